This design comes from an exercise in tuning for small area on the open sky130 flow, not from production work.
RTL that was checked went through simulation tests only; none was proved equivalent to the original.
Runs are listed by start time; runs that overlapped did not see each other's results, and the first one shown may already differ from the original design.
Not every run is shown, and edits may drop behaviour that the tests do not exercise.
The RTL of runs 1 to 3 was laid out without a check of its function.

## config.mk

```make
export PLATFORM = sky130hd
export DESIGN_NAME = ce0_loop
export DESIGN_NICKNAME = ce0_loop
export VERILOG_FILES = /design/flow/design.v
export SDC_FILE = /design/flow/constraint.sdc
export NUM_CORES = 4
export LEC_CHECK = 0
export CAP_MARGIN = 20
export CORE_MARGIN = 2
export CORE_UTILIZATION = 40
export SLEW_MARGIN = 20
```

## constraint.sdc

```tcl
create_clock -name core_clock -period 17.0 [get_ports {clk}]
set_input_delay 3.4000 -clock core_clock [delete_from_list [all_inputs] [get_ports {clk}]]
set_output_delay 3.4000 -clock core_clock [all_outputs]
set_load 0.01 [all_outputs]
```

## design.v

```verilog
module ce0_loop (
    input              clk,
    input              rst,
    input      [2:0]   phases,       
    input              polarity,     
    input      [223:0] i_coef,       
    input      [31:0]  i_out_max,    
    input      [31:0]  i_out_min,
    input      [159:0] s_coef,       
    input      [31:0]  s_out_lim,
    input      [15:0]  d_min,        
    input      [15:0]  d_max,
    input              close,
    input      [15:0]  pre_d,
    input              start,
    input      [15:0]  i_ref,        
    input      [15:0]  i_str,
    input      [71:0]  iph,          
    output             ready,
    output reg         done,
    output reg [95:0]  duty,         
    output reg         sat_i,
    output reg         sat_share
);
    localparam S_IDLE = 2'd0, S_AVG = 2'd1, S_MAC = 2'd2, S_FIN = 2'd3;
    reg [1:0] state;
    reg [2:0] sec;       
    reg [2:0] term;
    reg signed [17:0] e_now;             
    reg signed [11:0] iph_l [0:5];
    reg signed [11:0] avg;
    reg signed [17:0] e_h [0:2];
    reg        [15:0] u_h [0:2];
    reg signed [17:0] ex_h1 [0:5];
    reg signed [17:0] ex_h2 [0:5];
    reg signed [20:0] sx_h1 [0:5];
    reg signed [20:0] sx_h2 [0:5];
    reg        [15:0] res [0:5];
    reg signed [57:0] acc;
    integer i;
    wire [2:0] n_ph = (phases > 3'd6) ? 3'd6 : phases;
    wire [2:0] p    = sec - 3'd1;
    reg signed [14:0] iph_sum;
    always @* begin
        iph_sum = 15'sd0;
        for (i = 0; i < 6; i = i + 1)
            if (i < n_ph)
                iph_sum = iph_sum + iph_l[i];
    end
    reg  [3:0]  div_cnt;
    reg  [13:0] div_q;       
    reg  [2:0]  div_r;
    reg         div_neg;
    wire [3:0]  div_t   = {div_r, div_q[13]};
    wire        div_ge  = div_t >= {1'b0, n_ph};
    wire [3:0]  div_d   = div_t - {1'b0, n_ph};
    wire [14:0] iph_mag = iph_sum[14] ? -iph_sum : iph_sum;
    wire signed [12:0] ex_diff = polarity ? (iph_l[p] - avg) : (avg - iph_l[p]);
    wire signed [17:0] ex_now  = {ex_diff, 5'd0};
    reg signed [31:0] coef;
    reg signed [21:0] x;
    reg               neg;
    always @* begin
        coef = 32'sd0;
        x    = 22'sd0;
        neg  = 1'b0;
        if (sec == 3'd0) begin
            coef = i_coef[32*term +: 32];
            case (term)
                3'd0: x = e_now;
                3'd1: x = e_h[0];
                3'd2: x = e_h[1];
                3'd3: x = e_h[2];
                3'd4: x = $signed({1'b0, u_h[0]});
                3'd5: x = $signed({1'b0, u_h[1]});
                default: x = $signed({1'b0, u_h[2]});
            endcase
            neg = (term >= 3'd4);
        end else begin
            coef = s_coef[32*term +: 32];
            case (term)
                3'd0: x = ex_now;
                3'd1: x = ex_h1[p];
                3'd2: x = ex_h2[p];
                3'd3: x = sx_h1[p];
                default: x = sx_h2[p];
            endcase
            neg = (term >= 3'd3);
        end
    end
    wire signed [53:0] prod    = coef * x;
    wire signed [57:0] acc_nxt = neg ? acc - prod : acc + prod;
    wire [2:0] last_term = (sec == 3'd0) ? 3'd6 : 3'd4;
    wire signed [41:0] v = acc >>> 16;
    wire signed [41:0] i_max = $signed(i_out_max);
    wire signed [41:0] i_min = $signed(i_out_min);
    wire               i_hi  = v > i_max;
    wire               i_lo  = v < i_min;
    wire signed [41:0] vi    = i_hi ? i_max : (i_lo ? i_min : v);
    wire signed [29:0] ui_q  = vi >>> 12;
    wire signed [29:0] dmin_s = $signed({14'd0, d_min});
    wire signed [29:0] dmax_s = $signed({14'd0, d_max});
    wire [15:0] u_new = (ui_q > dmax_s) ? d_max : ((ui_q < dmin_s) ? d_min : ui_q[15:0]);
    wire signed [41:0] s_lim = $signed(s_out_lim);
    wire               s_hi  = v > s_lim;
    wire               s_lo  = v < -s_lim;
    wire signed [41:0] vs    = s_hi ? s_lim : (s_lo ? -s_lim : v);
    wire signed [29:0] s_q   = vs >>> 12;
    wire signed [29:0] d_sum = $signed({14'd0, u_h[0]}) + s_q;
    wire [15:0] d_new = (d_sum > dmax_s) ? d_max : ((d_sum < dmin_s) ? d_min : d_sum[15:0]);
    wire [15:0] pre_c = (pre_d > d_max) ? d_max : ((pre_d < d_min) ? d_min : pre_d);
    assign ready = (state == S_IDLE);
    always @(posedge clk) begin
        if (rst) begin
            state     <= S_IDLE;
            sec       <= 3'd0;
            term      <= 3'd0;
            acc       <= 58'sd0;
            e_now     <= 18'sd0;
            avg       <= 12'sd0;
            div_cnt   <= 4'd0;
            div_q     <= 14'd0;
            div_r     <= 3'd0;
            div_neg   <= 1'b0;
            done      <= 1'b0;
            duty      <= 96'd0;
            sat_i     <= 1'b0;
            sat_share <= 1'b0;
            for (i = 0; i < 6; i = i + 1) begin
                iph_l[i] <= 12'sd0;
                ex_h1[i] <= 18'sd0;
                ex_h2[i] <= 18'sd0;
                sx_h1[i] <= 21'sd0;
                sx_h2[i] <= 21'sd0;
                res[i]   <= 16'd0;
            end
            for (i = 0; i < 3; i = i + 1) begin
                e_h[i] <= 18'sd0;
                u_h[i] <= 16'd0;
            end
        end else begin
            done <= 1'b0;
            case (state)
                S_IDLE: begin
                    if (close) begin
                        for (i = 0; i < 6; i = i + 1) begin
                            ex_h1[i] <= 18'sd0;
                            ex_h2[i] <= 18'sd0;
                            sx_h1[i] <= 21'sd0;
                            sx_h2[i] <= 21'sd0;
                        end
                        for (i = 0; i < 3; i = i + 1) begin
                            e_h[i] <= 18'sd0;
                            u_h[i] <= pre_c;
                        end
                        sat_i     <= 1'b0;
                        sat_share <= 1'b0;
                    end else if (start) begin
                        e_now <= polarity ? ({{2{i_str[15]}}, i_str} - {{2{i_ref[15]}}, i_ref}) <<< 1
                                          : ({{2{i_ref[15]}}, i_ref} - {{2{i_str[15]}}, i_str}) <<< 1;
                        for (i = 0; i < 6; i = i + 1)
                            iph_l[i] <= iph[12*i +: 12];
                        sec   <= 3'd0;
                        term  <= 3'd0;
                        acc   <= 58'sd0;
                        div_cnt <= 4'd0;
                        state <= S_AVG;
                    end
                end
                S_AVG: begin
                    if (div_cnt == 4'd0) begin
                        div_q   <= iph_mag[13:0];
                        div_r   <= 3'd0;
                        div_neg <= iph_sum[14];
                        div_cnt <= 4'd1;
                    end else begin
                        div_q   <= {div_q[12:0], div_ge};
                        div_r   <= div_ge ? div_d[2:0] : div_t[2:0];
                        div_cnt <= div_cnt + 4'd1;
                        if (div_cnt == 4'd14) begin
                            avg   <= div_neg ? -$signed({1'b0, div_q[10:0], div_ge})
                                             :  $signed({1'b0, div_q[10:0], div_ge});
                            state <= S_MAC;
                        end
                    end
                end
                S_MAC: begin
                    acc <= acc_nxt;
                    if (term == last_term)
                        state <= S_FIN;
                    else
                        term <= term + 3'd1;
                end
                S_FIN: begin
                    acc  <= 58'sd0;
                    term <= 3'd0;
                    if (sec == 3'd0) begin
                        if (i_hi || i_lo)
                            sat_i <= 1'b1;
                        e_h[0] <= e_now;
                        e_h[1] <= e_h[0];
                        e_h[2] <= e_h[1];
                        u_h[0] <= u_new;
                        u_h[1] <= u_h[0];
                        u_h[2] <= u_h[1];
                        res[0] <= u_new;
                        if (n_ph < 3'd2) begin
                            duty  <= {80'd0, u_new};
                            done  <= 1'b1;
                            state <= S_IDLE;
                        end else begin
                            sec   <= 3'd1;
                            state <= S_MAC;
                        end
                    end else begin
                        if (s_hi || s_lo)
                            sat_share <= 1'b1;
                        ex_h1[p] <= ex_now;
                        ex_h2[p] <= ex_h1[p];
                        sx_h1[p] <= s_q[20:0];
                        sx_h2[p] <= sx_h1[p];
                        res[p]   <= d_new;
                        if (sec == n_ph) begin
                            for (i = 0; i < 6; i = i + 1)
                                if (i < p)
                                    duty[16*i +: 16] <= res[i];
                                else if (i == p)
                                    duty[16*i +: 16] <= d_new;
                                else
                                    duty[16*i +: 16] <= 16'd0;
                            done  <= 1'b1;
                            state <= S_IDLE;
                        end else begin
                            sec   <= sec + 3'd1;
                            state <= S_MAC;
                        end
                    end
                end
            endcase
        end
    end
endmodule
```

## run.sh

```bash
#!/bin/bash
# synth_recipe.tcl (not shown) runs the flow's synth.tcl, then flattens the netlist and writes it again
# the make line also repeats each setting of config.mk as NAME=value (left out here)
make -C /OpenROAD-flow-scripts/flow DESIGN_CONFIG=/design/flow/config.mk WORK_HOME=/design/flow/orfs CLKGATE_MAP_FILE= SYNTH_SCRIPT=/design/flow/synth_recipe.tcl finish
```

==> flow_summary.ini, run 1 <==
[place]
placed_area_um2 = 103000
hpwl_um = 281000
io_buffers = 739
dp.cells = 13400
place.gp.congestion = 0.954

[yosys]
ys_seq_elements = 1027
synth_top_area_frac = 0.213
synth_area_um2 = 90100
yosysUniqueCellTypes = 106
yosys_warnings = 4
seq_area_frac_synth = 0.299
synth_area_leader_cell = edfxtp_1
async_reset_ff_frac = 0
synth_area_leaders = edfxtp_1, fa_1, ha_1
syn_avg_cell_area_um2 = 9.23
synthCells = 9765
synth_fp_nets = 11800
synth_ff_type = edfxtp_1
synth_edf_count = 640

[worst_setup_path]
start_kind = primary input
path_common_cell = fa_1
critical_path.max_fanout = 11
worstPathArrival_ps = 17060
path_class = in2reg
slowest_stage = fa_1
cpPeakStageDelay_ps = 540
worstPathRequired_ps = 17670
cp_num_buf_inv = 9
path_delay_family = compound AO/OA/AOI/OAI gates
end_kind = flip-flop

[job]
cap_viol_max_count = 0

[clock_tree]
cts_buffer_depth = 3
cts_tree = done
htreeDepth = 3
insertion_delay_ps = 790
numCtsBuffers = 112
ctsHoldBuffers = 0
cts.clk_slew.worst_paths_ps = 60
root_buffer = clkbuf_16
clock-sinks = 1027

[outcome]
outcome = timing/DRC/antenna clean

[global_routing]
grt_pass1_vias = 77700
grt_overflow_total = 0
grt_usage = 0.309
grt_pass1_wl_um = 528000
antenna_found_initial = 41
grt_max_degree = 97

[sta]
clock.fmax_mhz = 61.0
period_share = 0.964
worst_pin_slew_ps = 1190
fin_crit_ps = 16390
setup_viol = 0
slew_violations = 0
hold_viol = 0
skew_ps = 101
slew_headroom = 0.194

[floorplan]
core_area_um2 = 224000
die-area_um2 = 229000
ios = 740
rows = 174
die_height_um = 479
initial_core_util = 0.402
die_x_um = 479

[final_layout]
final_cells = 13600
syn_to_final_growth_pct = 18.8
fin_nets = 12500
final_design_area_no_fill_um2 = 107000
drive_above_1_share = 0.0958

[detailed_routing]
detail_route.vias_per_cell = 5.77
wirelength_um = 361000
wl_per_cell_um = 26.5
drc_errors = 0
drt_first_pass_iters = 8
drtAntennaViolNets = 0
drt-initial-drc-count = 7825
via_count = 78500

[worst_hold_path]
hold_path.class = reg2reg
[layout make-up]
cell class	instances	area, um^2
Antenna cell	14	35.0
Sequential cell	1027	27000
Clock buffer	149	3090
Tap cell	2992	3740
Multi-Input combinational cell	7094	57600
Timing Repair Buffer	1181	10800
Fill cell	21100	117000
Inverter	1090	4100
Clock inverter	64	749
[repair_timing]
| item | CTS | global route |
|---|---|---|
| resized for setup | 0 | 10 |
| setup buffers | 0 | 2 |
| setup endpoints to repair | 0 | 10 |
[worst paths after layout]
check	from	endpoint	slack, ps	depth (start not counted)
hold / removal	res[2][8]$_SDFFCE_PN0P_	duty[40]$_SDFFE_PP0P_	460	2
setup reg to reg	sec[1]$_SDFFE_PP0P_	acc[57]$_SDFFE_PP0P_	740	64
setup / recovery	polarity	acc[57]$_SDFFE_PP0P_	610	57
hold reg to reg	res[2][8]$_SDFFCE_PN0P_	duty[40]$_SDFFE_PP0P_	460	2
[registers in the layout, summed over array words and instances (netlist names), 12 cells and up]
signal / count
acc: 58
avg: 12
div_q: 14
duty: 96
e_h: 51
e_now: 17
ex_h1: 104
ex_h2: 104
iph_l: 72
res: 96
sx_h1: 168
sx_h2: 168
u_h: 48
[cells by family after synthesis]
kind of cell,share of synthesized area
flops,0.299
xor+xnor,0.0285
simple gates,0.144
buf+inv,0.0692
fa+ha+maj,0.247
mux,0.0599
compound gates,0.153
[cells in the mapped netlist, types with 27 or more instances]
master and count:
a31oi_1 92, a221oi_1 82, nor2b_1 114, edfxtp_1 640
ha_1 635, nor3_1 89, fa_1 714, buf_1 55
mux4_2 110, xnor2_1 200, mux2_2 59, o221ai_1 36
and3_1 36, nand2b_1 47, clkbuf_1 484, o21bai_1 35
a21o_1 173, xor2_1 91, a22oi_1 227, mux2i_1 222
o211ai_1 44, a21oi_1 627, inv_1 1083, nand4_1 69
o22ai_1 33, o21a_1 59, nand2_1 1195, nand3_1 102
o21ai_1 36, a211oi_1 69, o31ai_1 27, and2_1 87
o21ai_0 338, nor2_1 1053, dfxtp_1 387
[cell usage in the layout (no fill, tap or decap), drive strengths merged, types with 110 or more instances in the layout]
| cell type | instances |
|---|---|
| o21ai | 386 |
| clkdlybuf4s50 | 738 |
| nor2b | 114 |
| inv | 1095 |
| mux2i | 223 |
| clkbuf | 151 |
| edfxtp | 640 |
| ha | 635 |
| dfxtp | 387 |
| fa | 714 |
| nor2 | 1056 |
| xnor2 | 200 |
| a21o | 173 |
| buf | 441 |
| mux4 | 110 |
| nand2 | 1195 |
| a21oi | 627 |
| a22oi | 228 |
[per-stage QoR]
stage | hold WS, ps | util | setup slack, ps | setup TNS [ps]
after floorplan | 432 | - | 11.2 | 0
after detailed placement | 453 | 0.459 | -114 | -138
final | 460 | 0.477 | 608 | 0
after global routing | 485 | 0.477 | -42.0 | -54.7
after CTS | 470 | 0.477 | 573 | 0
after global placement | 437 | 0.459 | -67.5 | -67.5
[layer usage]
| metal | vias to the layer above | track usage | share of wire |
|---|---|---|---|
| met4 | 18 | 0.110 | 0.039 |
| met2 | 3457 | 0.476 | 0.45 |
| li1 | 35100 | - | - |
| met5 | - | 0 | 0.00030 |
| met1 | 39400 | 0.424 | 0.42 |
| met3 | 586 | 0.0715 | 0.095 |
[worst register-to-register path, delay by kind of cell (launching register included)]
kind	cells	cell delay, ps
XOR/XNOR	3	520
multiplexers	1	120
flip-flops	1	480
adder cells (fa/ha/maj)	12	5380
AND/OR/NAND/NOR	10	2520
AO/OA/AOI/OAI	28	5740
buffers and inverters	10	1410
Power of run 1 is not shown: the default activity estimate is doubtful for this run.
==> run 2: changes to the inputs <==
==> design.v (replaced) <==
module ce0_loop (
    input              clk,
    input              rst,
    input      [2:0]   phases,
    input              polarity,
    input      [223:0] i_coef,
    input      [31:0]  i_out_max,
    input      [31:0]  i_out_min,
    input      [159:0] s_coef,
    input      [31:0]  s_out_lim,
    input      [15:0]  d_min,
    input      [15:0]  d_max,
    input              close,
    input      [15:0]  pre_d,
    input              start,
    input      [15:0]  i_ref,
    input      [15:0]  i_str,
    input      [71:0]  iph,
    output             ready,
    output reg         done,
    output reg [95:0]  duty,
    output reg         sat_i,
    output reg         sat_share
);
    localparam ST_IDLE = 2'd0, ST_RUN = 2'd1, ST_CLR = 2'd2;
    reg [1:0] state;
    reg [3:0] tt;        
    reg       h;         
    reg [2:0] x;         
    reg [4:0] dc;        
    integer i;
    wire idle = (state == ST_IDLE);
    wire run  = (state == ST_RUN);
    wire clr  = (state == ST_CLR);
    wire cur  = (tt < 4'd7);
    wire [2:0] n_ph = (phases == 3'd7) ? 3'd6 : phases;
    reg signed [16:0] E [0:3];
    reg        [15:0] U [0:2];
    reg signed [12:0] ex1 [0:5];
    reg signed [12:0] ex2 [0:5];
    reg signed [19:0] sx1 [0:5];
    reg signed [19:0] sx2 [0:5];
    reg        [15:0] F [0:5];
    reg signed [52:0] acc;
    reg        [14:0] dq;    
    reg        [2:0]  dr;    
    wire act = run && !cur && (x < n_ph) && (n_ph >= 3'd2);
    wire signed [12:0] avg = dq[14] ? -$signed({1'b0, dq[11:0]}) : $signed({1'b0, dq[11:0]});
    wire signed [12:0] iph0 = $signed(F[0][11:0]);
    wire signed [12:0] exnow = polarity ? (iph0 - avg) : (avg - iph0);
    reg signed [19:0] opnd;
    reg signed [31:0] coef;
    reg               neg;
    always @* begin
        case (tt)
            4'd0, 4'd1, 4'd2, 4'd3: opnd = {{2{E[0][16]}}, E[0], 1'b0};
            4'd4, 4'd5, 4'd6:       opnd = {4'd0, U[0]};
            4'd7:                   opnd = sx1[0];
            4'd8:                   opnd = sx2[0];
            4'd9:                   opnd = {{2{ex1[0][12]}}, ex1[0], 5'd0};
            4'd10:                  opnd = {{2{ex2[0][12]}}, ex2[0], 5'd0};
            default:                opnd = {{2{exnow[12]}}, exnow, 5'd0};
        endcase
        case (tt)
            4'd0:  coef = i_coef[0*32 +: 32];
            4'd1:  coef = i_coef[1*32 +: 32];
            4'd2:  coef = i_coef[2*32 +: 32];
            4'd3:  coef = i_coef[3*32 +: 32];
            4'd4:  coef = i_coef[4*32 +: 32];
            4'd5:  coef = i_coef[5*32 +: 32];
            4'd6:  coef = i_coef[6*32 +: 32];
            4'd7:  coef = s_coef[3*32 +: 32];
            4'd8:  coef = s_coef[4*32 +: 32];
            4'd9:  coef = s_coef[1*32 +: 32];
            4'd10: coef = s_coef[2*32 +: 32];
            default: coef = s_coef[0*32 +: 32];
        endcase
        neg = (tt >= 4'd4) && (tt <= 4'd8);
    end
    wire signed [10:0] dig  = h ? {opnd[19], opnd[19:10]} : {1'b0, opnd[9:0]};
    wire signed [42:0] prod = coef * dig;
    wire signed [52:0] psh  = h ? {prod, 10'd0} : {{10{prod[42]}}, prod};
    wire first = !h && (tt == 4'd0 || tt == 4'd7);
    wire signed [52:0] acc_nxt = (first ? 53'sd0 : acc) + (neg ? -psh : psh);
    wire signed [36:0] v = acc_nxt[52:16];
    wire signed [31:0] lim_hi = cur ? i_out_max : s_out_lim;
    wire signed [32:0] lim_lo = cur ? {i_out_min[31], i_out_min} : -$signed({1'b0, s_out_lim});
    wire hi = v > lim_hi;
    wire lo = v < lim_lo;
    wire signed [19:0] q = hi ? lim_hi[31:12] : (lo ? lim_lo[31:12] : v[31:12]);
    wire signed [20:0] base = idle ? $signed({5'd0, pre_d}) : (cur ? 21'sd0 : $signed({5'd0, U[0]}));
    wire signed [20:0] qg   = (!idle && (cur || act)) ? q : 20'sd0;
    wire signed [20:0] val  = base + qg;
    wire [15:0] dcl = (val > $signed({5'd0, d_max})) ? d_max :
                      ((val < $signed({5'd0, d_min})) ? d_min : val[15:0]);
    wire fin_cur  = run && (tt == 4'd6) && h;
    wire sh_step  = run && !cur && (!act || (tt == 4'd11 && h));
    wire ring_step = sh_step || clr;
    wire tail_en  = act || (x == 3'd0 && n_ph < 3'd2);
    wire [15:0] tail = tail_en ? dcl : 16'd0;
    wire sum_ph   = run && (dc < 5'd6);
    assign ready = idle;
    wire [3:0] dt  = {dr, dq[11]};
    wire       dge = dt >= {1'b0, n_ph};
    wire [3:0] dd  = dt - {1'b0, n_ph};
    wire [14:0] dabs = dq[14] ? -dq : dq;
    always @(posedge clk) begin
        if (rst) begin
            state <= ST_IDLE;
            done  <= 1'b0;
            duty  <= 96'd0;
            sat_i <= 1'b0;
            sat_share <= 1'b0;
        end else begin
            done <= 1'b0;
            case (state)
                ST_IDLE: begin
                    if (close) begin
                        sat_i     <= 1'b0;
                        sat_share <= 1'b0;
                        x     <= 3'd0;
                        state <= ST_CLR;
                    end else if (start) begin
                        tt    <= 4'd0;
                        h     <= 1'b0;
                        x     <= 3'd0;
                        dc    <= 5'd0;
                        state <= ST_RUN;
                    end
                end
                ST_CLR: begin
                    x <= x + 3'd1;
                    if (x == 3'd5)
                        state <= ST_IDLE;
                end
                default: begin
                    if (dc != 5'd31)
                        dc <= dc + 5'd1;
                    if (cur) begin
                        h <= !h;
                        if (h) tt <= tt + 4'd1;
                        if (fin_cur && (hi || lo))
                            sat_i <= 1'b1;
                    end else if (sh_step) begin
                        tt <= 4'd7;
                        h  <= 1'b0;
                        x  <= x + 3'd1;
                        if (act && (hi || lo))
                            sat_share <= 1'b1;
                        if (x == 3'd5) begin
                            duty  <= {tail, F[5], F[4], F[3], F[2], F[1]};
                            done  <= 1'b1;
                            state <= ST_IDLE;
                        end
                    end else begin
                        h <= !h;
                        if (h) tt <= tt + 4'd1;
                    end
                end
            endcase
        end
        if (run)
            acc <= acc_nxt;
        if (idle && start)
            dq <= 15'd0;
        else if (sum_ph) begin
            if (dc[2:0] < n_ph)
                dq <= dq + {{3{F[0][11]}}, F[0][11:0]};
        end else if (run && dc == 5'd6) begin
            dq <= {dq[14], dabs[13:0]};
            dr <= {1'b0, dabs[13:12]};
        end else if (run && dc >= 5'd7 && dc <= 5'd18) begin
            dq[13:0] <= {dq[12:0], dge};
            dr <= dge ? dd[2:0] : dt[2:0];
        end
        if (idle && start)
            E[0] <= polarity ? ($signed({i_str[15], i_str}) - $signed({i_ref[15], i_ref}))
                             : ($signed({i_ref[15], i_ref}) - $signed({i_str[15], i_str}));
        else if ((run && cur && h && tt <= 4'd2) || clr) begin
            E[0] <= E[1];
            E[1] <= E[2];
            E[2] <= E[3];
            E[3] <= clr ? 17'sd0 : E[0];
        end
        if (run && cur && h && (tt == 4'd4 || tt == 4'd5))
            U[0] <= U[1];
        else if (fin_cur)
            U[0] <= dcl;
        else if (idle && close)
            U[0] <= dcl;
        if ((run && cur && h && (tt == 4'd4 || tt == 4'd5)) || clr) begin
            U[1] <= U[2];
            U[2] <= U[0];
        end
        if (ring_step) begin
            for (i = 0; i < 5; i = i + 1) begin
                ex1[i] <= ex1[i+1];
                ex2[i] <= ex2[i+1];
                sx1[i] <= sx1[i+1];
                sx2[i] <= sx2[i+1];
            end
            ex1[5] <= act ? exnow : 13'sd0;
            ex2[5] <= clr ? 13'sd0 : ex1[0];
            sx1[5] <= act ? q : 20'sd0;
            sx2[5] <= clr ? 20'sd0 : sx1[0];
        end
        if (idle && start) begin
            for (i = 0; i < 6; i = i + 1)
                F[i][11:0] <= iph[12*i +: 12];
        end else if (sum_ph || sh_step) begin
            for (i = 0; i < 5; i = i + 1)
                F[i] <= F[i+1];
            F[5] <= sum_ph ? F[0] : tail;
        end
    end
endmodule
==> run 2 against run 1 <==
Now fails the layout checks on setup timing; final cell count shrank 31%; critical path type unchanged; sequential share of layout area grew 3.4 points; sequential cell count shrank 234; routed wire length shrank 38%; first-iteration DRC count shrank 45%.
==> flow_summary.ini, run 2 <==
[outcome]
outcome = failed layout checks
failed_checks = setup timing

[worst_hold_path]
hold_path.class = reg2reg

[final_layout]
fillCellCount = 12200
final_common_cell = buf_4
mostFrequentLayoutCells = buf_4, nand2_1, clkdlybuf4s50_1, edfxtp_1, inv_1
syn_to_final_growth_pct = 41.4
drive_above_1_share = 0.230
fin_nets = 8689
top_regs = sx1: 120 flops, sx2: 120 flops
final_cells = 9344

[place]
place.gp.congestion = 0.936
dp.cells = 9068
hpwl_um = 178000
io_buffers = 739

[sta]
setup_viol = 48
setup_slack_ps = -3390
slew_violations = 0
clock.fmax_mhz = 49.1
tns_ps = -157120
skew_ps = 59.0
period_share = 1.20
worst_pin_slew_ps = 1200
slew_headroom = 0.191
fin_crit_ps = 20390
hold-worst-slack_ps = 394
rsz0062_at_grt = yes
hold_viol = 0

[worst_setup_path]
path_common_cell = a21oi_2
cp_num_buf_inv = 15
critical_path.max_fanout = 8
end_kind = flip-flop
worstPathArrival_ps = 20780
cpPeakStageDelay_ps = 590
slowest_stage = fa_1
worstPathRequired_ps = 17390
path_delay_family = compound AO/OA/AOI/OAI gates
start_kind = primary input
path_class = in2reg

[global_routing]
met3_usage = 0.0538
grt_usage = 0.305
use_met1 = 0.396
grt_max_degree = 189
grt_pass1_wl_um = 325000
antenna_found_initial = 23
grt_overflow_total = 0
top_usage_layer = met2
grt_pass1_vias = 50700
use_met2 = 0.503

[yosys]
synth_fp_nets = 6966
synthCells = 5661
synth_ff_type = edfxtp_1
synth_area_leader_cell = edfxtp_1
synth_area_leaders = edfxtp_1, fa_1, ha_1
ys_seq_elements = 793
syn_avg_cell_area_um2 = 9.89
yosysUniqueCellTypes = 97
seq_area_frac_synth = 0.405
yosysMostFrequentCell = nand2_1
synth_top_area_frac = 0.363
synth_area_um2 = 56000
synth_common_cells = nand2_1, edfxtp_1, inv_1
synth_edf_count = 677
yosys_warnings = 8
async_reset_ff_frac = 0

[job]
cap_viol_max_count = 0

[detailed_routing]
via_count = 50300
drc_errors = 0
drt_first_pass_iters = 8
drtAntennaViolNets = 0
wirelength_um = 223000
wl_per_cell_um = 23.8
drt-initial-drc-count = 4297
detail_route.vias_per_cell = 5.38

[clock_tree]
clock-sinks = 793
cts_tree = done
numCtsBuffers = 83
htreeDepth = 3
root_buffer = clkbuf_16
cts.clk_slew.worst_paths_ps = 70
cts_buffer_depth = 3
insertion_delay_ps = 690

[floorplan]
die_x_um = 378
die_height_um = 378
core_area_um2 = 139000
initial_core_util = 0.402
die-area_um2 = 143000
ios = 740
rows = 137
==> run 2: cell types whose count changed in the layout (fill, tap and decap cells not counted), moves of 115 or more <==
cell,delta
a21oi_1,-292
a22oi_1,-115
buf_4,+669
dfxtp_1,-267
fa_1,-423
ha_1,-305
inv_1,-591
mux2i_1,-138
nand2_1,-393
nor2_1,-704
o21ai_0,-129
==> run 2: what timing repair did <==
action / CTS / global route
pin swaps: 135 / 168
setup buffers: 65 / 50
hold buffers: 0 / 0
setup endpoints to repair: 52 / 69
resized for setup: 168 / 178
gates cloned: 1 / 4
==> run 2: routing by layer <==
| layer | vias to the layer above | wire, um |
|---|---|---|
| met5 | - | 126 |
| met2 | 1865 | 104000 |
| met1 | 24700 | 92900 |
| li1 | 23300 | - |
| met3 | 344 | 15600 |
| met4 | 18 | 10200 |
==> run 2: cell type report <==
type	instances	area, um^2	share of cell area
tap	1876	2350	0.0296
clock inverter	55	697	0.00880
antenna	15	37.5	0.000474
inverter	515	1940	0.0245
clock buffer	99	2190	0.0276
sequential	793	22700	0.286
timing repair buffer	1930	17200	0.217
multi-input combinational	4061	32100	0.406
==> run 2: logic make-up after synthesis <==
family	share of synthesized area
mux	0.0126
fa+ha+maj	0.191
xor+xnor	0.0361
compound gates	0.154
flops	0.405
buf+inv	0.0548
simple gates	0.147
==> run 2: path summary, 6_finish.rpt <==
kind	start	to	slack, ps	cells after the start
max	polarity	U[0][1]$_DFFE_PP_	-3390	89
min	sx1[4][18]$_DFFE_PP_	sx1[3][18]$_DFFE_PP_	390	0
min reg2reg	sx1[4][18]$_DFFE_PP_	sx1[3][18]$_DFFE_PP_	390	0
max reg2reg	dq[0]$_SDFFE_PP0P_	U[0][1]$_DFFE_PP_	-2570	91
==> run 2: stage by stage <==
| stage | utilization | instance area [um^2] | setup slack (ps) |
|---|---|---|---|
| 3_3_place_gp | 0.531 | 73900 | -4400 |
| 4_1_cts | 0.560 | 78000 | -3180 |
| 2_1_floorplan | - | 56500 | -2910 |
| 5_1_grt | 0.569 | 79200 | -4070 |
| 6_report | 0.569 | 79200 | -3390 |
| 3_5_place_dp | 0.531 | 73900 | -4620 |
Power of run 2 is not shown: default switching activity piles up to over one toggle a cycle in this logic, so the estimate is an artifact.
==> run 3: changes to the inputs <==
--- a/design.v
+++ b/design.v
@@ -30,3 +30,5 @@
     reg [4:0] dc;        
-    integer i;
+    reg       fin_c;     
+    reg       fin_s;     
+    integer i, j;
     wire idle = (state == ST_IDLE);
@@ -36,19 +38,20 @@
     wire [2:0] n_ph = (phases == 3'd7) ? 3'd6 : phases;
-    reg signed [16:0] E [0:3];
-    reg        [15:0] U [0:2];
-    reg signed [12:0] ex1 [0:5];
-    reg signed [12:0] ex2 [0:5];
-    reg signed [19:0] sx1 [0:5];
-    reg signed [19:0] sx2 [0:5];
-    reg        [15:0] F [0:5];
-    reg signed [52:0] acc;
-    reg        [14:0] dq;    
-    reg        [2:0]  dr;    
+    reg [16:0] E [0:3];
+    reg [15:0] U [0:2];
+    reg [12:0] ex1 [0:5];
+    reg [12:0] ex2 [0:5];
+    reg [19:0] sx1 [0:5];
+    reg [19:0] sx2 [0:5];
+    reg [15:0] F [0:5];
+    reg [52:0] acc;
+    reg [14:0] dq;       
+    reg [2:0]  dr;       
     wire act = run && !cur && (x < n_ph) && (n_ph >= 3'd2);
-    wire signed [12:0] avg = dq[14] ? -$signed({1'b0, dq[11:0]}) : $signed({1'b0, dq[11:0]});
-    wire signed [12:0] iph0 = $signed(F[0][11:0]);
-    wire signed [12:0] exnow = polarity ? (iph0 - avg) : (avg - iph0);
-    reg signed [19:0] opnd;
-    reg signed [31:0] coef;
-    reg               neg;
+    wire fin = fin_c || fin_s;
+    wire        sneg  = dq[14];
+    wire        rlast = ({1'b0, dr} == {1'b0, n_ph} - 4'd1);
+    wire [12:0] exnow = {F[0][11], F[0][11:0]} + ({1'b0, dq[11:0]} ^ {13{~sneg}}) + {12'd0, sneg ? rlast : 1'b1};
+    reg [19:0] opnd;
+    reg [31:0] coef;
+    reg        neg;
     always @* begin
@@ -77,31 +80,76 @@
         endcase
-        neg = (tt >= 4'd4) && (tt <= 4'd8);
+        if (tt <= 4'd3)      neg = polarity;
+        else if (tt <= 4'd8) neg = 1'b1;
+        else                 neg = ~polarity;
     end
-    wire signed [10:0] dig  = h ? {opnd[19], opnd[19:10]} : {1'b0, opnd[9:0]};
-    wire signed [42:0] prod = coef * dig;
-    wire signed [52:0] psh  = h ? {prod, 10'd0} : {{10{prod[42]}}, prod};
+    wire [33:0] cs = h ? {coef, 2'b00} : {{2{coef[31]}}, coef};
+    wire [20:0] xo = {opnd, 1'b0};
+    localparam [52:0] KSE = -((53'd1 << 34) + (53'd1 << 38) + (53'd1 << 42) + (53'd1 << 46) + (53'd1 << 50));
+    reg  [52:0] row [0:5];
+    reg  [2:0]  bt;
+    reg         b1, b2, bn;
+    reg  [34:0] br;
+    reg  [52:0] nb;
     wire first = !h && (tt == 4'd0 || tt == 4'd7);
-    wire signed [52:0] acc_nxt = (first ? 53'sd0 : acc) + (neg ? -psh : psh);
-    wire signed [36:0] v = acc_nxt[52:16];
-    wire signed [31:0] lim_hi = cur ? i_out_max : s_out_lim;
-    wire signed [32:0] lim_lo = cur ? {i_out_min[31], i_out_min} : -$signed({1'b0, s_out_lim});
-    wire hi = v > lim_hi;
-    wire lo = v < lim_lo;
-    wire signed [19:0] q = hi ? lim_hi[31:12] : (lo ? lim_lo[31:12] : v[31:12]);
-    wire signed [20:0] base = idle ? $signed({5'd0, pre_d}) : (cur ? 21'sd0 : $signed({5'd0, U[0]}));
-    wire signed [20:0] qg   = (!idle && (cur || act)) ? q : 20'sd0;
+    always @* begin
+        nb = KSE;
+        for (j = 0; j < 5; j = j + 1) begin
+            bt = xo[4*j + 2*h +: 3];
+            b1 = bt[1] ^ bt[0];
+            b2 = (bt[2] & ~bt[1] & ~bt[0]) | (~bt[2] & bt[1] & bt[0]);
+            bn = bt[2] ^ neg;
+            br = (({35{b1}} & {cs[33], cs}) | ({35{b2}} & {cs, 1'b0})) ^ {35{bn}};
+            row[j] = {18'd0, ~br[34], br[33:0]} << (4*j);
+            nb[4*j] = bn;
+        end
+        row[5] = nb;
+    end
+    function [105:0] csa(input [52:0] a, input [52:0] b, input [52:0] d);
+        csa = {a ^ b ^ d, ((a & b) | (a & d) | (b & d)) << 1};
+    endfunction
+    wire [52:0]  acc_in = first ? 53'd0 : acc;
+    wire [105:0] l1a = csa(row[0], row[1], row[2]);
+    wire [105:0] l1b = csa(row[3], row[4], row[5]);
+    wire [105:0] l2a = csa(l1a[105:53], l1a[52:0], l1b[105:53]);
+    wire [105:0] l2b = csa(l1b[52:0], acc_in, l2a[52:0]);
+    wire [105:0] l3  = csa(l2a[105:53], l2b[105:53], l2b[52:0]);
+    wire [52:0]  acc_nxt = l3[105:53] + l3[52:0];
+    wire signed [36:0] v = acc[52:16];
+    function cmpc(input [36:0] a, input [36:0] b, input ci);
+        integer k;
+        reg c, ak, bk;
+        begin
+            c = ci;
+            for (k = 0; k < 37; k = k + 1) begin
+                ak = (k == 36) ? ~a[k] : a[k];
+                bk = (k == 36) ? b[k] : ~b[k];
+                c  = (ak & bk) | (ak & c) | (bk & c);
+            end
+            cmpc = c;
+        end
+    endfunction
+    wire signed [31:0] lim_hi = fin_c ? i_out_max : s_out_lim;
+    wire hi = cmpc(v, {{5{lim_hi[31]}}, lim_hi}, 1'b0);
+    wire signed [31:0] lim_lo = fin_c ? i_out_min : ~s_out_lim;
+    wire lo = ~cmpc(v, {{5{lim_lo[31]}}, lim_lo}, fin_c);
+    wire [19:0] nlq = ~s_out_lim[31:12] + {19'd0, s_out_lim[11:0] == 12'd0};
+    wire [19:0] q = hi ? lim_hi[31:12] : (lo ? (fin_c ? i_out_min[31:12] : nlq) : v[31:12]);
+    wire signed [20:0] base = idle ? $signed({5'd0, pre_d}) : (fin_c ? 21'sd0 : $signed({5'd0, U[0]}));
+    wire signed [20:0] qg   = (!idle && fin) ? $signed(q) : 21'sd0;
     wire signed [20:0] val  = base + qg;
-    wire [15:0] dcl = (val > $signed({5'd0, d_max})) ? d_max :
-                      ((val < $signed({5'd0, d_min})) ? d_min : val[15:0]);
-    wire fin_cur  = run && (tt == 4'd6) && h;
-    wire sh_step  = run && !cur && (!act || (tt == 4'd11 && h));
+    wire [15:0] dcl = cmpc({{16{val[20]}}, val}, {21'd0, d_max}, 1'b0) ? d_max :
+                      (~cmpc({{16{val[20]}}, val}, {21'd0, d_min}, 1'b1) ? d_min : val[15:0]);
+    wire last_mac  = act && (tt == 4'd11) && h;
+    wire inact_rot = run && !cur && !act && !fin && (x != 3'd6);
+    wire sh_step   = last_mac || inact_rot;
     wire ring_step = sh_step || clr;
-    wire tail_en  = act || (x == 3'd0 && n_ph < 3'd2);
+    wire tail_en   = fin_s || (inact_rot && x == 3'd0 && n_ph < 3'd2);
     wire [15:0] tail = tail_en ? dcl : 16'd0;
-    wire sum_ph   = run && (dc < 5'd6);
+    wire sum_ph    = run && (dc < 5'd6);
+    wire u_rot     = run && cur && h && (tt == 4'd4 || tt == 4'd5);
     assign ready = idle;
-    wire [3:0] dt  = {dr, dq[11]};
-    wire       dge = dt >= {1'b0, n_ph};
-    wire [3:0] dd  = dt - {1'b0, n_ph};
-    wire [14:0] dabs = dq[14] ? -dq : dq;
+    wire [3:0]  dt  = {dr, dq[11]};
+    wire        dge = dt >= {1'b0, n_ph};
+    wire [3:0]  dd  = dt - {1'b0, n_ph};
+    wire [13:0] dm  = dq[13:0] ^ {14{dq[14]}};
     always @(posedge clk) begin
@@ -110,2 +158,4 @@
             done  <= 1'b0;
+            fin_c <= 1'b0;
+            fin_s <= 1'b0;
             duty  <= 96'd0;
@@ -114,3 +164,9 @@
         end else begin
-            done <= 1'b0;
+            done  <= 1'b0;
+            fin_c <= run && cur && (tt == 4'd6) && h;
+            fin_s <= last_mac;
+            if (fin_c && (hi || lo))
+                sat_i <= 1'b1;
+            if (fin_s && (hi || lo))
+                sat_share <= 1'b1;
             case (state)
@@ -141,4 +197,6 @@
                         if (h) tt <= tt + 4'd1;
-                        if (fin_cur && (hi || lo))
-                            sat_i <= 1'b1;
+                    end else if (x == 3'd6) begin
+                        duty  <= {tail, F[4], F[3], F[2], F[1], F[0]};
+                        done  <= 1'b1;
+                        state <= ST_IDLE;
                     end else if (sh_step) begin
@@ -147,10 +205,3 @@
                         x  <= x + 3'd1;
-                        if (act && (hi || lo))
-                            sat_share <= 1'b1;
-                        if (x == 3'd5) begin
-                            duty  <= {tail, F[5], F[4], F[3], F[2], F[1]};
-                            done  <= 1'b1;
-                            state <= ST_IDLE;
-                        end
-                    end else begin
+                    end else if (act) begin
                         h <= !h;
@@ -169,4 +220,4 @@
         end else if (run && dc == 5'd6) begin
-            dq <= {dq[14], dabs[13:0]};
-            dr <= {1'b0, dabs[13:12]};
+            dq[13:0] <= dm;
+            dr <= {1'b0, dm[13:12]};
         end else if (run && dc >= 5'd7 && dc <= 5'd18) begin
@@ -176,4 +227,3 @@
         if (idle && start)
-            E[0] <= polarity ? ($signed({i_str[15], i_str}) - $signed({i_ref[15], i_ref}))
-                             : ($signed({i_ref[15], i_ref}) - $signed({i_str[15], i_str}));
+            E[0] <= {i_ref[15], i_ref} - {i_str[15], i_str};
         else if ((run && cur && h && tt <= 4'd2) || clr) begin
@@ -182,11 +232,9 @@
             E[2] <= E[3];
-            E[3] <= clr ? 17'sd0 : E[0];
-        end
-        if (run && cur && h && (tt == 4'd4 || tt == 4'd5))
+            E[3] <= clr ? 17'd0 : E[0];
+        end
+        if (u_rot)
             U[0] <= U[1];
-        else if (fin_cur)
+        else if (fin_c || (idle && close))
             U[0] <= dcl;
-        else if (idle && close)
-            U[0] <= dcl;
-        if ((run && cur && h && (tt == 4'd4 || tt == 4'd5)) || clr) begin
+        if (u_rot || clr) begin
             U[1] <= U[2];
@@ -201,7 +249,8 @@
             end
-            ex1[5] <= act ? exnow : 13'sd0;
-            ex2[5] <= clr ? 13'sd0 : ex1[0];
-            sx1[5] <= act ? q : 20'sd0;
-            sx2[5] <= clr ? 20'sd0 : sx1[0];
-        end
+            ex1[5] <= act ? exnow : 13'd0;
+            ex2[5] <= clr ? 13'd0 : ex1[0];
+            sx2[5] <= clr ? 20'd0 : sx1[0];
+        end
+        if (ring_step || fin_s)
+            sx1[5] <= fin_s ? q : 20'd0;
         if (idle && start) begin
@@ -213,3 +262,4 @@
             F[5] <= sum_ph ? F[0] : tail;
-        end
+        end else if (fin_s)
+            F[5] <= tail;
     end
==> flow/run.sh (new file) <==
#!/bin/bash
# Layout flow: the standard ORFS flow with these changes.
#  - Synthesis is the standard one, but ABC maps the logic with an
#    area-oriented script (flow/abc_area.script); registers are untouched.
#  - Port buffers are the smallest buffer cell (buf_1).
#  - Clock tree built from small clock buffers, without dummy loads.
# The make output goes to flow.log; ORFS keeps each step's log in orfs/logs.
set -euo pipefail
W=$PWD
F=$W/flow
cat > $W/my_synth.tcl <<EOS
proc abc {args} {
  set i [lsearch -exact \$args -script]
  if {\$i >= 0} { set args [lreplace \$args [expr {\$i + 1}] [expr {\$i + 1}] $F/abc_area.script] }
  yosys abc {*}\$args
}
source $W/synth_recipe.tcl
EOS
sed "s|SYNTH_SCRIPT=[^ ]*|SYNTH_SCRIPT=$W/my_synth.tcl|" standard.sh > my_standard.sh
grep -q "SYNTH_SCRIPT=$W/my_synth.tcl" my_standard.sh
export BUFFER_PORTS_ARGS="-buffer_cell sky130_fd_sc_hd__buf_1"
export CTS_ARGS="-sink_clustering_enable -repair_clock_nets -dont_use_dummy_load -buf_list {sky130_fd_sc_hd__clkbuf_4 sky130_fd_sc_hd__clkbuf_8}"
bash my_standard.sh > flow.log 2>&1
==> flow/abc_area.script (new file) <==
strash
&get -n
&fraig -x
&put
scorr
dc2
strash
&get -n
&syn2
&dch -f
&nf
&st
&syn2
&dch -f
&nf
&put
topo
dnsize -c
stime -c
==> standard.sh (new file) <==
#!/bin/bash
# synth_recipe.tcl (not shown) runs the flow's synth.tcl, then flattens the netlist and writes it again
# the make line also repeats each setting of config.mk as NAME=value (left out here)
make -C /OpenROAD-flow-scripts/flow DESIGN_CONFIG=/design/flow/config.mk WORK_HOME=/design/flow/orfs CLKGATE_MAP_FILE= SYNTH_SCRIPT=/design/flow/synth_recipe.tcl "${@:-finish}"
removed: run.sh
==> run 3 against run 2 <==
Now clean on timing, DRC and antenna; worst hold slack worse by 21 ps; sequential cell count up 2; global-route usage fell by 2.9 points; synthesized cell count down 29%; critical path type unchanged; largest cell class is now sequential cells.
==> flow_summary.ini, run 3 <==
[worst_setup_path]
slowest_stage = fa_1
crit-reg2reg-launch = fin_c$_SDFF_PP0_
startpoint = s_out_lim[1]
path_class = in2reg
ff2ff_setup_slack_ps = 3160
worstPathArrival_ps = 16220
critical_path.max_fanout = 16
cpPeakStageDelay_ps = 480
path_common_cell = maj3_1
r2r_cells = 54
worstPathRequired_ps = 17500
r2r_end = F[5][0]$_DFFE_PP_
start_kind = primary input
endpoint = F[5][0]$_DFFE_PP_
end_kind = flip-flop

[sta]
tns_ps = 0
period_share = 0.925
rsz0062_at_grt = no
skew_ps = 85.4
clock.fmax_mhz = 63.6
setup_viol = 0
fin_crit_ps = 15720
slew_violations = 0
hold_viol = 0
slew_headroom = 0.208
worst_pin_slew_ps = 1180

[detailed_routing]
via_count = 36300
drt-initial-drc-count = 3877
wirelength_um = 162000
wl_per_cell_um = 24.9
drt_first_pass_iters = 8
detail_route.vias_per_cell = 5.58
drc_errors = 0
drtAntennaViolNets = 0

[clock_tree]
post_cts_buffers = 0
root_buffer = clkbuf_8
numCtsBuffers = 135
cts_buffer_depth = 3
htreeDepth = 4
cts_tree = done
ctsHoldBuffers = 0
clock-sinks = 795
insertion_delay_ps = 810
postCtsResizedCells = 0
cts.clk_slew.worst_paths_ps = 60

[yosys]
synth_edf_count = 677
synth_ff_type = edfxtp_1
synth_fp_nets = 4982
yosysMostFrequentCell = edfxtp_1
yosysUniqueCellTypes = 56
synth_common_cells = edfxtp_1, nand2_1, nor2_1
synth_area_leader_cell = edfxtp_1
async_reset_ff_frac = 0
ys_seq_elements = 795
seq_area_frac_synth = 0.507
synth_area_um2 = 44800
synthCells = 4002
yosys_warnings = 9
synth_top_area_frac = 0.454
synth_area_leaders = edfxtp_1, fa_1, ha_1
syn_avg_cell_area_um2 = 11.2

[floorplan]
die_height_um = 339
ios = 740
core_area_um2 = 111000
die-area_um2 = 115000
initial_core_util = 0.404
rows = 122
die_x_um = 339

[worst_hold_path]
hold_path.class = reg2reg

[global_routing]
grt_pass1_wl_um = 234000
grt_max_degree = 105
grt_pass1_vias = 35400
grt_overflow_total = 0
antenna_found_initial = 43
grt_usage = 0.276

[final_layout]
mostFrequentLayoutCells = buf_1, edfxtp_1, nand2_1, nor2_1, clkinv_1
fin_nets = 5967
top_regs = sx1: 120 flops, sx2: 120 flops
drive_above_1_share = 0.0586
final_common_cell = buf_1
syn_to_final_growth_pct = 17.1
fillCellCount = 10500

[place]
place.gp.congestion = 0.948
hpwl_um = 123000
io_buffers = 739

[job]
cap_viol_max_count = 0

[outcome]
outcome = timing/DRC/antenna clean
## run 3: how the worst min path moves through the flow
stage | from | end | slack (ps) | depth (start not counted)
floorplan | E[2][0]$_DFFE_PP_ | E[1][0]$_DFFE_PP_ | 400 | 0
global placement | E[2][13]$_DFFE_PP_ | E[1][13]$_DFFE_PP_ | 400 | 0
detailed placement | ex1[2][1]$_DFFE_PP_ | ex1[1][1]$_DFFE_PP_ | 400 | 0
CTS | sx1[5][3]$_SDFFCE_PN0P_ | sx1[4][3]$_DFFE_PP_ | 370 | 0
global route | sx1[5][3]$_SDFFCE_PN0P_ | sx1[4][3]$_DFFE_PP_ | 370 | 0
finish | sx1[5][3]$_SDFFCE_PN0P_ | sx1[4][3]$_DFFE_PP_ | 370 | 0
## run 3: area by class of cell
type / instances / area [um^2] / area share
sequential: 795 / 22700 / 0.433
multi-input combinational: 2900 / 21200 / 0.404
timing repair buffer: 848 / 3600 / 0.0687
tap: 1488 / 1860 / 0.0355
clock buffer: 135 / 1860 / 0.0354
inverter: 307 / 1150 / 0.0220
antenna: 28 / 70.1 / 0.00134
## run 3: per-stage QoR
| step | hold slack [ps] | util | std cells | cell area, um^2 | setup slack (ps) |
|---|---|---|---|---|---|
| floorplan | 400 | - | 4002 | 44800 | 278 |
| global placement | 401 | 0.456 | 6337 | 50500 | 481 |
| detailed placement | 405 | 0.456 | 6337 | 50500 | 515 |
| CTS | 368 | 0.472 | 6472 | 52300 | 1340 |
| global route | 371 | 0.473 | 6486 | 52400 | 703 |
| finish | 373 | 0.473 | 6501 | 52400 | 1280 |
## run 3: cells by family after synthesis
logic type | after synthesis | synth area share
multiplexers | 82 | 0.0188
buffers and inverters | 307 | 0.0257
XOR/XNOR | 305 | 0.0597
adder cells (fa/ha/maj) | 371 | 0.125
AO/OA/AOI/OAI | 1046 | 0.156
AND/OR/NAND/NOR | 1096 | 0.108
flip-flops | 795 | 0.507
## run 3: critical path, delay by kind of cell
kind / cells / cell delay [ps]
mux: 2 / 620
compound gates: 26 / 3450
simple gates: 4 / 540
fa+ha+maj: 21 / 7710
buf+inv: 3 / 520
## run 3: routing by layer
layer | track usage | vias up | wire length [um]
met4 | 0.121 | 22 | 7410
met1 | 0.356 | 17600 | 64800
met5 | 0 | - | 147
met2 | 0.443 | 1655 | 74500
met3 | 0.0636 | 342 | 14700
li1 | - | 16700 | -
Power of run 3 is left out for the same reason.
==> run 4: changes to the inputs <==
--- a/design.v
+++ b/design.v
@@ -117,19 +117,6 @@
     wire signed [36:0] v = acc[52:16];
-    function cmpc(input [36:0] a, input [36:0] b, input ci);
-        integer k;
-        reg c, ak, bk;
-        begin
-            c = ci;
-            for (k = 0; k < 37; k = k + 1) begin
-                ak = (k == 36) ? ~a[k] : a[k];
-                bk = (k == 36) ? b[k] : ~b[k];
-                c  = (ak & bk) | (ak & c) | (bk & c);
-            end
-            cmpc = c;
-        end
-    endfunction
     wire signed [31:0] lim_hi = fin_c ? i_out_max : s_out_lim;
-    wire hi = cmpc(v, {{5{lim_hi[31]}}, lim_hi}, 1'b0);
+    wire hi = v > lim_hi;
     wire signed [31:0] lim_lo = fin_c ? i_out_min : ~s_out_lim;
-    wire lo = ~cmpc(v, {{5{lim_lo[31]}}, lim_lo}, fin_c);
+    wire lo = fin_c ? (v < lim_lo) : (v <= lim_lo);
     wire [19:0] nlq = ~s_out_lim[31:12] + {19'd0, s_out_lim[11:0] == 12'd0};
@@ -139,4 +126,4 @@
     wire signed [20:0] val  = base + qg;
-    wire [15:0] dcl = cmpc({{16{val[20]}}, val}, {21'd0, d_max}, 1'b0) ? d_max :
-                      (~cmpc({{16{val[20]}}, val}, {21'd0, d_min}, 1'b1) ? d_min : val[15:0]);
+    wire [15:0] dcl = (val > $signed({5'd0, d_max})) ? d_max :
+                      ((val < $signed({5'd0, d_min})) ? d_min : val[15:0]);
     wire last_mac  = act && (tt == 4'd11) && h;
==> run.sh (new file) <==
#!/bin/bash
# synth_recipe.tcl (not shown) runs the flow's synth.tcl, then flattens the netlist and writes it again
# the make line also repeats each setting of config.mk as NAME=value (left out here)
make -C /OpenROAD-flow-scripts/flow DESIGN_CONFIG=/design/flow/config.mk WORK_HOME=/design/flow/orfs CLKGATE_MAP_FILE= SYNTH_SCRIPT=/design/flow/synth_recipe.tcl finish
removed: flow/run.sh
removed: flow/abc_area.script
removed: standard.sh
==> run 4 against run 3 <==
Critical endpoint is now acc[52]$_DFFE_PN_; sequential cell count stayed put; critical path depth is 15 lower; worst setup slack better by 2200 ps; global-route usage is 2.2 points higher; count of clock-buffer cells in the layout is 24 lower; routed wire length is 20% higher; clock skew is 43 ps lower.
==> flow_summary.ini, run 4 <==
[sta]
skew_ps = 42.0
slew_headroom = 0.205
clock.fmax_mhz = 74.1
setup_slack_ps = 3510
worst_pin_slew_ps = 1190
setup_viol = 0
rsz0062_at_grt = no
tns_ps = 0
fin_crit_ps = 13490
slew_violations = 0
period_share = 0.794
hold_viol = 0

[clock_tree]
numCtsBuffers = 85
root_buffer = clkbuf_16
htreeDepth = 3
post_cts_buffers = 0
cts.clk_slew.worst_paths_ps = 60
postCtsResizedCells = 0
cts_buffer_depth = 3
insertion_delay_ps = 680
cts_tree = done
clock-sinks = 795
ctsHoldBuffers = 0

[final_layout]
final_design_area_no_fill_um2 = 61800
mostFrequentLayoutCells = clkdlybuf4s50_1, edfxtp_1, nand2_1, inv_1, ha_1
fin_nets = 6449
final_common_cell = clkdlybuf4s50_1
syn_to_final_growth_pct = 24.7
fillCellCount = 11100
top_regs = sx1: 120 flops, sx2: 120 flops
drive_above_1_share = 0.0608
multi_input_area_um2 = 24700
regArea_um2 = 22700

[worst_setup_path]
path_class = in2reg
endpoint = acc[52]$_DFFE_PN_
ff2ff_setup_slack_ps = 5680
path_delay_family = compound AO/OA/AOI/OAI gates
worstPathRequired_ps = 17420
start_kind = primary input
slowest_stage = nor2_1
r2r_end = U[0][7]$_DFFE_PP_
cp_num_buf_inv = 4
crit-reg2reg-launch = fin_c$_SDFF_PP0_
end_kind = flip-flop
cpPeakStageDelay_ps = 850
crit_cells = 41
worstPathArrival_ps = 13910
critical_path.max_fanout = 16
r2r_cells = 34
startpoint = phases[1]

[place]
placed_area_um2 = 58700
io_buffers = 739
place.gp.congestion = 0.966
place_ws_ps = 2990
hpwl_um = 148000

[yosys]
synth_mux_area_frac = 0.0252
synth_fp_nets = 5833
synth_compound_area_frac = 0.165
synthXorXnorAreaFrac = 0.0538
seq_area_frac_synth = 0.458
synth_area_leaders = edfxtp_1, ha_1, fa_1
synthCells = 4749
synth_comb_area_leader = compound AO/OA/AOI/OAI gates
async_reset_ff_frac = 0
synth_common_cells = edfxtp_1, nand2_1, inv_1
synth_adder_area_share = 0.136
synth-simple-area-share = 0.114
yosysUniqueCellTypes = 92
yosys_warnings = 9
synth_area_leader_cell = edfxtp_1
synth_ff_type = edfxtp_1
synth_area_um2 = 49600
synth_edf_count = 677
ys_seq_elements = 795
synth_top_area_frac = 0.410
yosysMostFrequentCell = edfxtp_1
syn_avg_cell_area_um2 = 10.4

[detailed_routing]
drc_errors = 0
via_count = 40800
wl_per_cell_um = 27.5
wirelength_um = 195000
drt-initial-drc-count = 4620
drtAntennaViolNets = 0
drt_first_pass_iters = 8
detail_route.vias_per_cell = 5.76

[global_routing]
grt_overflow_total = 0
grt_pass1_vias = 39300
antenna_found_initial = 31
grt_usage = 0.298
grt_pass1_wl_um = 274000
grt_max_degree = 188

[floorplan]
initial_core_util = 0.402
rows = 129
die-area_um2 = 127000
core_area_um2 = 123000
die_height_um = 356
die_x_um = 356
ios = 740

[worst_hold_path]
hold_path.class = reg2reg

[job]
cap_viol_max_count = 0

[outcome]
outcome = timing/DRC/antenna clean
## run 4: cell count changes after synthesis, sizes merged, moves of 124 or more
cell	change
o22ai	+124
clkbuf	+232
inv	+342
nor2	-197
nand2	+164
clkinv	-307
## run 4: routing by layer
layer	vias to the layer above	wire length, um	part of all wire	global-route usage
met4	14	7910	0.041	0.111
met3	322	17300	0.089	0.0595
met2	1973	85600	0.44	0.455
li1	18500	-	-	-
met1	20000	83800	0.43	0.419
met5	-	99	0.00051	0
## run 4: worst min-delay path by stage
stage                     depth (start not counted)  slack [ps]                    to             startpoint
after detailed placement                          0         400     E[2][5]$_DFFE_PP_  E[3][5]$_SDFFCE_PP0P_
after CTS                                         0         380   sx1[1][5]$_DFFE_PP_    sx1[2][5]$_DFFE_PP_
after global placement                            0         400   sx1[2][2]$_DFFE_PP_    sx1[3][2]$_DFFE_PP_
after floorplan                                   0         400     E[1][0]$_DFFE_PP_      E[2][0]$_DFFE_PP_
after global routing                              0         390  sx1[3][18]$_DFFE_PP_   sx1[4][18]$_DFFE_PP_
final                                             0         390   sx1[1][5]$_DFFE_PP_    sx1[2][5]$_DFFE_PP_
## run 4: metrics by stage
stage	hold WS (ps)	instances	utilization
2_1_floorplan	400	4749	-
3_3_place_gp	400	6914	0.476
3_5_place_dp	405	6914	0.476
4_1_cts	377	7068	0.501
5_1_grt	389	7077	0.501
6_report	388	7082	0.501
## run 4: final cells by class
cell class / count / area share
clock buffer: 111 / 0.0371
inverter: 342 / 0.0208
clock inverter: 43 / 0.0121
multi-input combinational: 3321 / 0.400
antenna: 13 / 0.000526
sequential: 795 / 0.367
tap: 1637 / 0.0331
timing repair buffer: 820 / 0.130
## run 4: logic make-up (layout without fill, tap and decap cells)
kind of cell,Yosys count,after routing
buffers and inverters,633,1316
multiplexers,116,116
adder cells (fa/ha/maj),459,459
AND/OR/NAND/NOR,1214,1214
other,0,13
flip-flops,795,795
XOR/XNOR,304,304
AO/OA/AOI/OAI,1228,1228
Power of run 4 is left out for the same reason.
==> run 5: changes to the inputs <==
--- a/design.v
+++ b/design.v
@@ -117,6 +117,19 @@
     wire signed [36:0] v = acc[52:16];
+    function cmpc(input [36:0] a, input [36:0] b, input ci);
+        integer k;
+        reg c, ak, bk;
+        begin
+            c = ci;
+            for (k = 0; k < 37; k = k + 1) begin
+                ak = (k == 36) ? ~a[k] : a[k];
+                bk = (k == 36) ? b[k] : ~b[k];
+                c  = (ak & bk) | ((ak | bk) & c);
+            end
+            cmpc = c;
+        end
+    endfunction
     wire signed [31:0] lim_hi = fin_c ? i_out_max : s_out_lim;
-    wire hi = v > lim_hi;
+    wire hi = cmpc(v, {{5{lim_hi[31]}}, lim_hi}, 1'b0);
     wire signed [31:0] lim_lo = fin_c ? i_out_min : ~s_out_lim;
-    wire lo = fin_c ? (v < lim_lo) : (v <= lim_lo);
+    wire lo = ~cmpc(v, {{5{lim_lo[31]}}, lim_lo}, fin_c);
     wire [19:0] nlq = ~s_out_lim[31:12] + {19'd0, s_out_lim[11:0] == 12'd0};
@@ -126,4 +139,4 @@
     wire signed [20:0] val  = base + qg;
-    wire [15:0] dcl = (val > $signed({5'd0, d_max})) ? d_max :
-                      ((val < $signed({5'd0, d_min})) ? d_min : val[15:0]);
+    wire [15:0] dcl = cmpc({{16{val[20]}}, val}, {21'd0, d_max}, 1'b0) ? d_max :
+                      (~cmpc({{16{val[20]}}, val}, {21'd0, d_min}, 1'b1) ? d_min : val[15:0]);
     wire last_mac  = act && (tt == 4'd11) && h;
==> flow/run.sh (new file) <==
#!/bin/bash
# Layout flow: the standard ORFS flow with these changes.
#  - Synthesis is the standard one, but ABC maps the logic with an
#    area-oriented script (flow/abc_area.script); registers are untouched.
#  - Port buffers are the smallest buffer cell (buf_1).
#  - Clock tree built from small clock buffers, without dummy loads.
# The make output goes to flow.log; ORFS keeps each step's log in orfs/logs.
set -euo pipefail
W=$PWD
F=$W/flow
cat > $W/my_synth.tcl <<EOS
proc abc {args} {
  set i [lsearch -exact \$args -script]
  if {\$i >= 0} { set args [lreplace \$args [expr {\$i + 1}] [expr {\$i + 1}] $F/abc_area.script] }
  yosys abc {*}\$args
}
source $W/synth_recipe.tcl
EOS
sed "s|SYNTH_SCRIPT=[^ ]*|SYNTH_SCRIPT=$W/my_synth.tcl|" standard.sh > my_standard.sh
grep -q "SYNTH_SCRIPT=$W/my_synth.tcl" my_standard.sh
export BUFFER_PORTS_ARGS="-buffer_cell sky130_fd_sc_hd__buf_1"
export CTS_ARGS="-sink_clustering_enable -repair_clock_nets -dont_use_dummy_load -buf_list {sky130_fd_sc_hd__clkbuf_4} -sink_clustering_size 8 -sink_clustering_max_diameter 50"
bash my_standard.sh > flow.log 2>&1
==> flow/abc_area.script (new file) <==
strash
&get -n
&fraig -x
&put
scorr
dc2
strash
&get -n
&deepsyn -T 120
&dch -f
&nf -R 1000
&put
topo
dnsize -c
stime -c
==> standard.sh (new file) <==
#!/bin/bash
# synth_recipe.tcl (not shown) runs the flow's synth.tcl, then flattens the netlist and writes it again
# the make line also repeats each setting of config.mk as NAME=value (left out here)
make -C /OpenROAD-flow-scripts/flow DESIGN_CONFIG=/design/flow/config.mk WORK_HOME=/design/flow/orfs CLKGATE_MAP_FILE= SYNTH_SCRIPT=/design/flow/synth_recipe.tcl "${@:-finish}"
removed: run.sh
==> run 5 against run 4 <==
Global-route usage decreased by 0.75 points; die area decreased by 11%; area after synthesis fell by 11%; critical path depth is 19 higher; critical path type unchanged.
==> flow_summary.ini, run 5 <==
[worst_setup_path]
end_kind = flip-flop
path_common_cell = a221oi_1
critical_path.max_fanout = 15
worstPathArrival_ps = 16440
path_class = in2reg
worstPathRequired_ps = 17760
cpPeakStageDelay_ps = 840
slowest_stage = nor2_1
start_kind = primary input

[detailed_routing]
m1WireLength_um = 68600
via_count = 35700
drt-initial-drc-count = 3961
drc_errors = 0
wirelength_um = 168000
detail_route.vias_per_cell = 5.83
met2_length_um = 78200
drtAntennaViolNets = 0
top_layer_used = met5
drt_first_pass_iters = 8
wl_met3_um = 16200
wl_per_cell_um = 27.5

[sta]
slew_headroom = 0.211
period_share = 0.922
clock.fmax_mhz = 63.8
skew_ps = 181
hold-worst-slack_ps = 379
worst_pin_slew_ps = 1180
tns_ps = 0
rsz0062_at_grt = no
slew_violations = 0
setup_viol = 0
hold_viol = 0
fin_crit_ps = 15680

[clock_tree]
cts_buffer_depth = 3
ctsHoldBuffers = 0
cts_tree = done
insertion_delay_ps = 1010
root_buffer = clkbuf_4
cts.clk_slew.worst_paths_ps = 90
htreeDepth = 3
numCtsBuffers = 119
clock-sinks = 795

[yosys]
yosys_warnings = 9
synth_common_cells = edfxtp_1, clkinv_1, nor2_1
synth_top_area_frac = 0.463
syn_avg_cell_area_um2 = 11.8
yosysMostFrequentCell = edfxtp_1
synth_fp_nets = 4689
synthCells = 3709
async_reset_ff_frac = 0
synth_area_leaders = edfxtp_1, fa_1, ha_1
yosysUniqueCellTypes = 57
synth_area_um2 = 43900
synth_edf_count = 677
synth_ff_type = edfxtp_1
seq_area_frac_synth = 0.517
ys_seq_elements = 795
synth_area_leader_cell = edfxtp_1

[global_routing]
antenna_found_initial = 40
grt_overflow_total = 0
grt_usage = 0.291
grt_pass1_vias = 33900
grt_max_degree = 85
grt_pass1_wl_um = 236000

[final_layout]
regArea_um2 = 22700
syn_to_final_growth_pct = 15.0
fin_nets = 5664
mostFrequentLayoutCells = buf_1, edfxtp_1, clkinv_1, nor2_1, xnor2_1
top_regs = sx1: 120 flops, sx2: 120 flops
fillCellCount = 10300
drive_above_1_share = 0.0602
utilization = 0.464
multi_input_area_um2 = 20200
final_common_cell = buf_1

[place]
hpwl_um = 131000
place.gp.congestion = 0.959
io_buffers = 739

[floorplan]
die_x_um = 335
die-area_um2 = 112000
die_height_um = 335
initial_core_util = 0.403
core_area_um2 = 109000
rows = 121
ios = 740

[outcome]
outcome = timing/DRC/antenna clean

[job]
cap_viol_max_count = 0

[worst_hold_path]
hold_path.class = reg2reg
-- run 5: area by class of cell --
type                            count  share of cell area
Inverter                          328              0.0244
Tap cell                         1414              0.0350
Sequential cell                   795               0.449
Multi-Input combinational cell   2586               0.400
Clock buffer                      119              0.0177
Antenna cell                       27             0.00134
Timing Repair Buffer              854              0.0720
-- run 5: repair_timing --
| item | in CTS | in global routing |
|---|---|---|
| setup endpoints to repair | 0 | 5 |
| setup buffers | 0 | 0 |
| gates resized for setup | 0 | 8 |
-- run 5: stage by stage --
step | instances | area (um^2) | worst slack, ps
floorplan | 3709 | 43900 | 64.2
global placement | 5977 | 49500 | 172
detailed placement | 5977 | 49500 | -175
CTS | 6096 | 50400 | 833
global route | 6113 | 50500 | 114
finish | 6123 | 50500 | 1320
-- run 5: routing by layer --
layer | GRT usage | up-vias
met4 | 0.0909 | 32
met1 | 0.390 | 17600
met3 | 0.0719 | 308
li1 | - | 16000
met2 | 0.463 | 1804
met5 | 0 | -
-- run 5: logic make-up after synthesis --
kind of cell / share of synthesized area
AOI/OAI and AO/OA: 0.168
DFF: 0.517
xor gates and xnor gates: 0.0592
buffers and inverters: 0.0280
muxes: 0.0124
and+or+nand+nor: 0.0914
adders and majority gates: 0.124
-- run 5: worst paths after layout --
path                       startpoint                   to  slack [ps]  cells after the start
setup reg to reg     fin_c$_SDFF_PP0_   F[5][13]$_DFFE_PP_        3070                     59
setup / recovery         s_out_lim[3]   F[5][13]$_DFFE_PP_        1320                     60
hold reg to reg   sx1[3][9]$_DFFE_PP_  sx1[2][9]$_DFFE_PP_         380                      0
hold / removal    sx1[3][9]$_DFFE_PP_  sx1[2][9]$_DFFE_PP_         380                      0
-- run 5: critical path: cells and delay by family --
kind,cells,cell delay [ps]
adder cells (fa/ha/maj),9,3310
AO/OA/AOI/OAI,31,5950
AND/OR/NAND/NOR,16,2760
buffers and inverters,4,990
Power of run 5 is left out for the same reason.
==> run 6: changes to the inputs <==
--- a/config.mk
+++ b/config.mk
@@ -7,5 +7,5 @@
 export LEC_CHECK = 0
-export CAP_MARGIN = 20
+export CAP_MARGIN = 10
 export CORE_MARGIN = 2
-export CORE_UTILIZATION = 40
-export SLEW_MARGIN = 20
+export CORE_UTILIZATION = 55
+export SLEW_MARGIN = 10
==> run 6 against run 5 <==
Maximum frequency shrank 0.99%; final cell count shrank 5.5%; cell area shrank 0.42%; sequential share of layout area grew 0.19 points; core utilization grew 17 points; count of clock-buffer cells in the layout is the same; global-route usage grew 9.6 points; largest cell class unchanged.
==> flow_summary.ini, run 6 <==
[outcome]
outcome = timing/DRC/antenna clean

[clock_tree]
cts_tree = done
root_buffer = clkbuf_4
clock-sinks = 795
insertion_delay_ps = 960
cts_buffer_depth = 3
cts.clk_slew.worst_paths_ps = 90
htreeDepth = 3
numCtsBuffers = 119
post_cts_buffers = 0

[yosys]
yosysUniqueCellTypes = 57
syn_avg_cell_area_um2 = 11.8
ys_seq_elements = 795
synth_edf_count = 677
synth_compound_area_frac = 0.168
synth_mux_area_frac = 0.0124
synth_fp_nets = 4689
synth_area_leaders = edfxtp_1, fa_1, ha_1
yosysMostFrequentCell = edfxtp_1
synthCells = 3709
synth_area_leader_cell = edfxtp_1
synth-simple-area-share = 0.0914
seq_area_frac_synth = 0.517
synthXorXnorAreaFrac = 0.0592
synth_area_um2 = 43900
synth_common_cells = edfxtp_1, clkinv_1, nor2_1
synth_adder_area_share = 0.124
async_reset_ff_frac = 0
synth_ff_type = edfxtp_1
synth_top_area_frac = 0.463
synth_comb_area_leader = compound AO/OA/AOI/OAI gates
yosys_warnings = 9

[worst_setup_path]
start_kind = primary input
critical_path.max_fanout = 6
ff2ff_setup_slack_ps = 2710
r2r_end = acc[52]$_DFFE_PN_
startpoint = phases[1]
cpPeakStageDelay_ps = 660
path_common_cell = a21oi_1
r2r_cells = 69
worstPathArrival_ps = 16490
crit-reg2reg-launch = tt[1]$_SDFFCE_PP0P_
end_kind = flip-flop
worstPathRequired_ps = 17650
path_class = in2reg
endpoint = acc[52]$_DFFE_PN_
slowest_stage = o21ai_0

[sta]
slew_headroom = 0.175
clock.fmax_mhz = 63.2
setup_viol = 0
slew_violations = 0
worst_pin_slew_ps = 1240
skew_ps = 175
hold-worst-slack_ps = 315
fin_crit_ps = 15830
rsz0062_at_grt = no
hold_viol = 0
period_share = 0.931
tns_ps = 0

[global_routing]
antenna_found_initial = 39
grt_usage = 0.387
grt_max_degree = 189
grt_overflow_total = 0
grt_pass1_vias = 35000
grt_pass1_wl_um = 230000

[final_layout]
final_common_cell = buf_1
fin_nets = 5697
top_regs = sx1: 120 flops, sx2: 120 flops
syn_to_final_growth_pct = 14.6
final_cells = 5789
final_design_area_no_fill_um2 = 50300
multi_input_area_um2 = 20200
drive_above_1_share = 0.0653
mostFrequentLayoutCells = buf_1, edfxtp_1, clkinv_1, nor2_1, xnor2_1
regArea_um2 = 22700
fillCellCount = 6465

[detailed_routing]
detail_route.vias_per_cell = 6.24
wirelength_um = 161000
drt_first_pass_iters = 9
drtAntennaViolNets = 0
wl_per_cell_um = 27.8
via_count = 36100
drc_errors = 0
drt-initial-drc-count = 3751

[place]
dp.cells = 5646
place.gp.congestion = 1.04
io_buffers = 739
hpwl_um = 122000
placed_area_um2 = 49300

[floorplan]
initial_core_util = 0.556
die-area_um2 = 82100
ios = 740
core_area_um2 = 79000
die_x_um = 287
rows = 103
die_height_um = 287

[job]
cap_viol_max_count = 0

[worst_hold_path]
hold_path.class = reg2reg
## run 6: through the flow
stage	util	setup slack [ps]
2_1_floorplan	-	64.2
3_3_place_gp	0.624	333
3_5_place_dp	0.624	93.3
4_1_cts	0.636	1040
5_1_grt	0.636	22.9
6_report	0.637	1170
## run 6: area by class of cell
type,count,share of cell area
Antenna cell,24,0.00119
Clock buffer,119,0.0178
Inverter,328,0.0245
Multi-Input combinational cell,2586,0.401
Sequential cell,795,0.451
Tap cell,1050,0.0261
Timing Repair Buffer,887,0.0780
## run 6: logic make-up after synthesis
logic type / count (synthesis)
AO/OA/AOI/OAI: 1029
multiplexers: 52
XOR/XNOR: 297
buffers and inverters: 328
AND/OR/NAND/NOR: 851
adder cells (fa/ha/maj): 357
flip-flops: 795
## run 6: worst min path at each step
stage	startpoint	end	slack [ps]	cells after the start
floorplan	E[2][0]$_DFFE_PP_	E[1][0]$_DFFE_PP_	400	0
global placement	sx2[5][19]$_SDFFCE_PP0P_	sx2[4][19]$_DFFE_PP_	400	0
detailed placement	E[2][11]$_DFFE_PP_	E[1][11]$_DFFE_PP_	400	0
CTS	ex2[1][3]$_DFFE_PP_	ex2[0][3]$_DFFE_PP_	290	0
global route	ex2[1][3]$_DFFE_PP_	ex2[0][3]$_DFFE_PP_	310	0
finish	ex2[1][3]$_DFFE_PP_	ex2[0][3]$_DFFE_PP_	310	0
## run 6: timing repair
| item | CTS | global route |
|---|---|---|
| setup endpoints to repair | 0 | 4 |
| hold buffers | 0 | 0 |
| resized for setup | 0 | 7 |
## run 6: routing by layer
layer,global-route usage,part of all wire,vias up
li1,-,-,16000
met1,0.470,0.37,17400
met2,0.591,0.45,2106
met3,0.125,0.11,544
met4,0.261,0.075,30
met5,0,0.0011,-
## run 6: critical path, delay by kind of cell
family          cells  cell delay (ps)
buf+inv             8             1120
fa+ha+maj           6             2270
compound gates     51             8510
xor+xnor            3              510
simple gates        4              670
Power of run 6 is left out for the same reason.
==> run 7: changes to the inputs <==
--- a/design.v
+++ b/design.v
@@ -212,4 +212,3 @@
         end
-        if (run)
-            acc <= acc_nxt;
+        acc <= acc_nxt;
         if (idle && start)
--- a/config.mk
+++ b/config.mk
@@ -7,5 +7,5 @@
 export LEC_CHECK = 0
-export CAP_MARGIN = 10
+export CAP_MARGIN = 20
 export CORE_MARGIN = 2
-export CORE_UTILIZATION = 55
-export SLEW_MARGIN = 10
+export CORE_UTILIZATION = 40
+export SLEW_MARGIN = 20
==> run 7 against run 6 <==
Critical path depth shrank 17; final cell count grew 5.9%; worst hold slack gained 50 ps; non-clock buffer count shrank 56; maximum frequency shrank 1.5%; count of clock-buffer cells in the layout shrank 2.
==> flow_summary.ini, run 7 <==
[outcome]
outcome = timing/DRC/antenna clean

[yosys]
synth_top_area_frac = 0.434
yosysUniqueCellTypes = 55
synth_area_leaders = edfxtp_1, dfxtp_1, fa_1
synthXorXnorAreaFrac = 0.0600
synth_comb_area_leader = compound AO/OA/AOI/OAI gates
seq_area_frac_synth = 0.513
synth-simple-area-share = 0.0930
synth_mux_area_frac = 0.00805
yosysMostFrequentCell = edfxtp_1
synthCells = 3765
synth_area_um2 = 43200
synth_ff_type = edfxtp_1
synth_fp_nets = 4745
synth_edf_count = 624
synth_area_leader_cell = edfxtp_1
synth_compound_area_frac = 0.171
yosys_warnings = 9
synth_adder_area_share = 0.127
synth_common_cells = edfxtp_1, nor2_1, clkinv_1
ys_seq_elements = 795
syn_avg_cell_area_um2 = 11.5
async_reset_ff_frac = 0

[clock_tree]
post_cts_buffers = 0
numCtsBuffers = 117
cts_tree = done
cts_buffer_depth = 3
root_buffer = clkbuf_4
clock-sinks = 795
htreeDepth = 3
insertion_delay_ps = 980
cts.clk_slew.worst_paths_ps = 90

[sta]
hold_viol = 0
slew_violations = 0
skew_ps = 114
fin_crit_ps = 16080
rsz0062_at_grt = no
period_share = 0.946
setup_slack_ps = 922
slew_headroom = 0.236
tns_ps = 0
clock.fmax_mhz = 62.2
setup_viol = 0
worst_pin_slew_ps = 1130

[final_layout]
syn_to_final_growth_pct = 14.7
mostFrequentLayoutCells = buf_1, edfxtp_1, nor2_1, clkinv_1, xnor2_1
final_cells = 6133
fillCellCount = 10100
final_design_area_no_fill_um2 = 49600
fin_nets = 5695
top_regs = sx1: 120 flops, sx2: 120 flops
final_common_cell = buf_1
drive_above_1_share = 0.0535

[worst_setup_path]
startpoint = s_out_lim[1]
r2r_cells = 57
end_kind = flip-flop
worstPathRequired_ps = 17810
endpoint = F[5][11]$_DFFE_PP_
path_class = in2reg
start_kind = primary input
path_common_cell = maj3_1
critical_path.max_fanout = 15
cpPeakStageDelay_ps = 790
crit-reg2reg-launch = fin_c$_SDFF_PP0_
slowest_stage = nor2_1
ff2ff_setup_slack_ps = 2400
r2r_end = F[5][11]$_DFFE_PP_
worstPathArrival_ps = 16880

[place]
io_buffers = 739
hpwl_um = 121000
placed_area_um2 = 48600
place_ws_ps = 119
dp.cells = 5999
place.gp.congestion = 0.983

[floorplan]
die_height_um = 333
die-area_um2 = 111000
core_area_um2 = 107000
die_x_um = 333
ios = 740
rows = 120
initial_core_util = 0.404

[detailed_routing]
drc_errors = 0
wl_per_cell_um = 25.7
detail_route.vias_per_cell = 5.73
drt-initial-drc-count = 3690
via_count = 35100
wirelength_um = 158000
drt_first_pass_iters = 9
drtAntennaViolNets = 0

[global_routing]
grt_overflow_total = 0
antenna_found_initial = 33
grt_max_degree = 94
grt_pass1_vias = 34500
grt_pass1_wl_um = 230000
grt_usage = 0.280

[worst_hold_path]
hold_path.class = reg2reg

[job]
cap_viol_max_count = 0
[run 7: logic make-up after synthesis]
group / count (synthesis)
and+or+nand+nor: 895
buffers and inverters: 332
xor gates and xnor gates: 296
muxes: 34
adders and majority gates: 360
AOI/OAI and AO/OA: 1053
DFF: 795
[run 7: per-layer routing]
layer / wire length (um) / GRT usage / vias up
li1: - / - / 16000
met1: 65900 / 0.378 / 17100
met2: 71200 / 0.440 / 1737
met3: 13800 / 0.0623 / 328
met4: 6690 / 0.106 / 32
met5: 207 / 0 / -
[run 7: layout make-up]
type                    instances  area, um^2  area share
diodes                         17        42.5    0.000858
multi-input cells            2638       20000       0.404
inverters                     332        1250      0.0251
clock buffers                 117         878      0.0177
flip-flops and latches        795       22200       0.447
well taps                    1403        1760      0.0354
repair buffers                831        3480      0.0702
[run 7: per-stage QoR]
stage          hold slack [ps]  utilization
2_1_floorplan              400            -
3_3_place_gp               400        0.454
3_5_place_dp               405        0.454
4_1_cts                    378        0.462
5_1_grt                    383        0.463
6_report                   365        0.463
[run 7: worst min-delay path by stage]
stage	slack [ps]	from	end	cells after the start
floorplan	400	E[2][0]$_DFFE_PP_	E[1][0]$_DFFE_PP_	0
detailed placement	400	E[3][6]$_SDFFCE_PP0P_	E[2][6]$_DFFE_PP_	0
CTS	380	sx2[5][4]$_SDFFCE_PP0P_	sx2[4][4]$_DFFE_PP_	0
finish	360	sx2[5][4]$_SDFFCE_PP0P_	sx2[4][4]$_DFFE_PP_	0
global placement	400	sx1[1][8]$_DFFE_PP_	sx1[0][8]$_DFFE_PP_	0
global route	380	sx2[5][4]$_SDFFCE_PP0P_	sx2[4][4]$_DFFE_PP_	0
[run 7: worst max-delay path: cells and delay by family]
kind | cells | cell delay (ps)
AOI/OAI and AO/OA | 30 | 6010
and+or+nand+nor | 7 | 1460
buffers and inverters | 4 | 670
adders and majority gates | 14 | 5310
[run 7: repair_timing]
item,4_1_cts,5_1_grt
hold buffers,0,0
endpoints found under the setup margin,0,3
gates resized for setup,0,14
Power of run 7 is left out for the same reason.
==> run 8: changes to the inputs <==
--- a/config.mk
+++ b/config.mk
@@ -10,2 +10,3 @@
 export CORE_UTILIZATION = 40
+export GPL_TIMING_DRIVEN = 0
 export SLEW_MARGIN = 20
==> run 8 against run 7 <==
Area after synthesis is the same; clock skew grew 5.6 ps; worst setup slack lost 260 ps; via count shrank 0.85%; global-route usage shrank 0.63 points; sequential cell count is the same; routed wire length shrank 1.8%; worst hold slack gained 7.2 ps; synthesized cell count is the same; non-clock buffer count shrank 15; first-iteration DRC count grew 0.92%.
==> flow_summary.ini, run 8 <==
[yosys]
synth_area_um2 = 43200
synth_edf_count = 624
yosysMostFrequentCell = edfxtp_1
yosysUniqueCellTypes = 55
synth_area_leaders = edfxtp_1, dfxtp_1, fa_1
synth_ff_type = edfxtp_1
synth_fp_nets = 4745
synthCells = 3765
synth_top_area_frac = 0.434
synth_common_cells = edfxtp_1, nor2_1, clkinv_1
async_reset_ff_frac = 0
seq_area_frac_synth = 0.513
syn_avg_cell_area_um2 = 11.5
synth_area_leader_cell = edfxtp_1
yosys_warnings = 9
ys_seq_elements = 795

[sta]
worst_pin_slew_ps = 1190
fin_crit_ps = 16330
slew_headroom = 0.205
clock.fmax_mhz = 61.2
slew_violations = 0
hold_viol = 0
skew_ps = 120
tns_ps = 0
setup_viol = 0
rsz0062_at_grt = no
setup_slack_ps = 666
period_share = 0.961

[worst_setup_path]
start_kind = primary input
ff2ff_setup_slack_ps = 2290
end_kind = flip-flop
crit-reg2reg-launch = fin_c$_SDFF_PP0_
r2r_cells = 58
critical_path.max_fanout = 21
path_common_cell = maj3_1
r2r_end = F[5][6]$_DFFE_PP_
worstPathArrival_ps = 17010
cpPeakStageDelay_ps = 770
worstPathRequired_ps = 17670
path_class = in2reg
slowest_stage = a221oi_1

[final_layout]
mostFrequentLayoutCells = buf_1, edfxtp_1, nor2_1, clkinv_1, xnor2_1
top_regs = sx1: 120 flops, sx2: 120 flops
syn_to_final_growth_pct = 16.8
final_cells = 6139
final_common_cell = buf_1
fin_nets = 5681
final_design_area_no_fill_um2 = 50500
drive_above_1_share = 0.0611

[global_routing]
grt_usage = 0.274
antenna_found_initial = 46
grt_pass1_wl_um = 224000
grt_overflow_total = 0
grt_max_degree = 63
grt_pass1_vias = 33800

[floorplan]
die-area_um2 = 111000
die_height_um = 333
ios = 740
rows = 120
initial_core_util = 0.404
core_area_um2 = 107000
die_x_um = 333

[detailed_routing]
wirelength_um = 155000
drt_first_pass_iters = 10
drc_errors = 0
wl_per_cell_um = 25.3
via_count = 34800
detail_route.vias_per_cell = 5.68
drt-initial-drc-count = 3724
drtAntennaViolNets = 0

[clock_tree]
clock-sinks = 795
cts_buffer_depth = 3
htreeDepth = 3
cts_tree = done
root_buffer = clkbuf_4
cts.clk_slew.worst_paths_ps = 100
numCtsBuffers = 118
insertion_delay_ps = 970

[outcome]
outcome = timing/DRC/antenna clean

[place]
hpwl_um = 121000
io_buffers = 739
place.gp.congestion = 0.958
dp.cells = 5965
placed_area_um2 = 49100
place_ws_ps = -2100

[worst_hold_path]
min_to = sx1[2][8]$_DFFE_PP_
hold-path-cell-count = 0
worstHoldStart = sx1[3][8]$_DFFE_PP_
hold_path.class = reg2reg

[job]
cap_viol_max_count = 0
-- run 8: cell counts after synthesis --
Identical to the previous run, type by type.
-- run 8: final cells by class --
class / instances / area, um^2
Fill cell: 10100 / 56600
Sequential cell: 795 / 22200
Multi-Input combinational cell: 2638 / 20300
Timing Repair Buffer: 816 / 4010
Tap cell: 1403 / 1760
Inverter: 332 / 1270
Clock buffer: 118 / 886
Antenna cell: 37 / 92.6
-- run 8: kinds of logic (layout without fill, tap and decap cells) --
| kind of cell | Yosys count | in the layout | synth area share |
|---|---|---|---|
| compound gates | 1053 | 1053 | 0.171 |
| xor+xnor | 296 | 296 | 0.0600 |
| fa+ha+maj | 360 | 360 | 0.127 |
| buf+inv | 332 | 1266 | 0.0288 |
| flops | 795 | 795 | 0.513 |
| mux | 34 | 34 | 0.00805 |
| other cells | 0 | 37 | 0 |
| simple gates | 895 | 895 | 0.0930 |
-- run 8: worst max-delay path by stage --
| stage | start | endpoint | cells past startpoint |
|---|---|---|---|
| after floorplan | phases[1] | acc[52]$_DFF_P_ | 70 |
| after global placement | phases[1] | acc[52]$_DFF_P_ | 71 |
| after detailed placement | phases[1] | acc[52]$_DFF_P_ | 68 |
| after CTS | phases[1] | acc[52]$_DFF_P_ | 68 |
| after global routing | phases[1] | acc[51]$_DFF_P_ | 74 |
| final | s_out_lim[1] | F[5][6]$_DFFE_PP_ | 58 |
-- run 8: worst max-delay path, delay by kind of cell --
family | cells | cell delay (ps)
fa+ha+maj | 15 | 5500
simple gates | 9 | 1920
compound gates | 31 | 5840
buf+inv | 3 | 320
-- run 8: repair_timing --
action                                 4_1_cts  5_1_grt
setup endpoints to repair                   54       54
setup buffers                                1       18
hold buffers                                 0        0
pin swaps                                    1        9
resized for setup                           23       40
endpoints found under the hold margin        0        0
-- run 8: layer usage --
layer	vias up	wire length [um]	part of all wire	track usage
li1	16000	-	-	-
met3	301	13100	0.085	0.0644
met1	17000	65000	0.42	0.370
met5	-	163	0.0011	0
met2	1525	70000	0.45	0.423
met4	24	6770	0.044	0.114
-- run 8: per-stage QoR --
stage | util | hold WS [ps]
final | 0.471 | 372
after global routing | 0.471 | 362
after CTS | 0.468 | 366
after detailed placement | 0.459 | 405
after global placement | 0.446 | 400
after floorplan | - | 400
Power of run 8 is left out for the same reason.
==> run 9: changes to the inputs <==
--- a/design.v
+++ b/design.v
@@ -176,3 +176,3 @@
                         sat_share <= 1'b0;
-                        x     <= 3'd0;
+                        dc    <= 5'd0;
                         state <= ST_CLR;
@@ -187,4 +187,4 @@
                 ST_CLR: begin
-                    x <= x + 3'd1;
-                    if (x == 3'd5)
+                    dc <= dc + 5'd1;
+                    if (dc == 5'd11)
                         state <= ST_IDLE;
@@ -249,4 +249,4 @@
             ex1[5] <= act ? exnow : 13'd0;
-            ex2[5] <= clr ? 13'd0 : ex1[0];
-            sx2[5] <= clr ? 20'd0 : sx1[0];
+            ex2[5] <= ex1[0];
+            sx2[5] <= sx1[0];
         end
--- a/config.mk
+++ b/config.mk
@@ -10,3 +10,2 @@
 export CORE_UTILIZATION = 40
-export GPL_TIMING_DRIVEN = 0
 export SLEW_MARGIN = 20
==> run 9 against run 8 <==
Still clean; die area decreased by 0.34%; routed wire length up 2.2%; area after synthesis down 0.34%; register-to-register slack better by 460 ps; critical path depth rose by 9; synthesized cell count down 1.2%; first-iteration DRC count is 3.8% lower; sequential share of layout area up 0.80 points; worst setup slack gained 530 ps; sequential cell count did not move; critical path type unchanged; highest routed layer unchanged.
==> flow_summary.ini, run 9 <==
[outcome]
outcome = timing/DRC/antenna clean

[worst_setup_path]
path_delay_family = compound AO/OA/AOI/OAI gates
worstPathArrival_ps = 16570
crit-reg2reg-launch = tt[1]$_SDFFCE_PP0P_
critical_path.max_fanout = 32
cp_num_buf_inv = 7
worstPathRequired_ps = 17770
slowest_stage = fa_1
end_kind = flip-flop
startpoint = phases[2]
path_common_cell = a21oi_1
path_class = in2reg
start_kind = primary input
cpPeakStageDelay_ps = 530

[yosys]
synth_ff_type = edfxtp_1
seq_area_frac_synth = 0.514
synth_fp_nets = 4696
synth_area_leader_cell = edfxtp_1
synth_edf_count = 624
async_reset_ff_frac = 0
synth_common_cells = edfxtp_1, nor2_1, clkinv_1
synthCells = 3718
synth_top_area_frac = 0.435
ys_seq_elements = 795
yosysUniqueCellTypes = 53
synth_area_leaders = edfxtp_1, dfxtp_1, fa_1
syn_avg_cell_area_um2 = 11.6
yosysMostFrequentCell = edfxtp_1
synth_area_um2 = 43100
yosys_warnings = 9

[global_routing]
grt_max_degree = 92
grt_overflow_total = 0
grt_usage = 0.280
antenna_found_initial = 38
grt_pass1_vias = 33700
grt_pass1_wl_um = 228000

[floorplan]
ios = 740
rows = 120
initial_core_util = 0.403
core_area_um2 = 107000
die-area_um2 = 110000
die_x_um = 332
die_height_um = 332

[clock_tree]
cts.clk_slew.worst_paths_ps = 100
htreeDepth = 3
cts_buffer_depth = 3
insertion_delay_ps = 990
numCtsBuffers = 116
cts_tree = done
clock-sinks = 795
root_buffer = clkbuf_4

[final_layout]
top_regs = sx1: 120 flops, sx2: 120 flops
mostFrequentLayoutCells = buf_1, edfxtp_1, nor2_1, clkinv_1, a22oi_1
syn_to_final_growth_pct = 15.0
final_design_area_no_fill_um2 = 49600
final_common_cell = buf_1
drive_above_1_share = 0.0550
fin_nets = 5649

[detailed_routing]
drc_errors = 0
top_layer_used = met5
m1WireLength_um = 64900
wl_per_cell_um = 26.0
drtAntennaViolNets = 0
drt_first_pass_iters = 8
detail_route.vias_per_cell = 5.69
met2_length_um = 75000
drt-initial-drc-count = 3583
via_count = 34700
wl_met3_um = 11400
wirelength_um = 158000

[sta]
slew_violations = 0
skew_ps = 152
period_share = 0.930
fin_crit_ps = 15800
setup_viol = 0
hold-worst-slack_ps = 285
slew_headroom = 0.188
hold_viol = 0
worst_pin_slew_ps = 1220
rsz0062_at_grt = no
tns_ps = 0
clock.fmax_mhz = 63.3

[worst_hold_path]
worstHoldStart = sx2[5][8]$_DFFE_PP_
hold_path.class = reg2reg

[job]
cap_viol_max_count = 0

[place]
place.gp.congestion = 0.965
placed_area_um2 = 48600
io_buffers = 739
hpwl_um = 120000
==> run 9: cell type report <==
| cell class | instances | area (um^2) |
|---|---|---|
| Fill cell | 10200 | 57400 |
| Sequential cell | 795 | 22200 |
| Multi-Input combinational cell | 2611 | 20000 |
| Timing Repair Buffer | 835 | 3510 |
| Tap cell | 1403 | 1760 |
| Inverter | 312 | 1170 |
| Clock buffer | 116 | 871 |
| Antenna cell | 28 | 70.1 |
==> run 9: layer usage <==
layer	GRT usage	up-vias
met5	0	-
met4	0.112	24
met3	0.0548	270
met2	0.460	1515
met1	0.364	17100
li1	-	15800
==> run 9: stage by stage <==
step            util  instances  setup slack [ps]
2_1_floorplan      -       3718               477
3_3_place_gp   0.454       5955               340
4_1_cts        0.463       6071              1150
5_1_grt        0.463       6090              14.8
3_5_place_dp   0.455       5955               269
6_report       0.464       6100              1200
==> run 9: worst paths after layout <==
check | end | slack, ps | cells after the start
worst max-delay path | acc[51]$_DFF_P_ | 1200 | 67
worst min-delay path | sx2[4][8]$_DFFE_PP_ | 290 | 0
worst max register to register | acc[51]$_DFF_P_ | 2750 | 64
worst min register to register | sx2[4][8]$_DFFE_PP_ | 290 | 0
==> run 9: repair_timing <==
item,CTS,global route
endpoints found under the setup margin,0,2
setup buffers,0,1
gates resized for setup,0,3
hold buffers,0,0
==> run 9: cells by family (layout without fill, tap and decap cells) <==
group,count (synthesis),in the layout,synth area share
other,0,28,0
AOI/OAI and AO/OA,1058,1058,0.174
xor gates and xnor gates,293,293,0.0596
buffers and inverters,312,1263,0.0272
muxes,31,31,0.00726
and+or+nand+nor,871,871,0.0910
adders and majority gates,358,358,0.127
DFF,795,795,0.514
Power of run 9 is left out for the same reason.
==> run 10: changes to the inputs <==
--- a/flow/run.sh
+++ b/flow/run.sh
@@ -21,3 +21,3 @@
 export BUFFER_PORTS_ARGS="-buffer_cell sky130_fd_sc_hd__buf_1"
-export CTS_ARGS="-sink_clustering_enable -repair_clock_nets -dont_use_dummy_load -buf_list {sky130_fd_sc_hd__clkbuf_4} -sink_clustering_size 8 -sink_clustering_max_diameter 50"
+export CTS_ARGS="-sink_clustering_enable -repair_clock_nets -dont_use_dummy_load -buf_list {sky130_fd_sc_hd__clkbuf_8} -sink_clustering_size 16 -sink_clustering_max_diameter 60"
 bash my_standard.sh > flow.log 2>&1
==> run 10 against run 9 <==
Critical path depth is 5 higher; sequential cell count stayed put; routed wire length fell by 3.3%; final cell count decreased by 1.7%; maximum frequency is 0.30% higher; sequential share of layout area fell by 0.057 points; core utilization about the same; largest cell class unchanged; highest routed layer unchanged.
==> flow_summary.ini, run 10 <==
[final_layout]
mostFrequentLayoutCells = buf_1, edfxtp_1, nor2_1, clkinv_1, a22oi_1
final_common_cell = buf_1
top_regs = sx1: 120 flops, sx2: 120 flops
drive_above_1_share = 0.0456
fillCellCount = 10000
fin_nets = 5562
syn_to_final_growth_pct = 15.0
final_cells = 5997

[sta]
tns_ps = 0
skew_ps = 83.6
clock.fmax_mhz = 63.5
fin_crit_ps = 15760
rsz0062_at_grt = no
worst_pin_slew_ps = 1170
slew_violations = 0
slew_headroom = 0.213
period_share = 0.927
hold_viol = 0
setup_viol = 0

[yosys]
yosys_warnings = 9
synth_area_leader_cell = edfxtp_1
yosysMostFrequentCell = edfxtp_1
synth_common_cells = edfxtp_1, nor2_1, clkinv_1
yosysUniqueCellTypes = 52
synth_top_area_frac = 0.434
synth_area_leaders = edfxtp_1, dfxtp_1, fa_1
synth_edf_count = 624
async_reset_ff_frac = 0
synth_ff_type = edfxtp_1
seq_area_frac_synth = 0.514
synth_area_um2 = 43200
ys_seq_elements = 795
synthCells = 3679
synth_fp_nets = 4657
syn_avg_cell_area_um2 = 11.7

[job]
cap_viol_max_count = 0

[floorplan]
initial_core_util = 0.403
ios = 740
die_height_um = 332
die-area_um2 = 111000
rows = 120
core_area_um2 = 107000
die_x_um = 332

[clock_tree]
clock-sinks = 795
cts_tree = done
insertion_delay_ps = 690
numCtsBuffers = 66
htreeDepth = 3
ctsHoldBuffers = 0
cts_buffer_depth = 3
root_buffer = clkbuf_8
cts.clk_slew.worst_paths_ps = 90

[detailed_routing]
wl_per_cell_um = 25.5
drt_first_pass_iters = 10
drt-initial-drc-count = 3536
wirelength_um = 153000
detail_route.vias_per_cell = 5.71
via_count = 34200
drc_errors = 0
drtAntennaViolNets = 0

[worst_setup_path]
cpPeakStageDelay_ps = 530
end_kind = flip-flop
start_kind = primary input
slowest_stage = fa_1
worstPathRequired_ps = 17520
startpoint = phases[1]
crit-reg2reg-launch = tt[3]$_SDFFCE_PP0P_
cp_num_buf_inv = 7
critical_path.max_fanout = 7
worstPathArrival_ps = 16280
path_class = in2reg
path_delay_family = compound AO/OA/AOI/OAI gates

[place]
place.gp.congestion = 0.927
dp.cells = 5915
io_buffers = 739
hpwl_um = 118000

[global_routing]
grt_max_degree = 199
grt_pass1_wl_um = 220000
antenna_found_initial = 23
grt_overflow_total = 0
grt_usage = 0.269
grt_pass1_vias = 32900

[worst_hold_path]
hold_path.class = reg2reg
worstHoldStart = sx1[4][7]$_DFFE_PP_

[outcome]
outcome = timing/DRC/antenna clean
[run 10: cell count changes in the layout (fill, tap and decap cells not counted), moves of 11 or more]
cell	delta
a22oi_1	-11
o221ai_1	-15
o21ai_0	-21
a22o_1	+20
nand2_1	-31
clkbuf_8	+66
diode_2	-16
nor2_1	-22
clkbuf_4	-116
o211ai_1	-11
a222oi_1	+13
mux2_1	+17
[run 10: cell families after synthesis]
| kind of cell | synth area share |
|---|---|
| AOI/OAI and AO/OA | 0.175 |
| muxes | 0.0110 |
| buffers and inverters | 0.0274 |
| and+or+nand+nor | 0.0875 |
| xor gates and xnor gates | 0.0591 |
| DFF | 0.514 |
| adders and majority gates | 0.126 |
[run 10: cell type report]
type | count | area (um^2) | area share
antenna | 12 | 30.0 | 0.000605
clock buffer | 66 | 908 | 0.0183
inverter | 315 | 1180 | 0.0238
multi-input combinational | 2569 | 20000 | 0.404
sequential | 795 | 22200 | 0.447
tap | 1403 | 1760 | 0.0354
timing repair buffer | 837 | 3530 | 0.0712
[run 10: final timing paths]
kind                                             to  slack [ps]  depth (start not counted)
worst min-delay path            sx1[3][7]$_DFFE_PP_         360                          0
worst max-delay path                acc[52]$_DFF_P_        1240                         72
worst max register to register      acc[51]$_DFF_P_        3100                         63
worst min register to register  sx1[3][7]$_DFFE_PP_         360                          0
[run 10: routing by layer]
| layer | wire length (um) | global-route usage | vias to the layer above |
|---|---|---|---|
| met4 | 5500 | 0.0976 | 10 |
| met1 | 65800 | 0.369 | 16800 |
| met3 | 11200 | 0.0464 | 266 |
| li1 | - | - | 15600 |
| met2 | 70500 | 0.429 | 1540 |
| met5 | 65 | 0 | - |
[run 10: per-stage QoR]
stage / util / instance area (um^2) / setup slack, ps / hold WS [ps]
final: 0.464 / 49600 / 1240 / 356
after CTS: 0.463 / 49500 / 941 / 355
after floorplan: - / 43200 / 273 / 400
after global placement: 0.454 / 48600 / 597 / 400
after detailed placement: 0.454 / 48600 / 280 / 405
after global routing: 0.463 / 49600 / 5.17 / 363
[run 10: repair_timing]
item | in CTS | in global routing
setup buffers | 0 | 4
gates resized for setup | 0 | 8
setup endpoints to repair | 0 | 3
Power of run 10 is left out for the same reason.

-- port drivers added, routing unchanged --
The results above use ideal ports. As a check the final layouts listed here were re-extracted and re-timed, cells and wires unchanged. Step 1, drivers: a clkbuf_16 drives clk and a buf_2 each remaining input, both assumed. Step 2 also shifts input and output timing later by t, the mid clock arrival at the registers, as if the neighbouring blocks saw the same clock. Three values: ideal ports, drivers, drivers and shift; two values: the first two.
run | t, ns | slack for setup (ns) | hold slack, ns | worst setup path after step 2 | worst slew at a driven data input, ns
run 1 | 0.841 | 0.608 / 0.678 / -0.162 | 0.460 / 0.460 / 0.460 | input to register | 0.24
run 2 | 0.734 | -3.386 / -3.374 / -4.109 | 0.394 / 0.394 / 0.394 | input to register | 0.16
run 3 | 0.842 | 1.277 / 1.326 / 0.485 | 0.373 / 0.373 / 0.373 | input to register | 0.30
run 4 | 0.732 | 3.509 / 3.487 / 2.755 | 0.388 / 0.388 / 0.388 | input to register | 0.29
run 5 | 0.994 | 1.324 / 1.346 / 0.352 | 0.379 / 0.379 / 0.379 | input to register | 0.32
run 6 | 0.938 | 1.168 / 1.182 / 0.244 | 0.315 / 0.315 / 0.315 | input to register | 0.27
run 7 | 0.999 | 0.922 / 0.968 / -0.031 | 0.365 / 0.365 / 0.365 | input to register | 0.31
run 8 | 0.980 | 0.666 / 0.714 / -0.265 | 0.372 / 0.372 / 0.372 | input to register | 0.29
run 9 | 0.978 | 1.196 / 1.241 / 0.263 | 0.285 / 0.285 / 0.285 | input to register | 0.23
run 10 | 0.718 | 1.243 / 1.236 / 0.518 | 0.356 / 0.356 / 0.356 | input to register | 0.28
Met with ideal ports but missed after step 2: setup timing in run 1, run 7 and run 8. For run 5, which loses most, drivers alone change the setup slack by +0.022 ns; drivers and shift together by -0.972 ns.
